Background: an optimization exercise with open tools, aiming at small area, a short achievable clock period and few clock cycles per item. Do not read the settings as production practice.
Only simulation tests tie the RTL to the original design; equivalence was not proved.
Runs are listed by start time; runs that overlapped did not see each other's results, and the first one shown may already differ from the original design.
The series may have gaps, and a smaller design here may also do less where the tests do not look.

==> design.v <==
module henma_angle_unit (
    input  wire        clk,
    input  wire        rst,
    input  wire        in_valid,
    output wire        in_ready,
    input  wire [2:0]  in_op,
    input  wire [63:0] in_a,
    input  wire [31:0] in_b,
    output reg         out_valid,
    output reg  [63:0] out_res
);
    localparam [2:0] OP_SINCOS = 3'd0, OP_SIN = 3'd1, OP_COS = 3'd2,
                     OP_ATAN2  = 3'd3, OP_ROT = 3'd4, OP_IROT = 3'd5;
    localparam [2:0] S_IDLE = 3'd0, S_POLY = 3'd1, S_ROT = 3'd2,
                     S_NORM = 3'd3, S_CORDIC = 3'd4, S_FIN = 3'd5;
    localparam [30:0] QUARTER = 31'h4000_0000;
    reg [2:0]  state;
    reg [2:0]  op;
    reg [63:0] opa;
    reg [31:0] opb;
    assign in_ready = (state == S_IDLE);
    wire [31:0] angle = (op == OP_ROT || op == OP_IROT) ? opb : opa[31:0];
    wire [1:0]  quad  = angle[31:30];
    wire [30:0] u_sin = {1'b0, angle[29:0]};
    wire [30:0] u_cos = QUARTER - {1'b0, angle[29:0]};
    reg        ev;           
    reg [2:0]  step;         
    reg [30:0] x2;
    reg signed [31:0] t;
    reg [30:0] s_val, c_val;
    wire [30:0] uu = ev ? u_cos : u_sin;
    function signed [31:0] kcoef(input [2:0] k);
        case (k)
            3'd1:    kcoef = -32'sd3864;
            3'd2:    kcoef = 32'sd172272;
            3'd3:    kcoef = -32'sd5026995;
            3'd4:    kcoef = 32'sd85569306;
            3'd5:    kcoef = -32'sd693598668;
            default: kcoef = 32'sd1686629713;
        endcase
    endfunction
    reg signed [31:0] sin_q, cos_q;
    always @(*) begin
        case (quad)
            2'd0: begin sin_q =  $signed({1'b0, s_val}); cos_q =  $signed({1'b0, c_val}); end
            2'd1: begin sin_q =  $signed({1'b0, c_val}); cos_q = -$signed({1'b0, s_val}); end
            2'd2: begin sin_q = -$signed({1'b0, s_val}); cos_q = -$signed({1'b0, c_val}); end
            default: begin sin_q = -$signed({1'b0, c_val}); cos_q = $signed({1'b0, s_val}); end
        endcase
    end
    reg [1:0]         rstep;
    reg signed [63:0] acc_u, acc_v;
    wire signed [31:0] px = opa[31:0];
    wire signed [31:0] py = opa[63:32];
    wire inv = (op == OP_IROT);
    reg signed [32:0] mul_a, mul_b;
    wire signed [65:0] prod = mul_a * mul_b;
    wire signed [63:0] prod64 = prod[63:0];
    wire signed [63:0] prod_sh = prod64 >>> 30;
    always @(*) begin
        mul_a = 33'sd0;
        mul_b = 33'sd0;
        if (state == S_POLY) begin
            case (step)
                3'd0: begin mul_a = {2'b00, uu}; mul_b = {2'b00, uu}; end
                3'd7: begin mul_a = {t[31], t};  mul_b = {2'b00, uu}; end
                default: begin mul_a = {t[31], t}; mul_b = {2'b00, x2}; end
            endcase
        end else if (state == S_ROT) begin
            case (rstep)
                2'd0: begin mul_a = {px[31], px}; mul_b = {cos_q[31], cos_q}; end
                2'd1: begin mul_a = {py[31], py}; mul_b = {sin_q[31], sin_q}; end
                2'd2: begin
                    if (inv) begin mul_a = {px[31], px}; mul_b = {sin_q[31], sin_q}; end
                    else     begin mul_a = {py[31], py}; mul_b = {cos_q[31], cos_q}; end
                end
                default: begin
                    if (inv) begin mul_a = {py[31], py}; mul_b = {cos_q[31], cos_q}; end
                    else     begin mul_a = {px[31], px}; mul_b = {sin_q[31], sin_q}; end
                end
            endcase
        end
    end
    wire [30:0] s_final = (uu == QUARTER || prod_sh > 64'sh4000_0000) ? QUARTER : prod_sh[30:0];
    function [31:0] rne30_sat(input signed [63:0] p);
        reg signed [33:0] q;
        reg        inc;
        begin
            q   = p[63:30];
            inc = (p[29:0] > 30'h2000_0000) || (p[29:0] == 30'h2000_0000 && q[0]);
            q   = q + {33'd0, inc};
            if (q > 34'sh0_7FFF_FFFF)
                rne30_sat = 32'h7FFF_FFFF;
            else if (q < -34'sh0_8000_0000)
                rne30_sat = 32'h8000_0000;
            else
                rne30_sat = q[31:0];
        end
    endfunction
    reg signed [63:0] cx, cy;
    reg [31:0]        acc_a;
    reg [4:0]         ci;
    function [31:0] atan_t(input [4:0] i);
        case (i)
            5'd0:  atan_t = 32'h20000000;
            5'd1:  atan_t = 32'h12e4051e;
            5'd2:  atan_t = 32'h09fb385b;
            5'd3:  atan_t = 32'h051111d4;
            5'd4:  atan_t = 32'h028b0d43;
            5'd5:  atan_t = 32'h0145d7e1;
            5'd6:  atan_t = 32'h00a2f61e;
            5'd7:  atan_t = 32'h00517c55;
            5'd8:  atan_t = 32'h0028be53;
            5'd9:  atan_t = 32'h00145f2f;
            5'd10: atan_t = 32'h000a2f98;
            5'd11: atan_t = 32'h000517cc;
            5'd12: atan_t = 32'h00028be6;
            5'd13: atan_t = 32'h000145f3;
            5'd14: atan_t = 32'h0000a2fa;
            5'd15: atan_t = 32'h0000517d;
            5'd16: atan_t = 32'h000028be;
            5'd17: atan_t = 32'h0000145f;
            5'd18: atan_t = 32'h00000a30;
            5'd19: atan_t = 32'h00000518;
            5'd20: atan_t = 32'h0000028c;
            5'd21: atan_t = 32'h00000146;
            5'd22: atan_t = 32'h000000a3;
            5'd23: atan_t = 32'h00000051;
            5'd24: atan_t = 32'h00000029;
            5'd25: atan_t = 32'h00000014;
            5'd26: atan_t = 32'h0000000a;
            5'd27: atan_t = 32'h00000005;
            5'd28: atan_t = 32'h00000003;
            5'd29: atan_t = 32'h00000001;
            5'd30: atan_t = 32'h00000001;
            default: atan_t = 32'h00000000;
        endcase
    endfunction
    wire signed [31:0] ay = opa[31:0];
    wire signed [31:0] ax = opb;
    wire signed [63:0] nx0 = ax[31] ? -{{32{ax[31]}}, ax} : {{32{ax[31]}}, ax};
    wire signed [63:0] ny0 = ax[31] ? -{{32{ay[31]}}, ay} : {{32{ay[31]}}, ay};
    wire [63:0] mag_y = ny0[63] ? -ny0 : ny0;
    wire [63:0] mag_m = (mag_y > nx0) ? mag_y : nx0;
    reg  [5:0]  msb;
    integer k;
    always @(*) begin
        msb = 6'd0;
        for (k = 0; k < 64; k = k + 1)
            if (mag_m[k]) msb = k[5:0];
    end
    wire [5:0] nshift = 6'd60 - msb;
    wire signed [63:0] cdx = cy >>> ci;
    wire signed [63:0] cdy = cx >>> ci;
    wire               cpos = (cy > 64'sd0);
    always @(posedge clk) begin
        if (rst) begin
            state     <= S_IDLE;
            out_valid <= 1'b0;
        end else begin
            out_valid <= 1'b0;
            case (state)
                S_IDLE: begin
                    if (in_valid) begin
                        op  <= in_op;
                        opa <= in_a;
                        opb <= in_b;
                        ev    <= 1'b0;
                        step  <= 3'd0;
                        rstep <= 2'd0;
                        if (in_op == OP_ATAN2)
                            state <= S_NORM;
                        else
                            state <= S_POLY;
                    end
                end
                S_POLY: begin
                    case (step)
                        3'd0: begin
                            x2 <= prod_sh[30:0];
                            t  <= 32'sd61;
                        end
                        3'd7: begin
                            if (ev) c_val <= s_final;
                            else    s_val <= s_final;
                        end
                        default: t <= kcoef(step) + prod_sh[31:0];
                    endcase
                    step <= step + 3'd1;
                    if (step == 3'd7) begin
                        if (!ev) begin
                            ev <= 1'b1;
                        end else if (op == OP_ROT || op == OP_IROT) begin
                            state <= S_ROT;
                        end else begin
                            state <= S_FIN;
                        end
                    end
                end
                S_ROT: begin
                    case (rstep)
                        2'd0: acc_u <= prod64;
                        2'd1: acc_u <= inv ? acc_u - prod64 : acc_u + prod64;
                        2'd2: acc_v <= prod64;
                        default: acc_v <= inv ? acc_v + prod64 : acc_v - prod64;
                    endcase
                    rstep <= rstep + 2'd1;
                    if (rstep == 2'd3)
                        state <= S_FIN;
                end
                S_NORM: begin
                    if (ax == 32'sd0) begin
                        acc_a <= (ay > 32'sd0) ? 32'h4000_0000 :
                                 (ay < 32'sd0) ? 32'hC000_0000 : 32'h0000_0000;
                        state <= S_FIN;
                    end else if (ay == 32'sd0) begin
                        acc_a <= (ax > 32'sd0) ? 32'h0000_0000 : 32'h8000_0000;
                        state <= S_FIN;
                    end else begin
                        cx    <= nx0 <<< nshift;
                        cy    <= ny0 <<< nshift;
                        acc_a <= ax[31] ? 32'h8000_0000 : 32'h0000_0000;
                        ci    <= 5'd0;
                        state <= S_CORDIC;
                    end
                end
                S_CORDIC: begin
                    if (cpos) begin
                        cx    <= cx + cdx;
                        cy    <= cy - cdy;
                        acc_a <= acc_a + atan_t(ci);
                    end else begin
                        cx    <= cx - cdx;
                        cy    <= cy + cdy;
                        acc_a <= acc_a - atan_t(ci);
                    end
                    ci <= ci + 5'd1;
                    if (ci == 5'd31)
                        state <= S_FIN;
                end
                S_FIN: begin
                    out_valid <= 1'b1;
                    case (op)
                        OP_SINCOS: out_res <= {cos_q, sin_q};
                        OP_SIN:    out_res <= {32'd0, sin_q};
                        OP_COS:    out_res <= {32'd0, cos_q};
                        OP_ATAN2:  out_res <= {32'd0, acc_a};
                        default:   out_res <= {rne30_sat(acc_v), rne30_sat(acc_u)};
                    endcase
                    state <= S_IDLE;
                end
                default: state <= S_IDLE;
            endcase
        end
    end
endmodule
==> run.sh <==
#!/bin/bash
# synth_recipe.tcl (not shown) runs the flow's synth.tcl, then flattens the netlist and writes it again
# the make line also repeats each setting of config.mk as NAME=value (left out here)
make -C /OpenROAD-flow-scripts/flow DESIGN_CONFIG=/design/flow/config.mk WORK_HOME=/design/flow/orfs CLKGATE_MAP_FILE= SYNTH_SCRIPT=/design/flow/synth_recipe.tcl finish
==> config.mk <==
export PLATFORM = sky130hd
export DESIGN_NAME = henma_angle_unit
export DESIGN_NICKNAME = henma_angle_unit
export VERILOG_FILES = /design/flow/design.v
export SDC_FILE = /design/flow/constraint.sdc
export NUM_CORES = 4
export LEC_CHECK = 0
export CAP_MARGIN = 20
export CORE_MARGIN = 2
export CORE_UTILIZATION = 40
export SLEW_MARGIN = 20
==> constraint.sdc <==
create_clock -name core_clock -period 17.0 [get_ports {clk}]
set_input_delay 3.4000 -clock core_clock [delete_from_list [all_inputs] [get_ports {clk}]]
set_output_delay 3.4000 -clock core_clock [all_outputs]
set_load 0.01 [all_outputs]
==> results of run 1 <==
==> layer usage <==
metal,wire [um],global-route usage [%],vias up
li1,-,-,43200
met1,170000,40.7,47500
met2,180000,45.4,4797
met3,37700,4.89,822
met4,22100,13.2,6
met5,45,0,-
==> through the flow <==
stage	setup TNS [ns]	std cells	util, %
2_1_floorplan	0	12600	-
3_3_place_gp	-0.00235	15900	42.8
3_5_place_dp	0	15900	42.8
4_1_cts	0	16100	43.9
5_1_grt	0	16100	44.0
6_report	0	16100	44.0
==> sequential cells by signal, summed over array words and instances, names as in the netlist, named ones only <==
name	cells
x2	31
acc_v	64
opa	64
op	3
ci	5
rstep	2
s_val	31
c_val	31
opb	32
state	3
t	32
out_valid	1
out_res	64
acc_u	64
acc_a	32
ev	1
cy	64
step	3
cx	64
==> cell type report <==
type / count / area, sq um
Fill cell: 26500 / 149000
Clock inverter: 50 / 591
Antenna cell: 6 / 15.0
Clock buffer: 99 / 2170
Multi-Input combinational cell: 9972 / 81800
Tap cell: 3533 / 4420
Sequential cell: 621 / 18300
Inverter: 1262 / 4750
Timing Repair Buffer: 549 / 4750
==> final timing paths <==
kind	start	to	slack [ns]	depth (start not counted)
worst max register to register	op[2]	acc_u[61]	0.82	57
worst min-delay path	ci[0]	ci[0]	0.61	1
worst min register to register	ci[0]	ci[0]	0.61	1
worst max-delay path	op[2]	acc_u[61]	0.82	57
==> kinds of logic after synthesis <==
logic type                 share of synthesized area (%)
and+or+nand+nor                                     17.0
AOI/OAI and AO/OA                                   16.8
other                                            0.00350
muxes                                               7.11
adders and majority gates                           28.1
xor gates and xnor gates                            6.74
buffers and inverters                               7.16
DFF                                                 17.1
==> placed cells by master, fill, tap and decap left out, drive strengths merged, types with 81 or more instances in the layout <==
master         count
o22ai             81
inv             1261
and3             116
a21o             214
o211ai           120
mux4             161
a31oi            119
fa              1111
nor2             898
clkbuf            99
o21ai            715
edfxtp           587
nand2b           115
nor3             212
buf              382
xnor2            482
and2             155
ha               628
nor4              88
mux2              98
mux2i            288
nand2           1943
nand3            164
a21oi            636
clkdlybuf4s50    167
xor2             342
==> synthesized netlist by cell type, drive strengths merged, types with 120 or more instances <==
cell | number | area (sq um)
nand2 | 1943 | 7300
inv | 1260 | 4730
fa | 1111 | 22200
nor2 | 898 | 3390
o21ai | 715 | 3590
a21oi | 636 | 3190
ha | 628 | 7860
clkbuf | 590 | 2210
edfxtp | 587 | 17600
xnor2 | 482 | 4230
xor2 | 342 | 3000
mux2i | 288 | 2890
a21o | 214 | 1610
nor3 | 212 | 1080
nand3 | 164 | 821
mux4 | 161 | 3630
and2 | 155 | 970
buf | 149 | 721
o211ai | 120 | 906
==> timing repair <==
item	in CTS	in global routing
gates resized for setup	0	22
setup buffers	0	4
setup endpoints to repair	0	9
==> results.cfg, run 1 <==
[placed_design]
place.gp.congestion = 0.998
place_hpwl_um = 330000
placed_area_sq_mm = 0.114
place_ws_ns = 0.124
portBuffers = 167

[sta]
slew_violations = 0
setup_viol = 0
worst_pin_slew_ns = 1.35
final_hold_viol_count = 0
relSlewSlack_pct = 9.43
rsz0062_at_grt = false
fin_crit_ns = 16.18
min_period_over_period_pct = 95.2
max_freq_ghz = 0.0618
skew_ns = 0.0642
whs_ns = 0.613
worst_slack_ns = 0.817

[worst_setup_path]
cp-end-kind = flop
cp_max_fo = 61
critical_path_arrival_ns = 16.67
crit_top_cell = fa_1
critical_path_class = flop to flop
crit_family = compound AO/OA/AOI/OAI gates
crit_slowest_cell = o311ai_0
required_ns = 17.48
cp-start-kind = flop
crit_buf_inv = 10
max_stage_delay_ns = 0.98

[final_layout]
final_area_sq_mm = 0.117
nets = 14300
drive_above_1_share_pct = 7.85
area_delta_synth_final_pct = 9.07

[run]
maxCapViolCount = 0

[logic_synthesis]
ys.flop_type = edfxtp_1
ys_seq_elements = 621
synth_cell_types = 118
synth_edf_count = 587
synth_warnings = 1
syn_avg_cell_area_sq_um = 8.53
synth_cells = 12600
ys_seq_area_share_pct = 17.1
async_reset_ff_share_pct = 0
syn_area_sq_mm = 0.107

[floorplanning]
core_area_sq_mm = 0.266
die_h_um = 521
die_w_um = 521
top_level_ports = 168
start_util_pct = 40.3
rows = 189
dieArea_sq_mm = 0.272

[cts]
cts_sinks = 621
clockRootBuffer = clkbuf_16
cts.path.max_buffers = 3
holdBufCountCts = 0
h-tree-depth = 3
clk_latency_ns = 0.75
cts_tree = done
clk_pin_slew_ns = 0.06
numCtsBuffers = 82

[detailed_routing]
final_antenna_net_count = 0
wl_per_cell_um = 25.5
drt-pass1-iter-count = 7
wl_um = 410000
vias = 96300
viasPerCell = 5.98
drc_errors = 0
drt-initial-drc-count = 10900

[run_status]
outcome = timing/DRC/antenna clean

[global_routing]
gr-total-overflow = 0
antenna_found_initial = 9
grt_usage_pct = 29.5
grt_pass1_wl_um = 608000
grt_max_degree = 112
first_global_vias = 92000

[hold_path]
hp-class = flop to flop
Testbench counts, summed over its fixed seeds: cycles 180,123, items 8,000.
Power of run 1 is left out: the tool's default activity adds up to more than one toggle a clock period on the data nets, which glitch-free logic cannot reach.
==> run 2: too many edits to list; what changed since run 1 <==
design.v: 256 -> 2024 lines; modules unchanged: 0
  henma_angle_unit: edited, 256 -> 418 lines
  hm_mul: new, 1606 lines, shown in part
==> module henma_angle_unit as of run 2 <==
module henma_angle_unit (
    input  wire        clk,
    input  wire        rst,
    input  wire        in_valid,
    output wire        in_ready,
    input  wire [2:0]  in_op,
    input  wire [63:0] in_a,
    input  wire [31:0] in_b,
    output wire        out_valid,
    output wire [63:0] out_res
);
    localparam [2:0] OP_SINCOS = 3'd0, OP_SIN = 3'd1, OP_COS = 3'd2,
                     OP_ATAN2  = 3'd3, OP_ROT = 3'd4, OP_IROT = 3'd5;
    localparam [2:0] B_NONE = 3'd0, B_X2 = 3'd1, B_T = 3'd2, B_VS = 3'd3,
                     B_VC = 3'd4, B_ACC = 3'd5, B_LO = 3'd6, B_HI = 3'd7;
    localparam [1:0] C_IDLE = 2'd0, C_NORM = 2'd1, C_ITER = 2'd2, C_DONE = 2'd3;
    reg        buf_v;
    reg [2:0]  buf_op;
    reg        buf_rot;
    reg [63:0] buf_a;
    reg [31:0] buf_b;
    always @(posedge clk)
        if (in_ready) begin
            buf_op  <= in_op;
            buf_rot <= in_op[2];
            buf_a   <= in_a;
            buf_b   <= in_b;
        end
    wire        b_irot = (buf_op == OP_IROT);
    wire [31:0] ang    = buf_rot ? buf_b : buf_a[31:0];
    wire [1:0]  quad   = ang[31:30];
    wire [29:0] u      = ang[29:0];
    wire        qodd   = quad[0];
    wire        m_s    = (buf_op == OP_SINCOS) | buf_rot | ((buf_op == OP_SIN) & ~qodd) |
                         ((buf_op == OP_COS) & qodd);
    wire        m_c    = (buf_op == OP_SINCOS) | buf_rot | ((buf_op == OP_SIN) & qodd) |
                         ((buf_op == OP_COS) & ~qodd);
    wire [4:0]  m_rel  = buf_rot ? 5'd16 : 5'd13;
    wire        nsin   = quad[1];
    wire        ncos   = quad[1] ^ quad[0];
    wire [31:0] px     = buf_a[31:0];
    wire [31:0] py     = buf_a[63:32];
    reg        mu_act;
    reg [4:0]  mc;
    reg [1:0]  mu_pend;           
    reg [29:0] x2s;
    reg [30:0] x2c, uc;
    reg [31:0] t;
    reg [30:0] s_val, c_val;
    reg [63:0] acc;
    reg [31:0] rx, ry;            
    reg [1:0]  tl_n;
    reg        tl_rot, tl_qodd, tl_nsin, tl_ncos, tl_irot, tl_spec;
    reg [2:0]  tl_opk;
    reg [1:0]  tl_q;
    reg        sa_u, sa_t, sa_x, sa_y;
    reg [2:0]  d_opk;
    reg [1:0]  d_q;
    reg        sb_u, sb_x2s, sb_x2c, sb_uc, sb_sv, sb_cv;
    reg        d_neg, d_rb, d_spec, d_fin;
    reg [2:0]  d_k, d_bop;
    reg [63:0] ps, pc;
    reg [2:0]  bop;
    reg        bspec, bfin;
    reg [2:0]  b_opk;
    reg [1:0]  b_q;
    function [31:0] kcoef(input [2:0] k);
        case (k)
            3'd2:    kcoef = 32'd172272;
            3'd3:    kcoef = -32'd5026995;
            3'd4:    kcoef = 32'd85569306;
            3'd5:    kcoef = -32'd693598668;
            3'd6:    kcoef = 32'd1686629713;
            default: kcoef = 32'd0;
        endcase
    endfunction
    wire [31:0] pa = ({32{sa_u}} & {2'b00, u}) | ({32{sa_t}} & t) |
                     ({32{sa_x}} & rx) | ({32{sa_y}} & ry);
    wire [30:0] pb = ({31{sb_u}} & {1'b0, u}) | ({31{sb_x2s}} & {1'b0, x2s}) |
                     ({31{sb_x2c}} & x2c) | ({31{sb_uc}} & uc) |
                     ({31{sb_sv}} & s_val) | ({31{sb_cv}} & c_val);
    wire [63:0] ms, mcy;
    hm_mul u_mul (.a(pa), .b(pb), .neg(d_neg), .k(kcoef(d_k)), .rb(d_rb), .s(ms), .c(mcy));
    wire [30:0] x2_side = mc[0] ? x2c : {1'b0, x2s};
    wire [36:0] x61 = {x2_side, 6'd0} - {x2_side, 2'd0} + {6'd0, x2_side};
    wire [31:0] t1  = -32'd3864 + {26'd0, x61[35:30]};
    wire        b_accum = (bop == B_LO) | (bop == B_HI);
    wire [63:0] vsum = ps + pc + (b_accum ? acc : 64'd0);
    wire [30:0] vmin = (vsum[61:30] > 32'h4000_0000) ? 31'h4000_0000 : vsum[60:30];
    wire [30:0] vval = bspec ? 31'h4000_0000 : vmin;
    wire        v_tie = (vsum[29:0] == 30'd0);
    wire        v_ovf = ~((vsum[63:61] == 3'b000) | (vsum[63:61] == 3'b111));
    wire [31:0] v_rnd = v_ovf ? (vsum[63] ? 32'h8000_0000 : 32'h7FFF_FFFF)
                              : {vsum[61:31], vsum[30] & ~v_tie};
    reg        fin_go;
    reg [2:0]  fin_op;
    reg [1:0]  fin_q;
    wire       f_qodd = fin_q[0];
    wire       f_ns   = fin_q[1];
    wire       f_nc   = fin_q[1] ^ fin_q[0];
    wire [30:0] f_sinm = f_qodd ? c_val : s_val;
    wire [30:0] f_cosm = f_qodd ? s_val : c_val;
    wire [31:0] f_sin  = ({1'b0, f_sinm} ^ {32{f_ns}}) + {31'd0, f_ns};
    wire [31:0] f_cos  = ({1'b0, f_cosm} ^ {32{f_nc}}) + {31'd0, f_nc};
    wire [63:0] f_res  = (fin_op == OP_SINCOS) ? {f_cos, f_sin} :
                         (fin_op == OP_SIN)    ? {32'd0, f_sin} : {32'd0, f_cos};
    reg [63:0] rq0, rq1, rq2;
    reg [1:0]  rq_wp, rq_rp;
    reg [1:0]  rq_cnt;
    wire       mu_push = fin_go | (bop == B_HI);
    always @(posedge clk) begin
        if (fin_go) begin
            case (rq_wp) 2'd0: rq0 <= f_res; 2'd1: rq1 <= f_res; default: rq2 <= f_res; endcase
        end
        if (bop == B_LO) begin
            case (rq_wp) 2'd0: rq0[31:0] <= v_rnd; 2'd1: rq1[31:0] <= v_rnd; default: rq2[31:0] <= v_rnd; endcase
        end
        if (bop == B_HI) begin
            case (rq_wp) 2'd0: rq0[63:32] <= v_rnd; 2'd1: rq1[63:32] <= v_rnd; default: rq2[63:32] <= v_rnd; endcase
        end
    end
    always @(posedge clk) begin
        ps <= ms;
        pc <= mcy;
        bspec <= d_spec;
        b_opk <= d_opk;
        b_q   <= d_q;
        if (mu_act && mc == 5'd14) begin
            rx <= px;
            ry <= py;
        end
        case (bop)
            B_X2:  x2s <= vsum[59:30];
            B_T:   t   <= vsum[61:30];
            B_VS:  s_val <= vval;
            B_VC:  c_val <= vval;
            B_ACC: acc <= vsum;
            default: ;
        endcase
        if (mu_act && (mc == 5'd2 || mc == 5'd3)) t <= t1;
        if (mu_act && mc == 5'd2) begin
            x2c <= 31'h4000_0000 - {u, 1'b0} + {1'b0, x2s};
            uc  <= 31'h4000_0000 - {1'b0, u};
        end
        fin_op <= b_opk;
        fin_q  <= b_q;
    end
    reg [1:0]  cu_st;
    reg [63:0] cx, cy;
    reg [31:0] acc_a;
    reg [4:0]  ci;
    reg        cq_v;
    reg [31:0] cq_y, cq_x;
    reg [31:0] tval;
    always @(*) begin
        case (ci)
            5'd0:  tval = 32'h20000000;
            5'd1:  tval = 32'h12e4051e;
            5'd2:  tval = 32'h09fb385b;
            5'd3:  tval = 32'h051111d4;
            5'd4:  tval = 32'h028b0d43;
            5'd5:  tval = 32'h0145d7e1;
            5'd6:  tval = 32'h00a2f61e;
            5'd7:  tval = 32'h00517c55;
            5'd8:  tval = 32'h0028be53;
            5'd9:  tval = 32'h00145f2f;
            5'd10: tval = 32'h000a2f98;
            5'd11: tval = 32'h000517cc;
            5'd12: tval = 32'h00028be6;
            5'd13: tval = 32'h000145f3;
            5'd14: tval = 32'h0000a2fa;
            5'd15: tval = 32'h0000517d;
            5'd16: tval = 32'h000028be;
            5'd17: tval = 32'h0000145f;
            5'd18: tval = 32'h00000a30;
            5'd19: tval = 32'h00000518;
            5'd20: tval = 32'h0000028c;
            5'd21: tval = 32'h00000146;
            5'd22: tval = 32'h000000a3;
            5'd23: tval = 32'h00000051;
            5'd24: tval = 32'h00000029;
            5'd25: tval = 32'h00000014;
            5'd26: tval = 32'h0000000a;
            5'd27: tval = 32'h00000005;
            5'd28: tval = 32'h00000003;
            5'd29: tval = 32'h00000001;
            5'd30: tval = 32'h00000001;
            default: tval = 32'h00000000;
        endcase
    end
    wire [31:0] ay = cq_y;
    wire [31:0] ax = cq_x;
    wire        ax_z = (ax == 32'd0);
    wire        ay_z = (ay == 32'd0);
    wire [32:0] neg_y = -{ay[31], ay};
    wire [32:0] mag_x = ({ax[31], ax} ^ {33{ax[31]}}) + {32'd0, ax[31]};    
    wire [32:0] d_y   = ax[31] ? neg_y : {ay[31], ay};                      
    wire [31:0] mag_y = ay[31] ? neg_y[31:0] : ay;                          
    wire [31:0] mag_m = mag_x[31:0] | mag_y;                                
    reg  [4:0]  d_msb;
    integer kk;
    always @(*) begin
        d_msb = 5'd0;
        for (kk = 0; kk < 32; kk = kk + 1)
            if (mag_m[kk]) d_msb = kk[4:0];
    end
    wire [63:0] sh_x = $signed(cx) >>> ci;
    wire [63:0] sh_y = $signed(cy) >>> ci;
    reg         cpos;             
    wire        cneg = ~cpos;
    wire [63:0] cy_b  = sh_x ^ {64{cpos}};
    wire        cy_z  = &(~(cy ^ cy_b ^ {cy[62:0] | cy_b[62:0], cpos}));
    wire [64:0] cx_it = {cx, 1'b1} + {sh_y ^ {64{cneg}}, cneg};
    wire [64:0] cy_it = {cy, 1'b1} + {cy_b, cpos};
    wire [32:0] ca_it = {acc_a, 1'b1} + {tval ^ {32{cneg}}, cneg};
    wire mu_rel   = mu_act & (mc == m_rel);
    wire cu_d0    = (cu_st == C_IDLE) & cq_v;
    wire cu_take  = buf_v & (buf_op == OP_ATAN2) & (~cq_v | cu_d0);
    wire release_ = mu_rel | cu_take;
    reg  in_ready_r, ov_r, head_r;
    assign in_ready = in_ready_r;
    wire accept   = in_valid & in_ready;
    wire buf_v_n  = accept | (buf_v & ~release_);
    reg [7:0]  tf;
    reg [2:0]  tf_wp, tf_rp;
    reg        tf_ne;
    wire emit_cu  = ov_r & head_r;
    wire emit_mu  = ov_r & ~head_r;
    assign out_valid = ov_r;
    assign out_res   = head_r ? {32'd0, acc_a} : (rq_rp == 2'd0 ? rq0 : rq_rp == 2'd1 ? rq1 : rq2);
    wire tf_push  = accept & ~rst;
    wire tf_pop   = emit_cu | emit_mu;
    wire mu_cand  = accept ? (in_op != OP_ATAN2)
                           : (buf_v & ~release_ & (buf_op != OP_ATAN2) & ~mu_act);
    wire mu_go    = mu_cand & (~mu_act | mu_rel) & ({1'b0, rq_cnt} + {1'b0, mu_pend} <= 3'd2);
    wire mu_act_n = mu_go | (mu_act & ~mu_rel);
    wire [4:0] mc_n = mu_go ? 5'd0 : mc + 5'd1;
    reg [1:0] cu_st_n;
    always @(*) begin
        cu_st_n = cu_st;
        case (cu_st)
            C_IDLE: if (cu_d0) cu_st_n = (ax_z | ay_z) ? C_DONE : C_NORM;
            C_NORM: cu_st_n = C_ITER;
            C_ITER: if (ci == 5'd30) cu_st_n = C_DONE;
            default: if (emit_cu) cu_st_n = C_IDLE;
        endcase
    end
    wire [1:0] rq_cnt_n = rq_cnt + {1'b0, mu_push} - {1'b0, emit_mu};
    wire [2:0] tf_rp_n  = tf_rp + {2'd0, tf_pop};
    wire [2:0] tf_wp_n  = tf_wp + {2'd0, tf_push};
    wire       tf_ne_n  = (tf_push & ~tf_pop) ? 1'b1 :
                          (tf_pop & ~tf_push) ? (tf_rp_n != tf_wp) : tf_ne;
    wire       head_n   = tf[tf_rp_n];
    wire       ov_n     = tf_ne_n & (head_n ? (cu_st_n == C_DONE) : (rq_cnt_n != 2'd0));
    wire       cq_v_n   = cu_take | (cq_v & ~cu_d0);
    wire [2:0] op_n     = accept ? in_op : buf_op;
    wire       rot_n    = accept ? in_op[2] : buf_rot;
    wire       cu_take_n = buf_v_n & (op_n == OP_ATAN2) & (~cq_v_n | ((cu_st_n == C_IDLE) & cq_v_n));
    wire       mu_rel_n = mu_act_n & (mc_n == (rot_n ? 5'd16 : 5'd13));
    wire       rdy_n    = ~buf_v_n | mu_rel_n | cu_take_n;
    wire [1:0] tv_n    = mu_rel ? (buf_rot ? 2'd2 : m_c ? 2'd1 : 2'd0) : tl_n;
    wire       tv_rot  = mu_rel ? buf_rot : tl_rot;
    wire       tv_qodd = mu_rel ? qodd : tl_qodd;
    wire       tv_nsin = mu_rel ? nsin : tl_nsin;
    wire       tv_ncos = mu_rel ? ncos : tl_ncos;
    wire       tv_irot = mu_rel ? b_irot : tl_irot;
    wire       tv_spec = mu_rel ? (u == 30'd0) : tl_spec;
    wire [2:0] tv_opk  = mu_rel ? buf_op : tl_opk;
    wire [1:0] tv_q    = mu_rel ? quad : tl_q;
    wire       cur_pass = mu_act_n & ((mc_n == 5'd0) | (mc_n >= 5'd3));
    wire       tl_issue = ~cur_pass & (tv_n != 2'd0);
    reg n_au, n_at, n_ax, n_ay, n_bu, n_bx2s, n_bx2c, n_buc, n_bsv, n_bcv;
    reg n_neg, n_rb, n_spec, n_fin;
    reg [2:0] n_k, n_bop, n_opk;
    reg [1:0] n_q;
    always @(*) begin
        {n_au, n_at, n_ax, n_ay, n_bu, n_bx2s, n_bx2c, n_buc, n_bsv, n_bcv} = 10'd0;
        n_neg = 1'b0; n_rb = 1'b0; n_spec = 1'b0; n_fin = 1'b0;
        n_k = mc_n[3:1] + {2'd0, mc_n[0]};
        n_bop = B_NONE;
        n_opk = buf_op;
        n_q   = quad;
        if (tl_issue) begin
            n_opk = tv_opk;
            n_q   = tv_q;
            if (!tv_rot) begin
                n_at = 1'b1; n_buc = 1'b1; n_spec = tv_spec;
                n_bop = B_VC; n_fin = 1'b1;
            end else if (tv_n == 2'd2) begin
                n_bsv = 1'b1; n_bop = B_ACC;
                if (~tv_qodd) begin n_ax = 1'b1; n_neg = tv_nsin ^ ~tv_irot; end
                else          begin n_ay = 1'b1; n_neg = tv_ncos; end
            end else begin
                n_bcv = 1'b1; n_bop = B_HI; n_rb = 1'b1;
                if (~tv_qodd) begin n_ay = 1'b1; n_neg = tv_ncos; end
                else          begin n_ax = 1'b1; n_neg = tv_nsin ^ ~tv_irot; end
            end
        end else if (mu_act_n) begin
            if (mc_n == 5'd0) begin
                n_au = 1'b1; n_bu = 1'b1; n_bop = B_X2;
            end else if (mc_n >= 5'd3 && mc_n <= 5'd12) begin
                n_at = 1'b1;
                if (mc_n[0]) begin n_bx2s = 1'b1; if (m_s) n_bop = B_T; end
                else         begin n_bx2c = 1'b1; if (m_c) n_bop = B_T; end
            end else if (mc_n == 5'd13) begin
                n_at = 1'b1; n_bu = 1'b1;
                if (m_s) begin n_bop = B_VS; n_fin = ~m_c; end
            end else if (mc_n == 5'd14) begin
                n_at = 1'b1; n_buc = 1'b1; n_spec = (u == 30'd0); n_bop = B_VC;
            end else if (mc_n == 5'd15) begin
                n_bsv = 1'b1; n_bop = B_ACC;
                if (~qodd) begin n_ay = 1'b1; n_neg = nsin ^ b_irot; end
                else       begin n_ax = 1'b1; n_neg = ncos; end
            end else if (mc_n == 5'd16) begin
                n_bcv = 1'b1; n_bop = B_LO; n_rb = 1'b1;
                if (~qodd) begin n_ax = 1'b1; n_neg = ncos; end
                else       begin n_ay = 1'b1; n_neg = nsin ^ b_irot; end
            end
        end
    end
    always @(posedge clk) begin
        {sa_u, sa_t, sa_x, sa_y, sb_u, sb_x2s, sb_x2c, sb_uc, sb_sv, sb_cv} <=
            {n_au, n_at, n_ax, n_ay, n_bu, n_bx2s, n_bx2c, n_buc, n_bsv, n_bcv};
        d_neg  <= n_neg;
        d_rb   <= n_rb;
        d_spec <= n_spec;
        d_k    <= n_k;
        d_opk  <= n_opk;
        d_q    <= n_q;
        tl_rot  <= tv_rot;
        tl_qodd <= tv_qodd;
        tl_nsin <= tv_nsin;
        tl_ncos <= tv_ncos;
        tl_irot <= tv_irot;
        tl_spec <= tv_spec;
        tl_opk  <= tv_opk;
        tl_q    <= tv_q;
        if (tf_push) tf[tf_wp] <= (in_op == OP_ATAN2);
        if (cu_take) begin
            cq_y <= buf_a[31:0];
            cq_x <= buf_b;
        end
    end
    always @(posedge clk) begin
        if (rst) begin
            in_ready_r <= 1'b1;
            ov_r       <= 1'b0;
            head_r     <= 1'b0;
            buf_v      <= 1'b0;
            mu_act     <= 1'b0;
            mc         <= 5'd0;
            mu_pend    <= 2'd0;
            tl_n       <= 2'd0;
            d_bop      <= B_NONE;
            d_fin      <= 1'b0;
            bop        <= B_NONE;
            bfin       <= 1'b0;
            fin_go     <= 1'b0;
            rq_wp      <= 2'd0;
            rq_rp      <= 2'd0;
            rq_cnt     <= 2'd0;
            cu_st      <= C_IDLE;
            cq_v       <= 1'b0;
            tf_wp      <= 3'd0;
            tf_rp      <= 3'd0;
            tf_ne      <= 1'b0;
        end else begin
            in_ready_r <= rdy_n;
            ov_r       <= ov_n;
            head_r     <= head_n;
            buf_v      <= buf_v_n;
            mu_act     <= mu_act_n;
            mc         <= mc_n;
            mu_pend    <= mu_pend + {1'b0, mu_go} - {1'b0, mu_push};
            tl_n       <= tv_n - {1'b0, tl_issue};
            d_bop      <= n_bop;
            d_fin      <= n_fin;
            bop        <= d_bop;
            bfin       <= d_fin;
            fin_go     <= bfin;
            if (mu_push) rq_wp <= (rq_wp == 2'd2) ? 2'd0 : rq_wp + 2'd1;
            if (emit_mu) rq_rp <= (rq_rp == 2'd2) ? 2'd0 : rq_rp + 2'd1;
            rq_cnt     <= rq_cnt + {1'b0, mu_push} - {1'b0, emit_mu};
            cu_st      <= cu_st_n;
            cq_v       <= cq_v_n;
            if (tf_push) tf_wp <= tf_wp + 3'd1;
            if (tf_pop)  tf_rp <= tf_rp + 3'd1;
            tf_ne      <= tf_ne_n;
        end
    end
    always @(posedge clk) begin
        case (cu_st)
            C_IDLE: if (cu_d0) begin
                cx    <= {mag_x, 31'd0};
                cy    <= {d_y, 31'd0};
                ci    <= d_msb;
                cpos  <= ~d_y[32] & (d_y != 33'd0);
                if (ax_z)
                    acc_a <= ay[31] ? 32'hC000_0000 : ay_z ? 32'h0 : 32'h4000_0000;
                else
                    acc_a <= ax[31] ? 32'h8000_0000 : 32'h0;
            end
            C_NORM: begin
                cx <= {sh_x[34:0], 29'd0};
                cy <= {sh_y[34:0], 29'd0};
                ci <= 5'd0;
            end
            C_ITER: begin
                cx    <= cx_it[64:1];
                cy    <= cy_it[64:1];
                acc_a <= ca_it[32:1];
                cpos  <= ~cy_it[64] & ~cy_z;
                ci    <= ci + 5'd1;
            end
            default: ;
        endcase
    end
endmodule
==> module hm_mul as of run 2, first 37 of 1606 lines <==
module hm_mul (
    input  wire [31:0] a,
    input  wire [30:0] b,
    input  wire        neg,
    input  wire [31:0] k,
    input  wire        rb,
    output wire [63:0] s,
    output wire [63:0] c
);
    wire one0 = b[0] ^ 1'b0;
    wire two0 = (b[1] & ~b[0] & ~1'b0) | (~b[1] & b[0] & 1'b0);
    wire sg0 = b[1] ^ neg;
    wire pp0_0 = ((one0 & a[0]) | (two0 & 1'b0)) ^ sg0;
    wire pp0_1 = ((one0 & a[1]) | (two0 & a[0])) ^ sg0;
    wire pp0_2 = ((one0 & a[2]) | (two0 & a[1])) ^ sg0;
    wire pp0_3 = ((one0 & a[3]) | (two0 & a[2])) ^ sg0;
    wire pp0_4 = ((one0 & a[4]) | (two0 & a[3])) ^ sg0;
    wire pp0_5 = ((one0 & a[5]) | (two0 & a[4])) ^ sg0;
    wire pp0_6 = ((one0 & a[6]) | (two0 & a[5])) ^ sg0;
    wire pp0_7 = ((one0 & a[7]) | (two0 & a[6])) ^ sg0;
    wire pp0_8 = ((one0 & a[8]) | (two0 & a[7])) ^ sg0;
    wire pp0_9 = ((one0 & a[9]) | (two0 & a[8])) ^ sg0;
    wire pp0_10 = ((one0 & a[10]) | (two0 & a[9])) ^ sg0;
    wire pp0_11 = ((one0 & a[11]) | (two0 & a[10])) ^ sg0;
    wire pp0_12 = ((one0 & a[12]) | (two0 & a[11])) ^ sg0;
    wire pp0_13 = ((one0 & a[13]) | (two0 & a[12])) ^ sg0;
    wire pp0_14 = ((one0 & a[14]) | (two0 & a[13])) ^ sg0;
    wire pp0_15 = ((one0 & a[15]) | (two0 & a[14])) ^ sg0;
    wire pp0_16 = ((one0 & a[16]) | (two0 & a[15])) ^ sg0;
    wire pp0_17 = ((one0 & a[17]) | (two0 & a[16])) ^ sg0;
    wire pp0_18 = ((one0 & a[18]) | (two0 & a[17])) ^ sg0;
    wire pp0_19 = ((one0 & a[19]) | (two0 & a[18])) ^ sg0;
    wire pp0_20 = ((one0 & a[20]) | (two0 & a[19])) ^ sg0;
    wire pp0_21 = ((one0 & a[21]) | (two0 & a[20])) ^ sg0;
    wire pp0_22 = ((one0 & a[22]) | (two0 & a[21])) ^ sg0;
    wire pp0_23 = ((one0 & a[23]) | (two0 & a[22])) ^ sg0;
    wire pp0_24 = ((one0 & a[24]) | (two0 & a[23])) ^ sg0;
==> run 2 against run 1 <==
  * Still clean
  * Register-to-register slack better by 8.1 ns
  * Via count down 10%
  * Final area down 7.6%
  * Synthesized area down 8.5%
  * Utilization up 0.38 points
  * First-iteration DRC count rose by 3.2%
  * Synthesized cell count decreased by 14%
==> results.cfg, run 2 <==
[logic_synthesis]
yosysTopAreaCell = edfxtp_1
ys_seq_elements = 1079
synth_cells = 10800
ys_seq_area_share_pct = 28.7
synth_comb_area_leader = compound AO/OA/AOI/OAI gates
netlist_top_cells_count = nand2_1 (995), inv_1 (838), xnor2_1 (782), nor2_1 (655), o21ai_0 (653)
syn_area_sq_mm = 0.0980
synth_edf_count = 651
synth_warnings = 1
synth_top_area_share_pct = 19.9
synth.area.top_cells = edfxtp_1 (20%), fa_1 (11%), dfxtp_1 (8.7%), xnor2_1 (7.0%), ha_1 (5.8%)
yosysMostFrequentCell = nand2_1
synth-compound-area-share_pct = 18.1
synth_cell_types = 110
async_reset_ff_share_pct = 0
synth-xor-area-share_pct = 11.4
syn_avg_cell_area_sq_um = 9.11
ys.flop_type = edfxtp_1
synth_simple_gate_area_share_pct = 12.0
synth_fa_ha_area_share_pct = 16.6
synthMuxAreaShare_pct = 6.92

[global_routing]
grt_max_degree = 101
first_global_vias = 83900
antenna_found_initial = 27
grt_pass1_wl_um = 587000
gr-total-overflow = 0
grt_usage_pct = 31.8

[cts]
ctsResizeCount = 0
clk_latency_ns = 0.82
h-tree-depth = 4
cts_sinks = 1079
clockRootBuffer = clkbuf_16
numCtsBuffers = 139
cts_tree = done
cts.path.max_buffers = 3
clk_pin_slew_ns = 0.06
holdBufCountCts = 0
cts_setup_buffers = 0

[detailed_routing]
drc_errors = 0
wl_um = 408000
vias = 86200
drt-pass1-iter-count = 10
final_antenna_net_count = 0
wl_per_cell_um = 29.4
drt-initial-drc-count = 11300
viasPerCell = 6.22

[sta]
rsz0062_at_grt = false
skew_ns = 0.0422
min_period_over_period_pct = 47.4
fin_crit_ns = 8.05
worst_pin_slew_ns = 1.20
setup_viol = 0
tns_ns = 0
relSlewSlack_pct = 19.8
max_freq_ghz = 0.124
final_hold_viol_count = 0
slew_violations = 0

[final_layout]
finalCoreUtilization_pct = 44.3
drive_above_1_share_pct = 8.01
area_delta_synth_final_pct = 10.1
layout_common_cells = nand2_1 (988), inv_1 (835), xnor2_1 (776), nor2_1 (651), edfxtp_1 (651)
mostFrequentLayoutCell = nand2_1
nets = 11600

[placed_design]
place.gp.congestion = 1.03
place_hpwl_um = 297000
portBuffers = 167

[worst_setup_path]
critical_path_class = flop to flop
cp-start-kind = flop
required_ns = 17.55
critical_path_arrival_ns = 8.60
cp-end-kind = flop
cp_max_fo = 58

[run_status]
outcome = timing/DRC/antenna clean

[floorplanning]
dieArea_sq_mm = 0.249
core_area_sq_mm = 0.243
die_h_um = 499
start_util_pct = 40.3
rows = 181
die_w_um = 499
top_level_ports = 168

[hold_path]
hp-class = flop to flop

[run]
maxCapViolCount = 0
run 2: changes by cell type after synthesis, sizes merged, moves of 241 or more:
cell,previous run,this run
a22oi,53,533
inv,1260,842
nor2,898,657
nand2,1943,997
dfxtp,34,428
xnor2,482,782
fa,1111,531
run 2: cell families after synthesis:
logic type                 count (synthesis)
adders and majority gates                985
xor gates and xnor gates                1277
and+or+nand+nor                         2545
AOI/OAI and AO/OA                       2709
muxes                                    547
buffers and inverters                   1620
DFF                                     1079
run 2: routing by layer:
| layer | up-vias | global-route usage [%] | share of wire (%) |
|---|---|---|---|
| li1 | 37400 | - | - |
| met1 | 42600 | 42.0 | 40 |
| met5 | - | 0 | 0.039 |
| met4 | 24 | 17.1 | 6.2 |
| met2 | 5128 | 48.1 | 43 |
| met3 | 1098 | 7.37 | 11 |
run 2: layout make-up:
cell class | count | area, sq um
antenna | 13 | 32.5
clock inverter | 60 | 624
inverter | 845 | 3180
timing repair buffer | 402 | 3440
multi-input combinational | 8063 | 64500
fill | 23600 | 136000
clock buffer | 194 | 3990
tap | 3202 | 4010
sequential | 1079 | 28100
run 2: stage by stage:
step	hold WS, ns	cells	worst slack (ns)	instance area (sq um)
finish	0.330	13900	8.95	108000
global route	0.336	13800	8.62	108000
CTS	0.332	13800	9.33	108000
detailed placement	0.319	13600	9.39	103000
global placement	0.318	13600	9.42	103000
floorplan	0.310	10800	10.05	98000
run 2: critical path: stages (launching register included):
cell	delay, ns
edfxtp_1	0.32
buf_4	0.51
buf_4	0.81
mux2_2	0.45
mux4_2	0.53
nand2_1	0.09
o21ai_0	0.08
o21ai_0	0.60
xnor2_1	0.24
inv_1	0.08
ha_1	0.38
o21a_1	0.13
nor2_1	0.05
nor4b_1	0.84
o21ai_0	0.26
a31oi_1	0.44
o21ai_0	0.32
o21ai_0	0.44
nand2_1	0.12
o2111ai_1	0.21
and2_0	0.36
nor2_1	0.10
o32a_1	0.35
run 2: path summary, 6_finish.rpt:
check	from	endpoint	slack, ns	cells after the start
min reg2reg	b_q[1]	fin_q[1]	0.33	0
max	ci[0]	cy[60]	8.95	22
max reg2reg	ci[0]	cy[60]	8.95	22
min	b_q[1]	fin_q[1]	0.33	0
Testbench counts for the RTL of run 2, summed over its fixed seeds: cycles 114,154, items 8,000.
Power of run 2 is left out for the same reason.
==> run 3: changes to the inputs <==
--- a/config.mk
+++ b/config.mk
@@ -7,5 +7,5 @@
 export LEC_CHECK = 0
 export CAP_MARGIN = 20
 export CORE_MARGIN = 2
-export CORE_UTILIZATION = 40
+export CORE_UTILIZATION = 65
 export SLEW_MARGIN = 20
==> run 3 against run 2 <==
  * Still clean
  * Non-clock buffer count fell by 26
  * Final area fell by 2.0%
  * Synthesized cell count did not move
  * Maximum frequency rose by 5.5%
  * Worst hold slack got worse by 0.00096 ns
  * Largest cell class unchanged
  * Highest routed layer unchanged
==> results.cfg, run 3 <==
[sta]
worst_pin_slew_ns = 1.29
relSlewSlack_pct = 13.2
fin_crit_ns = 7.63
max_freq_ghz = 0.131
setup_viol = 0
min_period_over_period_pct = 44.9
skew_ns = 0.0734
slew_violations = 0
rsz0062_at_grt = false
tns_ns = 0
final_hold_viol_count = 0

[cts]
clk_pin_slew_ns = 0.07
clockRootBuffer = clkbuf_16
cts.path.max_buffers = 3
h-tree-depth = 3
clk_latency_ns = 0.81
ctsResizeCount = 0
cts_setup_buffers = 0
cts_sinks = 1079
holdBufCountCts = 0
cts_tree = done
numCtsBuffers = 118

[detailed_routing]
wl_met2_um = 156000
drc_errors = 0
route.met3.wl_um = 53500
drt-pass1-iter-count = 13
drt-initial-drc-count = 14100
viasPerCell = 6.98
met1_length_um = 131000
wl_per_cell_um = 29.8
final_antenna_net_count = 0
vias = 88100
wl_um = 375000
top_layer = met5

[final_layout]
nets = 11600
final_area_sq_mm = 0.106
drive_above_1_share_pct = 7.69
mostFrequentLayoutCell = nand2_1
area_delta_synth_final_pct = 7.98
regArea_sq_mm = 0.0281
layout_common_cells = nand2_1 (985), inv_1 (834), xnor2_1 (779), nor2_1 (651), edfxtp_1 (651)
multi_input_area_sq_mm = 0.0645
fillers = 11500

[worst_setup_path]
cp-end-kind = flop
timing.reg2reg.setup_slack_ns = 9.37
max_stage_delay_ns = 1.03
critical_path_arrival_ns = 8.19
cp-start-kind = flop
required_ns = 17.56
crit_buf_inv = 3
critical_path_class = flop to flop
crit_family = compound AO/OA/AOI/OAI gates
cp_max_fo = 60
path_cells = buf_4 > buf_4 > mux4_2 > nand2_1 > nand2_1 > mux2i_1 > mux2_2 > xnor2_1 > inv_1 > ha_1 > a21oi_1 > o21bai_1 > a21oi_1 > nor4b_1 > o21ai_0 > a31oi_1 > o21ai_0 > o21ai_0 > nand2_1 > o2111ai_1 > and2_0 > nor2_1 > o32a_1
crit_slowest_cell = nor4b_1

[logic_synthesis]
synth-xor-area-share_pct = 11.4
synth_comb_area_leader = compound AO/OA/AOI/OAI gates
synth_edf_count = 651
async_reset_ff_share_pct = 0
synth_simple_gate_area_share_pct = 12.0
synthMuxAreaShare_pct = 6.92
ys_seq_elements = 1079
syn_area_sq_mm = 0.0980
synth_top_area_share_pct = 19.9
syn_avg_cell_area_sq_um = 9.11
synth_warnings = 1
ys.flop_type = edfxtp_1
yosysMostFrequentCell = nand2_1
ys_seq_area_share_pct = 28.7
netlist_top_cells_count = nand2_1 (995), inv_1 (838), xnor2_1 (782), nor2_1 (655), o21ai_0 (653)
synth_cell_types = 110
synth.area.top_cells = edfxtp_1 (20%), fa_1 (11%), dfxtp_1 (8.7%), xnor2_1 (7.0%), ha_1 (5.8%)
synth_fa_ha_area_share_pct = 16.6
yosysTopAreaCell = edfxtp_1
synth_cells = 10800
synth-compound-area-share_pct = 18.1

[floorplanning]
dieArea_sq_mm = 0.154
start_util_pct = 65.4
die_h_um = 392
top_level_ports = 168
rows = 142
core_area_sq_mm = 0.150
die_w_um = 392

[run]
maxCapViolCount = 0

[placed_design]
portBuffers = 167
place_hpwl_um = 271000
placed_area_sq_mm = 0.102
place.gp.congestion = 1.07

[global_routing]
gr-total-overflow = 0
antenna_found_initial = 22
first_global_vias = 84200
grt_pass1_wl_um = 546000
grt_usage_pct = 47.7
grt_max_degree = 149

[run_status]
outcome = timing/DRC/antenna clean

[hold_path]
hp-class = flop to flop
## run 3: cell types whose count changed in the layout (fill, tap and decap cells not counted), moves of 4 or more
cell,delta
clkbuf_1,-17
clkbuf_16,-29
clkinv_16,+4
buf_4,-30
bufinv_16,+8
clkinvlp_4,-4
clkinv_4,+7
## run 3: per-layer routing
layer  GRT usage [%]  vias up
met1            59.8    41900
met4            35.0       14
met5               0        -
li1                -    37300
met2            69.6     7094
met3            14.7     1821
## run 3: through the flow
stage | instances | worst slack [ns] | hold slack (ns) | utilization (%)
3_3_place_gp | 12400 | 9.50 | 0.312 | 67.8
6_report | 12600 | 9.37 | 0.329 | 70.6
4_1_cts | 12600 | 9.60 | 0.318 | 70.6
5_1_grt | 12600 | 9.17 | 0.323 | 70.6
2_1_floorplan | 10800 | 10.05 | 0.310 | -
3_5_place_dp | 12400 | 9.48 | 0.313 | 67.8
## run 3: worst paths after layout
check            from        end  cells past startpoint
min          b_opk[1]  fin_op[1]                      0
max reg2reg     ci[1]     cy[60]                     23
max             ci[1]     cy[60]                     23
min reg2reg  b_opk[1]  fin_op[1]                      0
## run 3: kinds of logic (layout without fill, tap and decap cells)
group | count (synthesis) | count (layout)
DFF | 1079 | 1079
buffers and inverters | 1620 | 1447
and+or+nand+nor | 2545 | 2545
xor gates and xnor gates | 1277 | 1277
AOI/OAI and AO/OA | 2709 | 2709
adders and majority gates | 985 | 985
other | 0 | 10
muxes | 547 | 547
## run 3: worst reg2reg max path, stage by stage (launching register included)
cell       delay (ns)
edfxtp_1         0.32
buf_4            0.48
buf_4            0.76
mux4_2           0.50
nand2_1          0.08
nand2_1          0.12
mux2i_1          0.36
mux2_2           0.32
xnor2_1          0.18
inv_1            0.08
ha_1             0.38
a21oi_1          0.13
o21bai_1         0.17
a21oi_1          0.14
nor4b_1          1.03
o21ai_0          0.26
a31oi_1          0.34
o21ai_0          0.24
o21ai_0          0.41
nand2_1          0.13
o2111ai_1        0.21
and2_0           0.36
nor2_1           0.10
o32a_1           0.35
## run 3: cell type report
class | instances | area share [%]
multi-input combinational | 8063 | 60.9
sequential | 1079 | 26.6
timing repair buffer | 376 | 3.08
clock buffer | 150 | 3.04
inverter | 845 | 3.01
tap | 2016 | 2.38
clock inverter | 76 | 0.941
antenna | 10 | 0.0236
Power of run 3 is left out for the same reason.
==> run 4: changes to the inputs <==
--- a/design.v
+++ b/design.v
@@ -17,17 +17,19 @@
     reg        buf_v;
     reg [2:0]  buf_op;
     reg        buf_rot;
-    reg [63:0] buf_a;
-    reg [31:0] buf_b;
+    reg [31:0] buf_hi;            
+    reg [31:0] buf_ang;           
+    reg [31:0] buf_oth;           
     always @(posedge clk)
         if (in_ready) begin
             buf_op  <= in_op;
             buf_rot <= in_op[2];
-            buf_a   <= in_a;
-            buf_b   <= in_b;
+            buf_hi  <= in_a[63:32];
+            buf_ang <= in_op[2] ? in_b : in_a[31:0];
+            buf_oth <= in_op[2] ? in_a[31:0] : in_b;
         end
     wire        b_irot = (buf_op == OP_IROT);
-    wire [31:0] ang    = buf_rot ? buf_b : buf_a[31:0];
+    wire [31:0] ang    = buf_ang;
     wire [1:0]  quad   = ang[31:30];
     wire [29:0] u      = ang[29:0];
     wire        qodd   = quad[0];
@@ -38,8 +40,8 @@
     wire [4:0]  m_rel  = buf_rot ? 5'd16 : 5'd13;
     wire        nsin   = quad[1];
     wire        ncos   = quad[1] ^ quad[0];
-    wire [31:0] px     = buf_a[31:0];
-    wire [31:0] py     = buf_a[63:32];
+    wire [31:0] px     = buf_oth;
+    wire [31:0] py     = buf_hi;
     reg        mu_act;
     reg [4:0]  mc;
     reg [1:0]  mu_pend;           
@@ -81,10 +83,11 @@
                      ({31{sb_sv}} & s_val) | ({31{sb_cv}} & c_val);
     wire [63:0] ms, mcy;
     hm_mul u_mul (.a(pa), .b(pb), .neg(d_neg), .k(kcoef(d_k)), .rb(d_rb), .s(ms), .c(mcy));
-    wire [30:0] x2_side = mc[0] ? x2c : {1'b0, x2s};
+    reg         side_c;           
+    wire [30:0] x2_side = side_c ? x2c : {1'b0, x2s};
     wire [36:0] x61 = {x2_side, 6'd0} - {x2_side, 2'd0} + {6'd0, x2_side};
     wire [31:0] t1  = -32'd3864 + {26'd0, x61[35:30]};
-    wire        b_accum = (bop == B_LO) | (bop == B_HI);
+    reg         d_acc, b_accum;
     wire [63:0] vsum = ps + pc + (b_accum ? acc : 64'd0);
     wire [30:0] vmin = (vsum[61:30] > 32'h4000_0000) ? 31'h4000_0000 : vsum[60:30];
     wire [30:0] vval = bspec ? 31'h4000_0000 : vmin;
@@ -204,8 +207,28 @@
         for (kk = 0; kk < 32; kk = kk + 1)
             if (mag_m[kk]) d_msb = kk[4:0];
     end
-    wire [63:0] sh_x = $signed(cx) >>> ci;
-    wire [63:0] sh_y = $signed(cy) >>> ci;
+    reg  [3:0]  csl;              
+    reg  [7:0]  csh;              
+    function [63:0] ashr(input [63:0] v, input [3:0] sl, input [7:0] sh);
+        reg [66:0] l1;
+        reg [63:0] r;
+        integer i, k;
+        begin
+            for (i = 0; i < 67; i = i + 1) begin
+                l1[i] = 1'b0;
+                for (k = 0; k < 4; k = k + 1)
+                    l1[i] = l1[i] | (sl[k] & ((i + k) > 63 ? v[63] : v[(i + k) > 63 ? 63 : i + k]));
+            end
+            for (i = 0; i < 64; i = i + 1) begin
+                r[i] = 1'b0;
+                for (k = 0; k < 8; k = k + 1)
+                    r[i] = r[i] | (sh[k] & ((i + 4 * k) > 63 ? v[63] : l1[(i + 4 * k) > 63 ? 63 : i + 4 * k]));
+            end
+            ashr = r;
+        end
+    endfunction
+    wire [63:0] sh_x = ashr(cx, csl, csh);
+    wire [63:0] sh_y = ashr(cy, csl, csh);
     reg         cpos;             
     wire        cneg = ~cpos;
     wire [63:0] cy_b  = sh_x ^ {64{cpos}};
@@ -322,6 +345,9 @@
         {sa_u, sa_t, sa_x, sa_y, sb_u, sb_x2s, sb_x2c, sb_uc, sb_sv, sb_cv} <=
             {n_au, n_at, n_ax, n_ay, n_bu, n_bx2s, n_bx2c, n_buc, n_bsv, n_bcv};
         d_neg  <= n_neg;
+        d_acc  <= (n_bop == B_LO) | (n_bop == B_HI);
+        side_c <= (mc_n == 5'd3);
+        b_accum <= d_acc;
         d_rb   <= n_rb;
         d_spec <= n_spec;
         d_k    <= n_k;
@@ -337,8 +363,8 @@
         tl_q    <= tv_q;
         if (tf_push) tf[tf_wp] <= (in_op == OP_ATAN2);
         if (cu_take) begin
-            cq_y <= buf_a[31:0];
-            cq_x <= buf_b;
+            cq_y <= buf_ang;
+            cq_x <= buf_oth;
         end
     end
     always @(posedge clk) begin
@@ -394,6 +420,8 @@
                 cx    <= {mag_x, 31'd0};
                 cy    <= {d_y, 31'd0};
                 ci    <= d_msb;
+                csl   <= 4'b0001 << d_msb[1:0];
+                csh   <= 8'b0000_0001 << d_msb[4:2];
                 cpos  <= ~d_y[32] & (d_y != 33'd0);
                 if (ax_z)
                     acc_a <= ay[31] ? 32'hC000_0000 : ay_z ? 32'h0 : 32'h4000_0000;
@@ -404,6 +432,8 @@
                 cx <= {sh_x[34:0], 29'd0};
                 cy <= {sh_y[34:0], 29'd0};
                 ci <= 5'd0;
+                csl <= 4'b0001;
+                csh <= 8'b0000_0001;
             end
             C_ITER: begin
                 cx    <= cx_it[64:1];
@@ -411,6 +441,8 @@
                 acc_a <= ca_it[32:1];
                 cpos  <= ~cy_it[64] & ~cy_z;
                 ci    <= ci + 5'd1;
+                csl   <= {csl[2:0], csl[3]};
+                if (csl[3]) csh <= {csh[6:0], csh[7]};
             end
             default: ;
         endcase
==> run 4 against run 3 <==
  * Clock-buffer cell count increased by 24
  * Worst hold slack improved by 0.0042 ns
  * Sequential share of layout area increased by 0.41 points
  * First-iteration DRC count increased by 18%
  * Die area decreased by 0.44%
  * Highest routed layer unchanged
  * Global-route usage increased by 4.2 points
  * Final cell count increased by 0.40%
  * Non-clock buffer count decreased by 3
  * Synthesized area decreased by 0.44%
  * Via count increased by 6.3%
  * Critical path depth decreased by 2
==> results.cfg, run 4 <==
[run_status]
outcome = timing/DRC/antenna clean

[detailed_routing]
vias = 93600
drc_errors = 0
wl_per_cell_um = 32.3
drt-pass1-iter-count = 15
viasPerCell = 7.39
drt-initial-drc-count = 16600
final_antenna_net_count = 0
wl_um = 409000

[final_layout]
nets = 11600
drive_above_1_share_pct = 6.40
fillers = 10900
area_delta_synth_final_pct = 8.44
final_area_sq_mm = 0.106
layout_common_cells = inv_1 (854), xnor2_1 (752), nand2_1 (715), nor2_1 (683), edfxtp_1 (663)
mostFrequentLayoutCell = inv_1
regArea_sq_mm = 0.0286
multi_input_area_sq_mm = 0.0639

[global_routing]
grt_pass1_wl_um = 590000
first_global_vias = 90100
gr-total-overflow = 0
antenna_found_initial = 51
grt_max_degree = 128
grt_usage_pct = 52.0

[sta]
skew_ns = 0.0901
worst_pin_slew_ns = 1.40
final_hold_viol_count = 0
tns_ns = 0
slew_violations = 0
relSlewSlack_pct = 5.81
setup_viol = 0
max_freq_ghz = 0.118
min_period_over_period_pct = 50.0
fin_crit_ns = 8.51
rsz0062_at_grt = false

[cts]
cts_setup_buffers = 0
cts_tree = done
cts_sinks = 1094
cts.path.max_buffers = 3
h-tree-depth = 3
holdBufCountCts = 0
clk_pin_slew_ns = 0.07
clk_latency_ns = 0.84
clockRootBuffer = clkbuf_16
ctsResizeCount = 0
numCtsBuffers = 120

[hold_path]
worstHoldPathCells = 0
hold_end = b_opk[0]
hp-class = flop to flop
min_from = d_opk[0]

[logic_synthesis]
ys_seq_elements = 1094
netlist_top_cells_count = inv_1 (856), xnor2_1 (767), nand2_1 (719), clkbuf_1 (691), nor2_1 (689)
yosysTopAreaCell = edfxtp_1
syn_area_sq_mm = 0.0976
synth_warnings = 1
synth_top_area_share_pct = 20.4
yosysMostFrequentCell = inv_1
synth.area.top_cells = edfxtp_1 (20%), fa_1 (11%), dfxtp_1 (8.8%), xnor2_1 (6.9%), ha_1 (5.8%)
async_reset_ff_share_pct = 0
synth_edf_count = 663
synth_cell_types = 100
syn_avg_cell_area_sq_um = 9.04
ys_seq_area_share_pct = 29.3
synth_cells = 10800
ys.flop_type = edfxtp_1

[worst_setup_path]
crit_path_start = b_accum
cp-end-kind = flop
critical_path_arrival_ns = 9.24
cp-start-kind = flop
timing.reg2reg.setup_slack_ns = 8.49
required_ns = 17.74
cp_max_fo = 64
reg2reg_to = rq1[53]
critical_path_class = flop to flop
worstReg2RegStart = b_accum
r2r_cells = 21

[floorplanning]
die_h_um = 391
top_level_ports = 168
die_w_um = 391
rows = 142
start_util_pct = 65.3
core_area_sq_mm = 0.149
dieArea_sq_mm = 0.153

[run]
maxCapViolCount = 0

[placed_design]
place.gp.congestion = 1.13
place_hpwl_um = 289000
portBuffers = 167
placed_area_sq_mm = 0.101
## run 4: cell families after synthesis
group           Yosys count  synth area share, %
simple gates           2446                 12.1
xor+xnor               1255                 11.3
buf+inv                1643                 6.35
mux                     278                 3.00
fa+ha+maj               985                 16.7
flops                  1094                 29.3
compound gates         3094                 21.3
## run 4: per-layer routing
metal	GRT usage [%]	wire length, um
met1	60.8	133000
met2	74.3	167000
met3	21.2	64200
met4	43.3	44600
met5	1.31	337
## run 4: layout make-up
class                           count  area share, %
Antenna cell                       37         0.0875
Clock buffer                      174           3.26
Clock inverter                     55          0.682
Inverter                          859           3.05
Multi-Input combinational cell   8058           60.4
Sequential cell                  1094           27.0
Tap cell                         2016           2.38
Timing Repair Buffer              373           3.10
## run 4: stage by stage
step	worst slack (ns)	utilization, %	hold WS [ns]	std cells
after CTS	8.89	70.7	0.333	12600
after global placement	8.97	67.9	0.315	12400
after detailed placement	8.89	67.9	0.317	12400
after global routing	8.48	70.8	0.325	12600
final	8.49	70.8	0.333	12700
after floorplan	10.20	-	0.310	10800
## run 4: worst max path at each step
| stage | endpoint | slack (ns) | cells after the start |
|---|---|---|---|
| after CTS | rq1[53] | 8.89 | 21 |
| after global placement | rq1[53] | 8.97 | 21 |
| final | rq1[53] | 8.49 | 21 |
| after global routing | rq1[53] | 8.48 | 21 |
| after detailed placement | rq1[53] | 8.89 | 21 |
| after floorplan | tval[3] | 10.20 | 29 |
## run 4: critical path, stage by stage, from the launching register on
cell       delay (ns)
dfxtp_2          0.31
buf_4            0.56
and2_1           0.23
ha_1             0.23
ha_1             0.21
fa_1             0.46
a21o_1           0.19
a21oi_2          0.23
o21ai_2          0.11
a21o_1           0.22
o21ai_1          0.38
o21a_1           0.42
nor2_1           0.20
a221oi_1         0.82
a2111oi_0        0.34
buf_4            0.23
o2111ai_1        0.27
a21oi_1          0.20
or3_1            0.75
nor2_4           0.87
nand2_1          0.82
o2111ai_1        0.33
Testbench counts for the RTL of run 4, summed over its fixed seeds: cycles 114,154, items 8,000.
Power of run 4 is left out for the same reason.
==> run 5: changes to the inputs <==
--- a/design.v
+++ b/design.v
@@ -48,7 +48,7 @@
     reg [29:0] x2s;
     reg [30:0] x2c, uc;
     reg [31:0] t;
-    reg [30:0] s_val, c_val;
+    reg [31:0] s_val, c_val;      
     reg [63:0] acc;
     reg [31:0] rx, ry;            
     reg [1:0]  tl_n;
@@ -73,6 +73,7 @@
             3'd4:    kcoef = 32'd85569306;
             3'd5:    kcoef = -32'd693598668;
             3'd6:    kcoef = 32'd1686629713;
+            3'd7:    kcoef = 32'hFFFF_FFFF;
             default: kcoef = 32'd0;
         endcase
     endfunction
@@ -80,7 +81,7 @@
                      ({32{sa_x}} & rx) | ({32{sa_y}} & ry);
     wire [30:0] pb = ({31{sb_u}} & {1'b0, u}) | ({31{sb_x2s}} & {1'b0, x2s}) |
                      ({31{sb_x2c}} & x2c) | ({31{sb_uc}} & uc) |
-                     ({31{sb_sv}} & s_val) | ({31{sb_cv}} & c_val);
+                     ({31{sb_sv}} & s_val[30:0]) | ({31{sb_cv}} & c_val[30:0]);
     wire [63:0] ms, mcy;
     hm_mul u_mul (.a(pa), .b(pb), .neg(d_neg), .k(kcoef(d_k)), .rb(d_rb), .s(ms), .c(mcy));
     reg         side_c;           
@@ -89,8 +90,9 @@
     wire [31:0] t1  = -32'd3864 + {26'd0, x61[35:30]};
     reg         d_acc, b_accum;
     wire [63:0] vsum = ps + pc + (b_accum ? acc : 64'd0);
-    wire [30:0] vmin = (vsum[61:30] > 32'h4000_0000) ? 31'h4000_0000 : vsum[60:30];
-    wire [30:0] vval = bspec ? 31'h4000_0000 : vmin;
+    reg         d_inv, b_inv;
+    wire [31:0] vval = bspec ? (b_inv ? 32'hC000_0000 : 32'h4000_0000)
+                             : (vsum[61:30] ^ {32{b_inv}});
     wire        v_tie = (vsum[29:0] == 30'd0);
     wire        v_ovf = ~((vsum[63:61] == 3'b000) | (vsum[63:61] == 3'b111));
     wire [31:0] v_rnd = v_ovf ? (vsum[63] ? 32'h8000_0000 : 32'h7FFF_FFFF)
@@ -99,12 +101,8 @@
     reg [2:0]  fin_op;
     reg [1:0]  fin_q;
     wire       f_qodd = fin_q[0];
-    wire       f_ns   = fin_q[1];
-    wire       f_nc   = fin_q[1] ^ fin_q[0];
-    wire [30:0] f_sinm = f_qodd ? c_val : s_val;
-    wire [30:0] f_cosm = f_qodd ? s_val : c_val;
-    wire [31:0] f_sin  = ({1'b0, f_sinm} ^ {32{f_ns}}) + {31'd0, f_ns};
-    wire [31:0] f_cos  = ({1'b0, f_cosm} ^ {32{f_nc}}) + {31'd0, f_nc};
+    wire [31:0] f_sin  = f_qodd ? c_val : s_val;
+    wire [31:0] f_cos  = f_qodd ? s_val : c_val;
     wire [63:0] f_res  = (fin_op == OP_SINCOS) ? {f_cos, f_sin} :
                          (fin_op == OP_SIN)    ? {32'd0, f_sin} : {32'd0, f_cos};
     reg [63:0] rq0, rq1, rq2;
@@ -126,6 +124,7 @@
         ps <= ms;
         pc <= mcy;
         bspec <= d_spec;
+        b_inv <= d_inv;
         b_opk <= d_opk;
         b_q   <= d_q;
         if (mu_act && mc == 5'd14) begin
@@ -293,13 +292,13 @@
     wire       cur_pass = mu_act_n & ((mc_n == 5'd0) | (mc_n >= 5'd3));
     wire       tl_issue = ~cur_pass & (tv_n != 2'd0);
     reg n_au, n_at, n_ax, n_ay, n_bu, n_bx2s, n_bx2c, n_buc, n_bsv, n_bcv;
-    reg n_neg, n_rb, n_spec, n_fin;
+    reg n_neg, n_rb, n_spec, n_fin, n_inv;
     reg [2:0] n_k, n_bop, n_opk;
     reg [1:0] n_q;
     always @(*) begin
         {n_au, n_at, n_ax, n_ay, n_bu, n_bx2s, n_bx2c, n_buc, n_bsv, n_bcv} = 10'd0;
-        n_neg = 1'b0; n_rb = 1'b0; n_spec = 1'b0; n_fin = 1'b0;
-        n_k = mc_n[3:1] + {2'd0, mc_n[0]};
+        n_neg = 1'b0; n_rb = 1'b0; n_spec = 1'b0; n_fin = 1'b0; n_inv = 1'b0;
+        n_k = 3'd0;
         n_bop = B_NONE;
         n_opk = buf_op;
         n_q   = quad;
@@ -309,6 +308,7 @@
             if (!tv_rot) begin
                 n_at = 1'b1; n_buc = 1'b1; n_spec = tv_spec;
                 n_bop = B_VC; n_fin = 1'b1;
+                n_inv = tv_q[1]; n_k = tv_q[1] ? 3'd7 : 3'd0;
             end else if (tv_n == 2'd2) begin
                 n_bsv = 1'b1; n_bop = B_ACC;
                 if (~tv_qodd) begin n_ax = 1'b1; n_neg = tv_nsin ^ ~tv_irot; end
@@ -323,11 +323,14 @@
                 n_au = 1'b1; n_bu = 1'b1; n_bop = B_X2;
             end else if (mc_n >= 5'd3 && mc_n <= 5'd12) begin
                 n_at = 1'b1;
+                n_k = mc_n[3:1] + {2'd0, mc_n[0]};
                 if (mc_n[0]) begin n_bx2s = 1'b1; if (m_s) n_bop = B_T; end
                 else         begin n_bx2c = 1'b1; if (m_c) n_bop = B_T; end
             end else if (mc_n == 5'd13) begin
                 n_at = 1'b1; n_bu = 1'b1;
                 if (m_s) begin n_bop = B_VS; n_fin = ~m_c; end
+                n_inv = ~buf_rot & (quad[1] ^ quad[0]);
+                n_k = (~buf_rot & (quad[1] ^ quad[0])) ? 3'd7 : 3'd0;
             end else if (mc_n == 5'd14) begin
                 n_at = 1'b1; n_buc = 1'b1; n_spec = (u == 30'd0); n_bop = B_VC;
             end else if (mc_n == 5'd15) begin
@@ -350,6 +353,7 @@
         b_accum <= d_acc;
         d_rb   <= n_rb;
         d_spec <= n_spec;
+        d_inv  <= n_inv;
         d_k    <= n_k;
         d_opk  <= n_opk;
         d_q    <= n_q;
==> run 5 against run 4 <==
  * Still clean on timing, DRC and antenna
  * Clock-buffer cell count unchanged
  * Via count decreased by 6.3%
  * Flip-flop and latch count increased by 1
  * Utilization is essentially flat
  * Maximum frequency increased by 12%
  * First-iteration DRC count shrank 9.4%
  * Setup slack improved by 0.94 ns
==> results.cfg, run 5 <==
[final_layout]
drive_above_1_share_pct = 6.69
final_area_sq_mm = 0.103
nets = 11100
mostFrequentLayoutCell = inv_1
area_delta_synth_final_pct = 8.24
layout_common_cells = inv_1 (824), a22oi_1 (800), xnor2_1 (749), edfxtp_1 (665), nor2_1 (619)

[cts]
cts_sinks = 1095
clockRootBuffer = clkbuf_16
holdBufCountCts = 0
cts.path.max_buffers = 3
clk_latency_ns = 0.83
cts_tree = done
numCtsBuffers = 118
h-tree-depth = 3
cts_setup_buffers = 0
clk_pin_slew_ns = 0.06
ctsResizeCount = 0

[placed_design]
portBuffers = 167
place_hpwl_um = 256000
place.gp.congestion = 1.04
placed_area_sq_mm = 0.0992

[logic_synthesis]
synth_top_area_share_pct = 20.9
syn_area_sq_mm = 0.0954
yosysMostFrequentCell = inv_1
syn_avg_cell_area_sq_um = 9.24
synth.area.top_cells = edfxtp_1 (21%), fa_1 (11%), dfxtp_1 (9.0%), xnor2_1 (7.0%), a22oi_1 (6.3%)
synth_cell_types = 111
synth_edf_count = 665
ys_seq_area_share_pct = 30.0
ys.flop_type = edfxtp_1
netlist_top_cells_count = inv_1 (824), a22oi_1 (803), xnor2_1 (767), edfxtp_1 (665), clkbuf_1 (641)
yosysTopAreaCell = edfxtp_1
ys_seq_elements = 1095
synth_cells = 10300
synth_warnings = 1
async_reset_ff_share_pct = 0

[sta]
whs_ns = 0.323
setup_viol = 0
min_period_over_period_pct = 44.5
skew_ns = 0.0804
slew_violations = 0
worst_pin_slew_ns = 1.33
tns_ns = 0
rsz0062_at_grt = false
fin_crit_ns = 7.57
max_freq_ghz = 0.132
relSlewSlack_pct = 11.1
final_hold_viol_count = 0

[detailed_routing]
final_antenna_net_count = 0
drt-pass1-iter-count = 17
drt-initial-drc-count = 15100
drc_errors = 0
wl_um = 371000
vias = 87700
wl_per_cell_um = 30.7
viasPerCell = 7.26

[worst_setup_path]
critical_path_class = flop to flop
worstReg2RegStart = csl[2]
critical_path_arrival_ns = 8.11
path_cells = buf_4 > buf_4 > a22oi_1 > nand2_1 > a22oi_1 > and3_1 > xnor2_1 > inv_1 > ha_1 > a211oi_1 > o211ai_1 > a2111oi_2 > o31ai_1 > a211o_1 > a221o_1 > a41oi_1 > o31ai_1 > o41ai_2 > o21ai_1 > a21oi_1 > mux2i_1 > a21oi_1 > or2_2
max_stage_delay_ns = 0.65
crit_family = compound AO/OA/AOI/OAI gates
reg2reg_to = cy[62]
r2r_cells = 23
cp-end-kind = flop
cp-start-kind = flop
required_ns = 17.54
crit_slowest_cell = buf_4
timing.reg2reg.setup_slack_ns = 9.43
cp_max_fo = 79
crit_buf_inv = 3

[global_routing]
grt_pass1_wl_um = 543000
antenna_found_initial = 38
grt_max_degree = 123
first_global_vias = 84400
gr-total-overflow = 0
grt_usage_pct = 48.0

[hold_path]
hold_end = b_accum
worstHoldPathCells = 0
min_from = d_acc
hp-class = flop to flop

[floorplanning]
rows = 140
start_util_pct = 65.4
top_level_ports = 168
die_w_um = 387
core_area_sq_mm = 0.146
die_h_um = 387
dieArea_sq_mm = 0.150

[run]
maxCapViolCount = 0

[run_status]
outcome = timing/DRC/antenna clean
## run 5: changes by cell type after synthesis, sizes merged, moves of 73 or more
cell | previous run | this run
nand2 | 719 | 600
mux2i | 183 | 264
a21oi | 633 | 560
a22oi | 641 | 804
xor2 | 488 | 404
a211oi | 127 | 33
## run 5: how the worst max path moves through the flow
stage	to	slack [ns]	startpoint	cells past startpoint
after CTS	cy[62]	9.65	csl[0]	23
after global placement	d_bop[1]	9.46	in_valid	15
after floorplan	tval[12]	9.49	cu_st[0]	14
after detailed placement	d_acc	9.38	in_valid	15
after global routing	cy[62]	9.04	csl[3]	23
final	cy[62]	9.43	csl[2]	23
## run 5: area by class of cell
class	instances	area, sq um
multi-input combinational	7645	61900
fill	10900	42500
sequential	1095	28600
clock buffer	174	3480
timing repair buffer	360	3140
inverter	828	3110
tap	1917	2400
clock inverter	51	526
antenna	14	35.0
## run 5: metal layers
layer | routed length, um | track usage [%] | share of wire [%]
met1 | 129000 | 60.7 | 35
met2 | 152000 | 68.6 | 41
met3 | 58500 | 18.2 | 16
met4 | 31500 | 31.6 | 8.5
met5 | 260 | 0 | 0.070
## run 5: cell families after synthesis
group,after synthesis,share of synthesized area (%)
AOI/OAI and AO/OA,2956,20.9
muxes,352,3.83
and+or+nand+nor,2184,11.2
DFF,1095,30.0
buffers and inverters,1577,6.28
adders and majority gates,982,17.1
xor gates and xnor gates,1171,10.8
## run 5: metrics by stage
| stage | utilization, % | instances | setup slack (ns) |
|---|---|---|---|
| after global routing | 70.8 | 12100 | 9.04 |
| after floorplan | - | 10300 | 9.49 |
| after CTS | 70.8 | 12100 | 9.65 |
| after detailed placement | 68.0 | 11800 | 9.38 |
| after global placement | 68.0 | 11800 | 9.46 |
| final | 70.8 | 12100 | 9.43 |
Testbench counts for the RTL of run 5, summed over its fixed seeds: cycles 114,154, items 8,000.
Power of run 5 is left out for the same reason.
==> run 6: changes to the inputs <==
--- a/design.v
+++ b/design.v
@@ -257,6 +257,8 @@
     wire mu_go    = mu_cand & (~mu_act | mu_rel) & ({1'b0, rq_cnt} + {1'b0, mu_pend} <= 3'd2);
     wire mu_act_n = mu_go | (mu_act & ~mu_rel);
     wire [4:0] mc_n = mu_go ? 5'd0 : mc + 5'd1;
+    wire       act_c = mu_act & ~mu_rel;
+    wire [4:0] mc_c  = mc + 5'd1;
     reg [1:0] cu_st_n;
     always @(*) begin
         cu_st_n = cu_st;
@@ -278,7 +280,7 @@
     wire [2:0] op_n     = accept ? in_op : buf_op;
     wire       rot_n    = accept ? in_op[2] : buf_rot;
     wire       cu_take_n = buf_v_n & (op_n == OP_ATAN2) & (~cq_v_n | ((cu_st_n == C_IDLE) & cq_v_n));
-    wire       mu_rel_n = mu_act_n & (mc_n == (rot_n ? 5'd16 : 5'd13));
+    wire       mu_rel_n = ~mu_go & act_c & (mc_c == m_rel);
     wire       rdy_n    = ~buf_v_n | mu_rel_n | cu_take_n;
     wire [1:0] tv_n    = mu_rel ? (buf_rot ? 2'd2 : m_c ? 2'd1 : 2'd0) : tl_n;
     wire       tv_rot  = mu_rel ? buf_rot : tl_rot;
@@ -289,8 +291,8 @@
     wire       tv_spec = mu_rel ? (u == 30'd0) : tl_spec;
     wire [2:0] tv_opk  = mu_rel ? buf_op : tl_opk;
     wire [1:0] tv_q    = mu_rel ? quad : tl_q;
-    wire       cur_pass = mu_act_n & ((mc_n == 5'd0) | (mc_n >= 5'd3));
-    wire       tl_issue = ~cur_pass & (tv_n != 2'd0);
+    wire       cur_pass = act_c & (mc_c >= 5'd3);
+    wire       tl_issue = ~mu_go & ~cur_pass & (tv_n != 2'd0);
     reg n_au, n_at, n_ax, n_ay, n_bu, n_bx2s, n_bx2c, n_buc, n_bsv, n_bcv;
     reg n_neg, n_rb, n_spec, n_fin, n_inv;
     reg [2:0] n_k, n_bop, n_opk;
@@ -302,7 +304,7 @@
         n_bop = B_NONE;
         n_opk = buf_op;
         n_q   = quad;
-        if (tl_issue) begin
+        if (~cur_pass & (tv_n != 2'd0)) begin
             n_opk = tv_opk;
             n_q   = tv_q;
             if (!tv_rot) begin
@@ -318,43 +320,43 @@
                 if (~tv_qodd) begin n_ay = 1'b1; n_neg = tv_ncos; end
                 else          begin n_ax = 1'b1; n_neg = tv_nsin ^ ~tv_irot; end
             end
-        end else if (mu_act_n) begin
-            if (mc_n == 5'd0) begin
-                n_au = 1'b1; n_bu = 1'b1; n_bop = B_X2;
-            end else if (mc_n >= 5'd3 && mc_n <= 5'd12) begin
+        end else if (act_c) begin
+            if (mc_c >= 5'd3 && mc_c <= 5'd12) begin
                 n_at = 1'b1;
-                n_k = mc_n[3:1] + {2'd0, mc_n[0]};
-                if (mc_n[0]) begin n_bx2s = 1'b1; if (m_s) n_bop = B_T; end
+                n_k = mc_c[3:1] + {2'd0, mc_c[0]};
+                if (mc_c[0]) begin n_bx2s = 1'b1; if (m_s) n_bop = B_T; end
                 else         begin n_bx2c = 1'b1; if (m_c) n_bop = B_T; end
-            end else if (mc_n == 5'd13) begin
+            end else if (mc_c == 5'd13) begin
                 n_at = 1'b1; n_bu = 1'b1;
                 if (m_s) begin n_bop = B_VS; n_fin = ~m_c; end
                 n_inv = ~buf_rot & (quad[1] ^ quad[0]);
                 n_k = (~buf_rot & (quad[1] ^ quad[0])) ? 3'd7 : 3'd0;
-            end else if (mc_n == 5'd14) begin
+            end else if (mc_c == 5'd14) begin
                 n_at = 1'b1; n_buc = 1'b1; n_spec = (u == 30'd0); n_bop = B_VC;
-            end else if (mc_n == 5'd15) begin
+            end else if (mc_c == 5'd15) begin
                 n_bsv = 1'b1; n_bop = B_ACC;
                 if (~qodd) begin n_ay = 1'b1; n_neg = nsin ^ b_irot; end
                 else       begin n_ax = 1'b1; n_neg = ncos; end
-            end else if (mc_n == 5'd16) begin
+            end else if (mc_c == 5'd16) begin
                 n_bcv = 1'b1; n_bop = B_LO; n_rb = 1'b1;
                 if (~qodd) begin n_ax = 1'b1; n_neg = ncos; end
                 else       begin n_ay = 1'b1; n_neg = nsin ^ b_irot; end
             end
         end
     end
+    wire [9:0] q_sel = mu_go ? 10'b1000_1000_00 :
+                       {n_au, n_at, n_ax, n_ay, n_bu, n_bx2s, n_bx2c, n_buc, n_bsv, n_bcv};
+    wire [2:0] q_bop = mu_go ? B_X2 : n_bop;
     always @(posedge clk) begin
-        {sa_u, sa_t, sa_x, sa_y, sb_u, sb_x2s, sb_x2c, sb_uc, sb_sv, sb_cv} <=
-            {n_au, n_at, n_ax, n_ay, n_bu, n_bx2s, n_bx2c, n_buc, n_bsv, n_bcv};
-        d_neg  <= n_neg;
-        d_acc  <= (n_bop == B_LO) | (n_bop == B_HI);
-        side_c <= (mc_n == 5'd3);
+        {sa_u, sa_t, sa_x, sa_y, sb_u, sb_x2s, sb_x2c, sb_uc, sb_sv, sb_cv} <= q_sel;
+        d_neg  <= n_neg & ~mu_go;
+        d_acc  <= ~mu_go & ((n_bop == B_LO) | (n_bop == B_HI));
+        side_c <= ~mu_go & (mc_c == 5'd3);
         b_accum <= d_acc;
-        d_rb   <= n_rb;
-        d_spec <= n_spec;
-        d_inv  <= n_inv;
-        d_k    <= n_k;
+        d_rb   <= n_rb & ~mu_go;
+        d_spec <= n_spec & ~mu_go;
+        d_inv  <= n_inv & ~mu_go;
+        d_k    <= mu_go ? 3'd0 : n_k;
         d_opk  <= n_opk;
         d_q    <= n_q;
         tl_rot  <= tv_rot;
@@ -403,8 +405,8 @@
             mc         <= mc_n;
             mu_pend    <= mu_pend + {1'b0, mu_go} - {1'b0, mu_push};
             tl_n       <= tv_n - {1'b0, tl_issue};
-            d_bop      <= n_bop;
-            d_fin      <= n_fin;
+            d_bop      <= q_bop;
+            d_fin      <= n_fin & ~mu_go;
             bop        <= d_bop;
             bfin       <= d_fin;
             fin_go     <= bfin;
==> run 6 against run 5 <==
  * Clock skew rose by 0.020 ns
  * Utilization is 0.39 points higher
  * Sequential share of layout area fell by 0.20 points
  * Critical endpoint is now cx[60]
==> results.cfg, run 6 <==
[floorplanning]
start_util_pct = 65.6
rows = 140
dieArea_sq_mm = 0.151
top_level_ports = 168
core_area_sq_mm = 0.146
die_w_um = 388
die_h_um = 388

[logic_synthesis]
synthMuxAreaShare_pct = 3.57
synth_fa_ha_area_share_pct = 17.0
synth_cells = 10400
synth_simple_gate_area_share_pct = 11.1
synth.area.top_cells = edfxtp_1 (21%), fa_1 (11%), dfxtp_1 (9.0%), xnor2_1 (6.7%), ha_1 (5.8%)
async_reset_ff_share_pct = 0
synth_edf_count = 665
ys.flop_type = edfxtp_1
netlist_top_cells_count = inv_1 (839), xnor2_1 (734), clkbuf_1 (694), a22oi_1 (693), edfxtp_1 (665)
ys_seq_elements = 1096
syn_avg_cell_area_sq_um = 9.19
synth-compound-area-share_pct = 21.3
synth_warnings = 1
synth_top_area_share_pct = 20.8
syn_area_sq_mm = 0.0959
ys_seq_area_share_pct = 29.8
yosysTopAreaCell = edfxtp_1
synth_cell_types = 105
yosysMostFrequentCell = inv_1
synth_comb_area_leader = compound AO/OA/AOI/OAI gates
synth-xor-area-share_pct = 10.8

[sta]
worst_pin_slew_ns = 1.18
final_hold_viol_count = 0
whs_ns = 0.327
slew_violations = 0
skew_ns = 0.100
max_freq_ghz = 0.124
min_period_over_period_pct = 47.6
relSlewSlack_pct = 19.6
tns_ns = 0
rsz0062_at_grt = false
fin_crit_ns = 8.09
setup_viol = 0

[cts]
ctsResizeCount = 0
clockRootBuffer = clkbuf_16
clk_pin_slew_ns = 0.07
cts_tree = done
h-tree-depth = 3
holdBufCountCts = 0
numCtsBuffers = 120
cts.path.max_buffers = 3
cts_setup_buffers = 0
cts_sinks = 1096
clk_latency_ns = 0.84

[final_layout]
mostFrequentLayoutCell = inv_1
finalCoreUtilization_pct = 71.2
area_delta_synth_final_pct = 8.53
drive_above_1_share_pct = 6.64
final_area_sq_mm = 0.104
fillers = 11000
nets = 11200
layout_common_cells = inv_1 (838), xnor2_1 (714), a22oi_1 (692), edfxtp_1 (665), nand2_1 (644)

[detailed_routing]
vias = 88900
wl_per_cell_um = 30.9
wl_um = 376000
drt-initial-drc-count = 14600
final_antenna_net_count = 0
viasPerCell = 7.30
drt-pass1-iter-count = 13
drc_errors = 0

[hold_path]
hp-class = flop to flop
min_from = d_opk[0]

[global_routing]
antenna_found_initial = 28
gr-total-overflow = 0
grt_pass1_wl_um = 551000
first_global_vias = 86300
grt_max_degree = 129
grt_usage_pct = 48.5

[placed_design]
place_hpwl_um = 260000
placed_area_sq_mm = 0.0996
portBuffers = 167
place.gp.congestion = 1.04

[worst_setup_path]
critical_path_arrival_ns = 8.67
crit_path_end = cx[60]
timing.reg2reg.setup_slack_ns = 8.91
r2r_cells = 21
worstReg2RegStart = csl[2]
reg2reg_to = cx[60]
max_stage_delay_ns = 1.06
cp-end-kind = flop
crit_path_start = csl[2]
cp-start-kind = flop
path_cells = buf_4 > buf_4 > a22oi_1 > a21boi_0 > a2111oi_0 > and3_1 > xnor2_1 > ha_1 > nor2b_1 > o21ai_0 > a21boi_0 > o211a_1 > a21bo_2 > a211oi_1 > a211oi_1 > o21ai_0 > a2111oi_0 > o2111ai_1 > a21boi_0 > mux2_2 > o21ai_0
critical_path_class = flop to flop
cp_max_fo = 55
required_ns = 17.58
crit_slowest_cell = a2111oi_0

[run_status]
outcome = timing/DRC/antenna clean

[run]
maxCapViolCount = 0
==> run 6: layer usage <==
layer  vias to the layer above  GRT usage, %  share of wire, %
li1                      37000             -                 -
met1                     42500          58.7                34
met2                      7329          70.3                42
met3                      2057          18.2                15
met4                        28          36.2               9.6
met5                         -         0.191             0.054
==> run 6: cells by family after synthesis <==
logic type | count (synthesis)
buffers and inverters | 1627
AND/OR/NAND/NOR | 2193
adder cells (fa/ha/maj) | 982
AO/OA/AOI/OAI | 3031
XOR/XNOR | 1180
multiplexers | 327
flip-flops | 1096
==> run 6: critical path, delay by kind of cell, from the launching register on <==
| family | cells | cell delay [ns] |
|---|---|---|
| flip-flops | 1 | 0.66 |
| adder cells (fa/ha/maj) | 1 | 0.31 |
| multiplexers | 1 | 0.38 |
| AO/OA/AOI/OAI | 14 | 5.18 |
| AND/OR/NAND/NOR | 2 | 0.45 |
| XOR/XNOR | 1 | 0.07 |
| buffers and inverters | 2 | 0.80 |
==> run 6: layout make-up <==
class	instances	area, sq um	area share (%)
Timing Repair Buffer	363	3200	3.07
Clock inverter	74	1040	0.999
Tap cell	1917	2400	2.31
Inverter	846	3190	3.06
Sequential cell	1096	28600	27.5
Multi-Input combinational cell	7713	62200	59.8
Clock buffer	154	3330	3.20
Antenna cell	17	42.5	0.0409
==> run 6: through the flow <==
stage          worst slack (ns)  instances
2_1_floorplan             10.87      10400
3_3_place_gp               9.31      11900
3_5_place_dp               9.26      11900
4_1_cts                    9.26      12200
5_1_grt                    8.47      12200
6_report                   8.91      12200
==> run 6: how the worst min path moves through the flow <==
stage                            to  slack, ns  cells after the start
after detailed placement  fin_op[1]       0.31                      0
after CTS                  b_opk[0]       0.33                      0
final                      b_opk[0]       0.33                      0
after floorplan             b_accum       0.31                      0
after global routing       b_opk[0]       0.33                      0
after global placement     b_opk[0]       0.31                      0
Testbench counts for the RTL of run 6, summed over its fixed seeds: cycles 114,154, items 8,000.
Power of run 6 is left out for the same reason.
==> run 7: changes to the inputs <==
--- a/design.v
+++ b/design.v
@@ -6,8 +6,8 @@
     input  wire [2:0]  in_op,
     input  wire [63:0] in_a,
     input  wire [31:0] in_b,
-    output wire        out_valid,
-    output wire [63:0] out_res
+    output reg         out_valid,
+    output reg  [63:0] out_res
 );
     localparam [2:0] OP_SINCOS = 3'd0, OP_SIN = 3'd1, OP_COS = 3'd2,
                      OP_ATAN2  = 3'd3, OP_ROT = 3'd4, OP_IROT = 3'd5;
@@ -88,8 +88,7 @@
     wire [30:0] x2_side = side_c ? x2c : {1'b0, x2s};
     wire [36:0] x61 = {x2_side, 6'd0} - {x2_side, 2'd0} + {6'd0, x2_side};
     wire [31:0] t1  = -32'd3864 + {26'd0, x61[35:30]};
-    reg         d_acc, b_accum;
-    wire [63:0] vsum = ps + pc + (b_accum ? acc : 64'd0);
+    wire [63:0] vsum = ps + pc + acc;
     reg         d_inv, b_inv;
     wire [31:0] vval = bspec ? (b_inv ? 32'hC000_0000 : 32'h4000_0000)
                              : (vsum[61:30] ^ {32{b_inv}});
@@ -120,6 +119,8 @@
             case (rq_wp) 2'd0: rq0[63:32] <= v_rnd; 2'd1: rq1[63:32] <= v_rnd; default: rq2[63:32] <= v_rnd; endcase
         end
     end
+    always @(posedge clk)
+        out_res <= emit_cu ? {32'd0, acc_a} : (rq_rp == 2'd0 ? rq0 : rq_rp == 2'd1 ? rq1 : rq2);
     always @(posedge clk) begin
         ps <= ms;
         pc <= mcy;
@@ -127,6 +128,10 @@
         b_inv <= d_inv;
         b_opk <= d_opk;
         b_q   <= d_q;
+        if (rst || bop == B_LO || bop == B_HI)
+            acc <= 64'd0;
+        else if (bop == B_ACC)
+            acc <= vsum;
         if (mu_act && mc == 5'd14) begin
             rx <= px;
             ry <= py;
@@ -136,7 +141,6 @@
             B_T:   t   <= vsum[61:30];
             B_VS:  s_val <= vval;
             B_VC:  c_val <= vval;
-            B_ACC: acc <= vsum;
             default: ;
         endcase
         if (mu_act && (mc == 5'd2 || mc == 5'd3)) t <= t1;
@@ -239,22 +243,22 @@
     wire cu_d0    = (cu_st == C_IDLE) & cq_v;
     wire cu_take  = buf_v & (buf_op == OP_ATAN2) & (~cq_v | cu_d0);
     wire release_ = mu_rel | cu_take;
-    reg  in_ready_r, ov_r, head_r;
+    reg  in_ready_r;
     assign in_ready = in_ready_r;
     wire accept   = in_valid & in_ready;
     wire buf_v_n  = accept | (buf_v & ~release_);
     reg [7:0]  tf;
     reg [2:0]  tf_wp, tf_rp;
     reg        tf_ne;
-    wire emit_cu  = ov_r & head_r;
-    wire emit_mu  = ov_r & ~head_r;
-    assign out_valid = ov_r;
-    assign out_res   = head_r ? {32'd0, acc_a} : (rq_rp == 2'd0 ? rq0 : rq_rp == 2'd1 ? rq1 : rq2);
+    wire       head_cu = tf[tf_rp];
+    wire emit_cu  = tf_ne & head_cu & (cu_st == C_DONE);
+    wire emit_mu  = tf_ne & ~head_cu & (rq_cnt != 2'd0);
     wire tf_push  = accept & ~rst;
     wire tf_pop   = emit_cu | emit_mu;
     wire mu_cand  = accept ? (in_op != OP_ATAN2)
                            : (buf_v & ~release_ & (buf_op != OP_ATAN2) & ~mu_act);
-    wire mu_go    = mu_cand & (~mu_act | mu_rel) & ({1'b0, rq_cnt} + {1'b0, mu_pend} <= 3'd2);
+    wire mu_go    = mu_cand & (~mu_act | mu_rel) & ({1'b0, rq_cnt} + {1'b0, mu_pend} <= 3'd2) &
+                    ~(tl_rot & (tl_n == 2'd1));
     wire mu_act_n = mu_go | (mu_act & ~mu_rel);
     wire [4:0] mc_n = mu_go ? 5'd0 : mc + 5'd1;
     wire       act_c = mu_act & ~mu_rel;
@@ -274,8 +278,6 @@
     wire [2:0] tf_wp_n  = tf_wp + {2'd0, tf_push};
     wire       tf_ne_n  = (tf_push & ~tf_pop) ? 1'b1 :
                           (tf_pop & ~tf_push) ? (tf_rp_n != tf_wp) : tf_ne;
-    wire       head_n   = tf[tf_rp_n];
-    wire       ov_n     = tf_ne_n & (head_n ? (cu_st_n == C_DONE) : (rq_cnt_n != 2'd0));
     wire       cq_v_n   = cu_take | (cq_v & ~cu_d0);
     wire [2:0] op_n     = accept ? in_op : buf_op;
     wire       rot_n    = accept ? in_op[2] : buf_rot;
@@ -350,9 +352,7 @@
     always @(posedge clk) begin
         {sa_u, sa_t, sa_x, sa_y, sb_u, sb_x2s, sb_x2c, sb_uc, sb_sv, sb_cv} <= q_sel;
         d_neg  <= n_neg & ~mu_go;
-        d_acc  <= ~mu_go & ((n_bop == B_LO) | (n_bop == B_HI));
         side_c <= ~mu_go & (mc_c == 5'd3);
-        b_accum <= d_acc;
         d_rb   <= n_rb & ~mu_go;
         d_spec <= n_spec & ~mu_go;
         d_inv  <= n_inv & ~mu_go;
@@ -376,8 +376,7 @@
     always @(posedge clk) begin
         if (rst) begin
             in_ready_r <= 1'b1;
-            ov_r       <= 1'b0;
-            head_r     <= 1'b0;
+            out_valid  <= 1'b0;
             buf_v      <= 1'b0;
             mu_act     <= 1'b0;
             mc         <= 5'd0;
@@ -398,8 +397,7 @@
             tf_ne      <= 1'b0;
         end else begin
             in_ready_r <= rdy_n;
-            ov_r       <= ov_n;
-            head_r     <= head_n;
+            out_valid  <= emit_cu | emit_mu;
             buf_v      <= buf_v_n;
             mu_act     <= mu_act_n;
             mc         <= mc_n;
==> run 7 against run 6 <==
  * Highest routed layer unchanged
  * Critical path depth rose by 3
  * Register-to-register slack got worse by 0.39 ns
  * Die area rose by 1.2%
  * Final cell count rose by 2.1%
  * Final area rose by 1.2%
  * Synthesized area rose by 1.2%
  * Maximum frequency fell by 4.6%
  * Wire length rose by 2.2%
==> results.cfg, run 7 <==
[run_status]
outcome = timing/DRC/antenna clean

[sta]
rsz0062_at_grt = false
relSlewSlack_pct = 8.16
skew_ns = 0.0622
final_hold_viol_count = 0
worst_pin_slew_ns = 1.34
min_period_over_period_pct = 49.9
max_freq_ghz = 0.118
setup_viol = 0
slew_violations = 0
fin_crit_ns = 8.48
tns_ns = 0

[worst_setup_path]
critical_path_class = flop to flop
cp_max_fo = 58
cp-end-kind = flop
crit_top_cell = buf_4
required_ns = 17.64
max_stage_delay_ns = 1.05
reg2reg_to = cx[54]
crit_buf_inv = 3
worstReg2RegStart = csl[0]
timing.reg2reg.setup_slack_ns = 8.52
cp-start-kind = flop
critical_path_arrival_ns = 9.12
r2r_cells = 24
path_cells = buf_4 > buf_4 > a22oi_1 > nand2_1 > a22oi_1 > and3_1 > xnor2_1 > ha_1 > o21a_1 > o31a_1 > o211ai_1 > a2bb2oi_1 > o311a_1 > o41ai_1 > buf_4 > nand4_1 > a31oi_1 > o31a_1 > o21ai_0 > nand2b_1 > a21oi_1 > xnor2_1 > a2bb2oi_1 > o21bai_1
crit_slowest_cell = edfxtp_1
crit_family = compound AO/OA/AOI/OAI gates

[placed_design]
place_inst = 12200
place_hpwl_um = 262000
place.gp.congestion = 1.09
placed_area_sq_mm = 0.101
portBuffers = 167

[detailed_routing]
vias = 90600
wl_um = 385000
viasPerCell = 7.29
drt-pass1-iter-count = 11
drt-initial-drc-count = 16700
drc_errors = 0
wl_per_cell_um = 31.0
final_antenna_net_count = 0

[final_layout]
nets = 11500
fin_cells = 12400
mostFrequentLayoutCell = inv_1
final_area_sq_mm = 0.105
fillers = 11300
layout_common_cells = inv_1 (837), nand2_1 (792), xnor2_1 (740), a22oi_1 (657), nor2_1 (614)
drive_above_1_share_pct = 6.67
area_delta_synth_final_pct = 8.46

[logic_synthesis]
async_reset_ff_share_pct = 0
synth_warnings = 1
yosysMostFrequentCell = inv_1
syn_avg_cell_area_sq_um = 9.08
ys_seq_area_share_pct = 30.1
synth_top_area_share_pct = 18.6
yosysTopAreaCell = edfxtp_1
syn_area_sq_mm = 0.0971
synth.area.top_cells = edfxtp_1 (19%), dfxtp_1 (11%), fa_1 (11%), xnor2_1 (6.9%), ha_1 (5.8%)
netlist_top_cells_count = inv_1 (838), nand2_1 (797), xnor2_1 (762), clkbuf_1 (709), a22oi_1 (660)
synth_edf_count = 601
synth_cell_types = 105
synth_cells = 10700
ys_seq_elements = 1157
ys.flop_type = edfxtp_1

[cts]
clk_pin_slew_ns = 0.06
holdBufCountCts = 0
numCtsBuffers = 132
cts_setup_buffers = 0
ctsResizeCount = 0
clockRootBuffer = clkbuf_16
h-tree-depth = 4
cts.path.max_buffers = 3
clk_latency_ns = 0.84
cts_sinks = 1157
cts_tree = done

[hold_path]
min_from = b_opk[2]
worstHoldPathCells = 0
hold_end = fin_op[2]
hp-class = flop to flop

[global_routing]
first_global_vias = 87100
gr-total-overflow = 0
grt_max_degree = 130
grt_pass1_wl_um = 561000
grt_usage_pct = 49.3
antenna_found_initial = 28

[floorplanning]
rows = 141
core_area_sq_mm = 0.148
die_h_um = 390
die_w_um = 390
start_util_pct = 65.6
top_level_ports = 168
dieArea_sq_mm = 0.152

[run]
maxCapViolCount = 0
run 7: cell types whose count changed in the layout (fill, tap and decap cells not counted), sizes merged, moves of 42 or more:
cell	change
nand2	+150
edfxtp	-64
o21ai	+53
a211oi	-42
dfxtp	+125
a21oi	+51
run 7: cells by family (layout without fill, tap and decap cells):
family                   count (synthesis)  count (layout)  synth area share [%]
flip-flops                            1157            1157                  30.1
other                                    0              11                     0
AND/OR/NAND/NOR                       2291            2291                  11.2
multiplexers                           318             318                  3.43
buffers and inverters                 1650            1449                  6.43
XOR/XNOR                              1184            1184                  10.7
AO/OA/AOI/OAI                         3106            3106                  21.4
adder cells (fa/ha/maj)                984             984                  16.8
run 7: per-layer routing:
| metal | track usage (%) | wire [um] |
|---|---|---|
| met5 | 0 | 230 |
| met1 | 61.4 | 132000 |
| met3 | 21.1 | 63100 |
| met4 | 34.4 | 34900 |
| met2 | 68.6 | 154000 |
run 7: stage by stage:
| stage | utilization [%] | hold WS [ns] | worst slack, ns |
|---|---|---|---|
| 6_report | 71.1 | 0.325 | 8.52 |
| 5_1_grt | 71.1 | 0.331 | 8.47 |
| 4_1_cts | 71.0 | 0.326 | 9.39 |
| 3_5_place_dp | 68.0 | 0.313 | 9.41 |
| 3_3_place_gp | 68.0 | 0.311 | 9.38 |
| 2_1_floorplan | - | 0.310 | 9.96 |
run 7: worst max path at each step:
stage          slack, ns  endpoint  startpoint  depth (start not counted)
6_report            8.52    cx[54]      csl[0]                         24
5_1_grt             8.47    cx[54]      csl[0]                         24
4_1_cts             9.39    cx[63]      csl[0]                         23
3_5_place_dp        9.41    cx[63]      csl[0]                         23
3_3_place_gp        9.38    cx[62]      csl[1]                         24
2_1_floorplan       9.96   tval[0]    cq_x[31]                         31
run 7: layout make-up:
type	count	area, sq um	share of cell area (%)
Antenna cell	11	27.5	0.0261
Clock buffer	168	3600	3.42
Clock inverter	75	875	0.831
Inverter	841	3160	3.00
Multi-Input combinational cell	7883	62800	59.6
Sequential cell	1157	29200	27.7
Tap cell	1930	2410	2.29
Timing Repair Buffer	365	3200	3.04
Testbench counts for the RTL of run 7, summed over its fixed seeds: cycles 114,549, items 8,000.
Power of run 7 is left out for the same reason.

-- re-timing with driven ports --
No port has a modelled driver above. Below, the same layouts with a new extraction and two added sets of constraints.
Step 1 sets driving cells, clkbuf_16 on the clock port and buf_2 on the other inputs (assumed; they add their load-dependent delay and slew).
Step 2 moves the port delays by t, midway between the first and last clock arrival at a register: inputs arrive t later, outputs are due t later. That takes back most of the time a late clock gives input paths.
Three values: no drivers, after step 1, after step 2; two values: the first two.
run	shift t [ns]	setup slack, ns	pins driven straight from the clock port
run 1	0.809	0.817 / 0.817 / 0.817	1
run 2	0.903	8.949 / 8.949 / 8.949	1
run 3	0.875	9.367 / 9.367 / 9.336	1
run 4	0.889	8.493 / 8.493 / 8.493	1
run 5	0.881	9.434 / 9.434 / 9.180	1
run 6	0.881	8.913 / 8.913 / 8.913	1
run 7	0.911	8.519 / 8.519 / 8.519	1
After both steps every run listed still meets setup and hold. The setup slack of run 5, which loses most, moves by 0.000 ns with the drivers and by -0.254 ns with both steps.
